From an optimization exercise on the open Yosys and OpenROAD flow, aimed at small area, a short achievable clock period and few clock cycles; shortcuts taken in it are not production practice. The RTL was checked by simulation tests, not by an equivalence proof against the original design. Order is by start time. A run may have started before the one above it ended, and the first run may already hold edits. Some runs may be left out. An edit can pass the tests and still lose a function that they never use. Power is estimated from default activity; no workload was simulated.

## config.mk

```make
export PLATFORM = sky130hd
export DESIGN_NAME = shaper_bank
export DESIGN_NICKNAME = shaper_bank
export VERILOG_FILES = /design/flow/design.v
export SDC_FILE = /design/flow/constraint.sdc
export NUM_CORES = 4
export LEC_CHECK = 0
export CAP_MARGIN = 20
export CORE_MARGIN = 2
export CORE_UTILIZATION = 40
export SLEW_MARGIN = 20
```

## constraint.sdc

```tcl
create_clock -name core_clock -period 25.0 [get_ports {clk}]
set_input_delay 5.0000 -clock core_clock [delete_from_list [all_inputs] [get_ports {clk}]]
set_output_delay 5.0000 -clock core_clock [all_outputs]
set_load 0.01 [all_outputs]
```

## design.v

```verilog
module shaper_bank (
    input  wire        clk,
    input  wire        rst,
    input  wire        cmd_valid,
    output wire        cmd_ready,
    input  wire [1:0]  cmd_op,         
    input  wire [2:0]  cmd_idx,
    input  wire [31:0] cmd_time,
    input  wire [15:0] cmd_len,
    input  wire        cmd_tc7,
    input  wire        cmd_marked,
    input  wire        cmd_en,
    input  wire        cmd_reset_to,
    input  wire [7:0]  cmd_penalty,
    input  wire [7:0]  cmd_overhead,
    input  wire [23:0] cmd_alloc,
    input  wire [23:0] cmd_limit,
    input  wire [23:0] cmd_burst,
    output reg         resp_valid,
    output reg         resp_admitted,
    output reg         resp_in_profile,
    output reg         resp_held,
    output reg         resp_far,
    output reg  [29:0] resp_slot,
    output reg  [31:0] resp_peak,
    output reg  [31:0] resp_committed
);
    localparam NSH = 8;
    localparam CW  = 42;                                
    localparam signed [CW-1:0] CMIN = -42'sd2147483648000;  
    localparam OP_CFG   = 2'd1;
    localparam ST_IDLE   = 3'd0;
    localparam ST_REFILL = 3'd1;
    localparam ST_DECIDE = 3'd2;
    localparam ST_DIV    = 3'd3;
    localparam ST_FIN    = 3'd4;
    reg                 sh_en      [0:NSH-1];
    reg [7:0]           sh_pen     [0:NSH-1];
    reg [7:0]           sh_ovh     [0:NSH-1];
    reg [23:0]          sh_alloc   [0:NSH-1];
    reg [23:0]          sh_limit   [0:NSH-1];
    reg [23:0]          sh_burst   [0:NSH-1];
    reg signed [CW-1:0] sh_pk      [0:NSH-1];
    reg signed [CW-1:0] sh_ck      [0:NSH-1];
    reg [31:0]          sh_t0      [0:NSH-1];
    reg [2:0]           state;
    reg                 is_read;
    reg                 rd_phase;
    reg [2:0]           w_idx;
    reg [31:0]          w_time;
    reg [15:0]          w_len;
    reg                 w_tc7;
    reg                 w_marked;
    reg signed [CW-1:0] w_pk;
    reg signed [CW-1:0] w_ck;
    reg                 w_neg;            
    reg [40:0]          dv_q;             
    reg [24:0]          dv_rem;
    reg [23:0]          dv_den;
    reg [5:0]           dv_cnt;
    assign cmd_ready = (state == ST_IDLE);
    wire accept = cmd_valid && cmd_ready;
    wire [23:0] s_limit = sh_limit[w_idx];
    wire [23:0] s_alloc = sh_alloc[w_idx];
    wire [23:0] s_aeff  = (s_limit != 24'd0 && s_alloc > s_limit) ? s_limit : s_alloc;
    wire [23:0] s_bsz   = (sh_burst[w_idx] < 24'd8192) ? 24'd8192 : sh_burst[w_idx];
    wire signed [CW-1:0] s_beff = $signed({8'd0, s_bsz * 34'd1000});
    wire [31:0] dt     = w_time - sh_t0[w_idx];
    wire [55:0] pk_inc = s_limit * dt;
    wire [55:0] ck_inc = s_aeff * dt;
    wire signed [57:0] pk_sum = sh_pk[w_idx] + $signed({2'b00, pk_inc});
    wire signed [57:0] ck_sum = sh_ck[w_idx] + $signed({2'b00, ck_inc});
    wire signed [CW-1:0] pk_ref = (s_limit == 24'd0) ? sh_pk[w_idx] :
                                  (pk_sum > s_beff) ? s_beff : pk_sum[CW-1:0];
    wire signed [CW-1:0] ck_ref = (s_limit == 24'd0) ? sh_ck[w_idx] :
                                  (ck_sum > s_beff) ? s_beff : ck_sum[CW-1:0];
    wire [16:0] charge  = w_len + sh_ovh[w_idx] + (w_marked ? {sh_pen[w_idx], 6'd0} : 14'd0);
    wire [26:0] charge_mb = charge * 27'd1000;
    wire signed [CW:0] pk_chg = w_pk - $signed({16'd0, charge_mb});
    wire signed [CW:0] ck_chg = w_ck - $signed({16'd0, charge_mb});
    wire signed [CW-1:0] pk_new = (pk_chg < CMIN) ? CMIN : pk_chg[CW-1:0];
    wire signed [CW-1:0] ck_new = (ck_chg < CMIN) ? CMIN : ck_chg[CW-1:0];
    wire hold = w_pk[CW-1] && !w_tc7;
    wire [25:0] dv_try = {dv_rem, dv_q[40]} - {2'b00, dv_den};
    wire [40:0] q_ceil = dv_q + {40'd0, (dv_rem != 25'd0)};
    wire        q_far  = q_ceil > 41'd32760;
    wire [32:0] ne_sum = {1'b0, w_time} + {1'b0, q_ceil[31:0]} + 33'd7;
    wire [29:0] slot   = q_far ? ({3'b000, w_time[31:3]} + 30'd4095) : ne_sum[32:3];
    wire [31:0] rd_val = w_neg ? (32'd0 - q_ceil[31:0]) : dv_q[31:0];
    reg                 wr_cfg;
    reg                 wr_cnt;
    reg signed [CW-1:0] wr_pk, wr_ck;
    wire [23:0] c_bsz = (cmd_burst < 24'd8192) ? 24'd8192 : cmd_burst;
    wire signed [CW-1:0] c_beff = $signed({8'd0, c_bsz * 34'd1000});
    integer i;
    always @(posedge clk) begin
        if (rst) begin
            for (i = 0; i < NSH; i = i + 1) begin
                sh_en[i]       <= 1'b0;
                sh_pen[i]      <= 8'd0;
                sh_ovh[i]      <= 8'd80;
                sh_alloc[i]    <= 24'd0;
                sh_limit[i]    <= 24'd0;
                sh_burst[i]    <= 24'd65536;
                sh_pk[i]       <= {CW{1'b0}};
                sh_ck[i]       <= {CW{1'b0}};
                sh_t0[i]       <= 32'd0;
            end
        end else if (accept && cmd_op == OP_CFG) begin
            sh_en[cmd_idx]       <= cmd_en;
            sh_pen[cmd_idx]      <= cmd_penalty;
            sh_ovh[cmd_idx]      <= cmd_overhead;
            sh_alloc[cmd_idx]    <= cmd_alloc;
            sh_limit[cmd_idx]    <= cmd_limit;
            sh_burst[cmd_idx]    <= cmd_burst;
            sh_pk[cmd_idx]       <= cmd_reset_to ? c_beff : {CW{1'b0}};
            sh_ck[cmd_idx]       <= cmd_reset_to ? c_beff : {CW{1'b0}};
            sh_t0[cmd_idx]       <= cmd_time;
        end else if (wr_cnt) begin
            sh_pk[w_idx] <= wr_pk;
            sh_ck[w_idx] <= wr_ck;
            sh_t0[w_idx] <= w_time;
        end
    end
    always @(*) begin
        wr_cnt = 1'b0;
        wr_pk  = w_pk;
        wr_ck  = w_ck;
        if (state == ST_DECIDE && !is_read && sh_en[w_idx] && s_limit != 24'd0) begin
            wr_cnt = 1'b1;
            if (!hold) begin
                wr_pk = pk_new;
                wr_ck = ck_new;
            end
        end
    end
    always @(posedge clk) begin
        if (rst) begin
            state           <= ST_IDLE;
            is_read         <= 1'b0;
            rd_phase        <= 1'b0;
            w_idx           <= 3'd0;
            w_time          <= 32'd0;
            w_len           <= 16'd0;
            w_tc7           <= 1'b0;
            w_marked        <= 1'b0;
            w_pk            <= {CW{1'b0}};
            w_ck            <= {CW{1'b0}};
            w_neg           <= 1'b0;
            dv_q            <= 41'd0;
            dv_rem          <= 25'd0;
            dv_den          <= 24'd0;
            dv_cnt          <= 6'd0;
            resp_valid      <= 1'b0;
            resp_admitted   <= 1'b0;
            resp_in_profile <= 1'b0;
            resp_held       <= 1'b0;
            resp_far        <= 1'b0;
            resp_slot       <= 30'd0;
            resp_peak       <= 32'd0;
            resp_committed  <= 32'd0;
        end else begin
            resp_valid      <= 1'b0;
            case (state)
            ST_IDLE: begin
                if (accept) begin
                    w_idx    <= cmd_idx;
                    w_time   <= cmd_time;
                    w_len    <= cmd_len;
                    w_tc7    <= cmd_tc7;
                    w_marked <= cmd_marked;
                    is_read  <= cmd_op[1];
                    rd_phase <= 1'b0;
                    if (cmd_op == OP_CFG) begin
                        resp_valid      <= 1'b1;
                        resp_admitted   <= 1'b0;
                        resp_in_profile <= 1'b0;
                        resp_held       <= 1'b0;
                        resp_far        <= 1'b0;
                        resp_slot       <= 30'd0;
                        resp_peak       <= 32'd0;
                        resp_committed  <= 32'd0;
                    end else begin
                        state <= ST_REFILL;
                    end
                end
            end
            ST_REFILL: begin
                w_pk  <= pk_ref;
                w_ck  <= ck_ref;
                state <= ST_DECIDE;
            end
            ST_DECIDE: begin
                if (is_read) begin
                    w_neg  <= w_pk[CW-1];
                    dv_q   <= w_pk[CW-1] ? 41'd0 - w_pk[40:0] : w_pk[40:0];
                    dv_rem <= 25'd0;
                    dv_den <= 24'd1000;
                    dv_cnt <= 6'd0;
                    state  <= ST_DIV;
                end else if (sh_en[w_idx] && s_limit != 24'd0 && hold) begin
                    dv_q   <= 41'd0 - w_pk[40:0];
                    dv_rem <= 25'd0;
                    dv_den <= s_limit;
                    dv_cnt <= 6'd0;
                    state  <= ST_DIV;
                end else begin
                    resp_valid      <= 1'b1;
                    resp_admitted   <= 1'b1;
                    resp_held       <= 1'b0;
                    resp_far        <= 1'b0;
                    resp_slot       <= 30'd0;
                    resp_peak       <= 32'd0;
                    resp_committed  <= 32'd0;
                    if (!sh_en[w_idx])
                        resp_in_profile <= 1'b0;
                    else if (s_limit == 24'd0)
                        resp_in_profile <= (s_alloc != 24'd0);
                    else
                        resp_in_profile <= (s_aeff != 24'd0) && !w_ck[CW-1];
                    state <= ST_IDLE;
                end
            end
            ST_DIV: begin
                if (dv_try[25]) begin
                    dv_rem <= {dv_rem[23:0], dv_q[40]};
                    dv_q   <= {dv_q[39:0], 1'b0};
                end else begin
                    dv_rem <= dv_try[24:0];
                    dv_q   <= {dv_q[39:0], 1'b1};
                end
                dv_cnt <= dv_cnt + 6'd1;
                if (dv_cnt == 6'd40)
                    state <= ST_FIN;
            end
            ST_FIN: begin
                if (!is_read) begin
                    resp_valid      <= 1'b1;
                    resp_admitted   <= 1'b0;
                    resp_in_profile <= 1'b0;
                    resp_held       <= 1'b1;
                    resp_far        <= q_far;
                    resp_slot       <= slot;
                    resp_peak       <= 32'd0;
                    resp_committed  <= 32'd0;
                    state           <= ST_IDLE;
                end else if (!rd_phase) begin
                    resp_peak <= rd_val;
                    rd_phase  <= 1'b1;
                    w_neg     <= w_ck[CW-1];
                    dv_q      <= w_ck[CW-1] ? 41'd0 - w_ck[40:0] : w_ck[40:0];
                    dv_rem    <= 25'd0;
                    dv_den    <= 24'd1000;
                    dv_cnt    <= 6'd0;
                    state     <= ST_DIV;
                end else begin
                    resp_valid      <= 1'b1;
                    resp_admitted   <= 1'b0;
                    resp_in_profile <= 1'b0;
                    resp_held       <= 1'b0;
                    resp_far        <= 1'b0;
                    resp_slot       <= 30'd0;
                    resp_committed  <= rd_val;
                    state           <= ST_IDLE;
                end
            end
            default: state <= ST_IDLE;
            endcase
        end
    end
endmodule
```

## run.sh

```bash
#!/bin/bash
# synth_recipe.tcl (not shown) runs the flow's synth.tcl, then flattens the netlist and writes it again
# the make line also repeats each setting of config.mk as NAME=value (left out here)
make -C /OpenROAD-flow-scripts/flow DESIGN_CONFIG=/design/flow/config.mk WORK_HOME=/design/flow/orfs CLKGATE_MAP_FILE= SYNTH_SCRIPT=/design/flow/synth_recipe.tcl finish
```

==> results.json, run 1 <==
{
  "startpoint_type": "register",
  "fin_cells": 21573,
  "track_usage": 0.288,
  "place.detailed.hpwl_mm": 430,
  "synth_warnings": 1,
  "path_class": "register to register",
  "routabilityCongestion": 1.03,
  "cts_max_level": 4,
  "antenna_found_initial": 46,
  "clock_latency_ns": 0.95,
  "fin_crit_sh": 0.778,
  "wl_met1_mm": 236,
  "dpl.cell_count": 21152,
  "synth_nets": 18633,
  "cpPeakStageDelay_ns": 0.88,
  "initial_core_util": 0.401,
  "worst_ep_required_time_ns": 25.83,
  "areaGrowthSynthToFinish_pct": 10.2,
  "first_pass_iters": 6,
  "fin_setup_tns_ns": 0,
  "tightest_slew_ns": 1.26,
  "finalSetupViolations": 0,
  "holdPathEnd": "dv_den[21]",
  "r2r_end": "w_pk[41]",
  "overflow": 0,
  "maxSlewHeadroom": 0.157,
  "rsz0062_at_grt": "no",
  "ys_seq_elements": 1981,
  "critPathSlowestCell": "dfxtp_4",
  "io_buffers": 247,
  "ctsResizeCount": 0,
  "cts_setup_buffers": 0,
  "tritoncts": "done",
  "syn-mean-instance-area_um2": 10.4,
  "outcome": "finished clean",
  "fillers": 38807,
  "syn_inst": 15975,
  "hold_path_depth": 2,
  "die_w_um": 647,
  "row_count": 236,
  "hp-class": "register to register",
  "cts_buffers": 210,
  "final_nets": 18557,
  "synth-async-reset-ratio": 0,
  "wl_met2_mm": 274,
  "dieHeight_um": 647,
  "synthesis.area_mm2": 0.165,
  "die-area_mm2": 0.419,
  "maxUsedRoutingLayer": "met5",
  "ff2ff_path_depth": 59,
  "drv_slew": 0,
  "setup_ws_ns": 5.55,
  "hold_viol": 0,
  "drtAntennaViolNets": 0,
  "arrival_ns": 20.29,
  "yosysSeqAreaShare": 0.339,
  "ioPinCount": 248,
  "grt_pass1_wl_mm": 881,
  "cts_sinks": 1981,
  "drive_gt1_frac": 0.0904,
  "grt_max_degree": 124,
  "avgRoutedWirePerCell_um": 28.1,
  "synth_cell_types": 93,
  "grt_pass1_vias": 125868,
  "ys.flop_type": "edfxtp_1",
  "route.met3.wl_mm": 52.9,
  "pre_cts_ws_ns": 5.96,
  "synth_edf_count": 1640,
  "ctsRootBufferMaster": "clkbuf_16",
  "path_common_cell": "fa_1",
  "viasPerCell": 5.77,
  "hold_buffers": 0,
  "crit_path_end_kind": "register",
  "route.detailed.drc": 0,
  "routed_wl_mm": 606,
  "core_mm2": 0.413,
  "hp-start": "dv_den[21]",
  "path_max_fanout": 45,
  "vias": 124500,
  "clk_pin_slew_worst_paths_ns": 0.07,
  "cap_violations": 0,
  "drt_iter0_markers": 13089,
  "fin_skew_ns": 0.0832,
  "r2r_setup_slack_ns": 5.55,
  "cts_buffer_depth": 4,
  "fmax_mhz": 51.4,
  "min_period_ns": 19.45
}
## layout by cell type, fill, tap and decap left out, types with 56 or more instances in the layout
| cell | synthesis | layout |
|---|---|---|
| nor2b_1 | 88 | 84 |
| o21ai_0 | 374 | 374 |
| a22oi_1 | 86 | 86 |
| nand3_1 | 139 | 138 |
| or3_1 | 76 | 75 |
| clkdlybuf4s50_1 | 0 | 246 |
| and3_1 | 72 | 72 |
| ha_1 | 957 | 956 |
| mux2i_1 | 220 | 206 |
| a21oi_1 | 579 | 576 |
| nor3_1 | 228 | 221 |
| and2_1 | 725 | 724 |
| dfxtp_1 | 341 | 338 |
| a221oi_1 | 82 | 80 |
| nor2_1 | 2057 | 2044 |
| nand2b_1 | 119 | 111 |
| xnor2_1 | 373 | 341 |
| a211oi_1 | 96 | 96 |
| o21bai_1 | 59 | 59 |
| nand2_1 | 1542 | 1537 |
| xor2_1 | 239 | 220 |
| nor4_1 | 68 | 64 |
| nand4_1 | 81 | 81 |
| mux4_2 | 410 | 410 |
| o21a_1 | 58 | 56 |
| buf_4 | 6 | 335 |
| a21o_1 | 211 | 211 |
| a31oi_1 | 104 | 100 |
| mux2_2 | 166 | 166 |
| fa_1 | 1553 | 1553 |
| edfxtp_1 | 1640 | 1640 |
| inv_1 | 1803 | 1803 |
| clkbuf_16 | 0 | 212 |
## synth_stat cells (all sizes together), types with 77 or more instances
library cell	instances	share of area
nand4	81	0.0031
mux4	410	0.056
inv	1805	0.041
a21oi	580	0.018
mux2i	220	0.013
buf	114	0.0030
ha	957	0.072
a221oi	87	0.0048
a211oi	96	0.0044
a21o	211	0.0096
nand3	139	0.0042
nor2b	88	0.0033
or3	77	0.0029
edfxtp	1640	0.30
o21ai	378	0.011
nor3	228	0.0069
clkbuf	781	0.018
and2	727	0.027
a31oi	105	0.0040
mux2	166	0.011
fa	1553	0.19
nand2b	119	0.0045
a22oi	86	0.0039
xor2	239	0.013
nand2	1542	0.035
dfxtp	341	0.041
nor2	2058	0.047
xnor2	373	0.020
## state kept, by name, indices dropped and copies added, names as in the netlist, 41 cells and up, named ones only
name,cells
sh_limit,192
sh_pk,336
w_pk,42
sh_ck,336
sh_pen,64
w_ck,42
sh_ovh,64
dv_q,41
sh_alloc,192
sh_t0,256
sh_burst,192
## kinds of logic (layout without fill, tap and decap cells)
kind of cell               count (synthesis)  count (layout)  synth area share
DFF                                     1981            1981             0.339
muxes                                    796             796            0.0804
other                                      0              23                 0
buffers and inverters                   2703            2804            0.0618
xor gates and xnor gates                 612             612            0.0324
and+or+nand+nor                         5323            5323             0.145
adders and majority gates               2510            2510             0.260
AOI/OAI and AO/OA                       2050            2050            0.0810
## layer usage
| metal | global-route usage | vias to the layer above |
|---|---|---|
| li1 | - | 53825 |
| met1 | 0.372 | 63344 |
| met2 | 0.454 | 6007 |
| met3 | 0.0558 | 1312 |
| met4 | 0.165 | 12 |
| met5 | 0 | - |
## final cells by class
| class | count | area (um2) | share of cell area |
|---|---|---|---|
| Multi-Input combinational cell | 11291 | 100000 | 0.550 |
| Sequential cell | 1981 | 56100 | 0.308 |
| Tap cell | 5474 | 6850 | 0.0376 |
| Inverter | 1808 | 6790 | 0.0372 |
| Clock buffer | 273 | 5660 | 0.0311 |
| Timing Repair Buffer | 607 | 5180 | 0.0284 |
| Clock inverter | 116 | 1430 | 0.00783 |
| Antenna cell | 23 | 57.6 | 0.000316 |
## through the flow
stage               hold slack, ns  cell area, um2  utilization
floorplan                    0.432          165000            -
global placement             0.443          175000        0.424
detailed placement           0.448          175000        0.424
CTS                          0.457          182000        0.442
global route                 0.474          182000        0.442
finish                       0.452          182000        0.442
## worst max-delay path by stage
| stage | cells after the start | slack, ns | endpoint |
|---|---|---|---|
| CTS | 53 | 5.87 | w_pk[1] |
| detailed placement | 53 | 5.96 | w_pk[41] |
| finish | 59 | 5.55 | w_pk[41] |
| global route | 59 | 4.64 | w_pk[1] |
| global placement | 60 | 6.26 | w_ck[16] |
| floorplan | 71 | 7.24 | w_ck[4] |
## worst max-delay path, delay by kind of cell (launching register included)
kind | cells | cell delay (ns)
AO/OA/AOI/OAI | 25 | 7.52
multiplexers | 3 | 0.73
AND/OR/NAND/NOR | 10 | 2.46
XOR/XNOR | 2 | 0.34
flip-flops | 1 | 0.88
adder cells (fa/ha/maj) | 10 | 4.76
buffers and inverters | 9 | 2.43
Testbench counts, summed over its fixed seeds: cycles 656,424.
Power of run 1 is left out: the tool's default activity adds up to more than one toggle a clock period on the data nets, which glitch-free logic cannot reach.
==> run 2: changes to the inputs <==
==> design.v (replaced) <==
module shaper_bank (
    input  wire        clk,
    input  wire        rst,
    input  wire        cmd_valid,
    output wire        cmd_ready,
    input  wire [1:0]  cmd_op,         
    input  wire [2:0]  cmd_idx,
    input  wire [31:0] cmd_time,
    input  wire [15:0] cmd_len,
    input  wire        cmd_tc7,
    input  wire        cmd_marked,
    input  wire        cmd_en,
    input  wire        cmd_reset_to,
    input  wire [7:0]  cmd_penalty,
    input  wire [7:0]  cmd_overhead,
    input  wire [23:0] cmd_alloc,
    input  wire [23:0] cmd_limit,
    input  wire [23:0] cmd_burst,
    output reg         resp_valid,
    output reg         resp_admitted,
    output reg         resp_in_profile,
    output reg         resp_held,
    output reg         resp_far,
    output reg  [29:0] resp_slot,
    output reg  [31:0] resp_peak,
    output reg  [31:0] resp_committed
);
    localparam NSH = 8;
    localparam CW  = 42;                   
    localparam AW  = 45;                   
    localparam signed [AW-1:0] FLOOR = -45'sd2147483648000;   
    localparam K_ZERO = 2'd0;              
    localparam K_ADM  = 2'd1;              
    localparam K_HOLD = 2'd2;              
    localparam K_READ = 2'd3;              
    localparam ND = 4;
    function integer hsteps(input integer s);    
        hsteps = (s == 0) ? 3 : 4;
    endfunction
    function integer rsteps(input integer s);    
        rsteps = (s == 0) ? 7 : 8;
    endfunction
    function integer hbefore(input integer s);
        integer k;
        begin hbefore = 0; for (k = 0; k < s; k = k + 1) hbefore = hbefore + hsteps(k); end
    endfunction
    function integer rbefore(input integer s);
        integer k;
        begin rbefore = 0; for (k = 0; k < s; k = k + 1) rbefore = rbefore + rsteps(k); end
    endfunction
    reg                 sh_vld     [0:NSH-1];
    reg                 sh_en      [0:NSH-1];
    reg [7:0]           sh_pen     [0:NSH-1];
    reg [7:0]           sh_ovh     [0:NSH-1];
    reg [23:0]          sh_aeff    [0:NSH-1];
    reg [23:0]          sh_limit   [0:NSH-1];
    reg [23:0]          sh_bsz     [0:NSH-1];    
    reg [31:0]          sh_t0      [0:NSH-1];
    reg [CW-1:0]        sh_pk      [0:NSH-1];
    reg [CW-1:0]        sh_ck      [0:NSH-1];
    reg         rdy;                      
    reg         a_v;
    reg [1:0]   a_op;
    reg [2:0]   a_idx;
    reg [31:0]  a_time;
    reg [15:0]  a_len;
    reg         a_tc7, a_marked, a_en, a_rto;
    reg [7:0]   a_pen, a_ovh;
    reg [23:0]  a_alloc, a_limit, a_burst;
    assign cmd_ready = rdy;
    wire accept = cmd_valid & rdy;
    always @(posedge clk) begin
        if (rdy) begin
            a_op <= cmd_op; a_idx <= cmd_idx; a_time <= cmd_time; a_len <= cmd_len;
            a_tc7 <= cmd_tc7; a_marked <= cmd_marked; a_en <= cmd_en; a_rto <= cmd_reset_to;
            a_pen <= cmd_penalty; a_ovh <= cmd_overhead;
            a_alloc <= cmd_alloc; a_limit <= cmd_limit; a_burst <= cmd_burst;
        end
    end
    wire        s_vld   = sh_vld[a_idx];
    wire        s_en    = s_vld & sh_en[a_idx];
    wire [7:0]  s_pen   = sh_pen[a_idx];
    wire [7:0]  s_ovh   = sh_ovh[a_idx];
    wire [23:0] s_aeff  = sh_aeff[a_idx];
    wire [23:0] s_limit = sh_limit[a_idx];
    wire [23:0] s_bsz   = sh_bsz[a_idx];
    wire [31:0] s_t0    = sh_t0[a_idx];
    wire        a_cfg   = (a_op == 2'd1);
    wire        a_read  = a_op[1];
    wire        s_lnz   = s_vld & (s_limit != 24'd0);
    wire        s_refill = !a_cfg & s_lnz & (a_read | s_en);
    wire        s_upd   = (a_op == 2'd0) & s_en & s_lnz;
    wire [31:0] s_dt    = a_time - s_t0;
    wire        s_mp    = s_refill & (s_dt[31:8] != 24'd0);
    wire [23:0] c_bsz   = (a_burst < 24'd8192) ? 24'd8192 : a_burst;
    wire [23:0] c_aeff  = (a_limit != 24'd0 && a_alloc > a_limit) ? a_limit : a_alloc;
    wire [23:0] s_bsel  = a_cfg ? c_bsz : s_bsz;
    wire [33:0] s_beff  = {s_bsel, 10'd0} - {s_bsel, 4'd0} - {s_bsel, 3'd0};
    wire [16:0] s_chg   = a_len + s_ovh + (a_marked ? {s_pen, 6'd0} : 14'd0);
    wire [26:0] s_chg_mb = {s_chg, 10'd0} - {s_chg, 4'd0} - {s_chg, 3'd0};
    integer i;
    always @(posedge clk) begin
        if (rst) begin
            for (i = 0; i < NSH; i = i + 1) sh_vld[i] <= 1'b0;
        end else if (rdy && a_v) begin
            if (a_cfg) begin
                sh_vld[a_idx]   <= 1'b1;
                sh_en[a_idx]    <= a_en;
                sh_pen[a_idx]   <= a_pen;
                sh_ovh[a_idx]   <= a_ovh;
                sh_aeff[a_idx]  <= c_aeff;
                sh_limit[a_idx] <= a_limit;
                sh_bsz[a_idx]   <= c_bsz;
            end
            if (a_cfg || s_upd)
                sh_t0[a_idx]    <= a_time;
        end
    end
    reg         b_v;
    reg [1:0]   b_j;                      
    reg         b_first;
    reg [1:0]   b_kind;                   
    reg         b_cfg, b_upd, b_refill, b_tc7, b_zero, b_rto, b_anz, b_inp;
    reg [2:0]   b_idx;
    reg [31:0]  b_time;
    reg [23:0]  b_lim, b_aeff;
    reg [31:0]  b_dt;
    reg [33:0]  b_beff;
    reg [26:0]  b_chg;
    always @(posedge clk) begin
        if (rst) begin
            rdy <= 1'b1;
            a_v <= 1'b0;
            b_v <= 1'b0;
        end else begin
            if (rdy) begin
                a_v <= accept;
                b_v <= a_v;
                rdy <= !(a_v && s_mp);
                b_j <= (a_v && s_mp) ? ((s_dt[31:16] != 16'd0) ? 2'd3 : 2'd1) : 2'd0;
                b_first <= 1'b1;
            end else begin
                rdy <= (b_j == 2'd1);
                b_j <= b_j - 2'd1;
                b_first <= 1'b0;
            end
        end
        if (rdy) begin
            b_kind   <= a_cfg ? K_ZERO : a_read ? K_READ : K_ADM;
            b_cfg    <= a_cfg;
            b_upd    <= s_upd;
            b_refill <= s_refill;
            b_tc7    <= a_tc7;
            b_zero   <= !s_vld;
            b_rto    <= a_rto;
            b_anz    <= (s_aeff != 24'd0);
            b_inp    <= s_en & (s_aeff != 24'd0);
            b_idx    <= a_idx;
            b_time   <= a_time;
            b_lim    <= s_limit;
            b_aeff   <= s_aeff;
            b_dt     <= s_dt;
            b_beff   <= s_beff;
            b_chg    <= s_chg_mb;
        end
    end
    reg [42:0]  c_incp, c_incc;
    reg         c_ovp, c_ovc;
    wire [7:0]  b_chunk = b_dt[{b_j, 3'd0} +: 8];
    wire [31:0] m_p = b_lim  * b_chunk;
    wire [31:0] m_c = b_aeff * b_chunk;
    wire [43:0] acc_p = {1'b0, (b_first ? 35'd0 : c_incp[34:0]), 8'd0} + {12'd0, m_p};
    wire [43:0] acc_c = {1'b0, (b_first ? 35'd0 : c_incc[34:0]), 8'd0} + {12'd0, m_c};
    wire        ov_p  = !b_first && (c_ovp || c_incp[42:35] != 8'd0);
    wire        ov_c  = !b_first && (c_ovc || c_incc[42:35] != 8'd0);
    reg         c_v;
    reg [1:0]   c_kind;
    reg         c_cfg, c_upd, c_refill, c_tc7, c_zero, c_rto, c_anz, c_inp;
    reg [2:0]   c_idx;
    reg [31:0]  c_time;
    reg [23:0]  c_lim;
    reg [33:0]  c_beff;
    reg [26:0]  c_chg;
    always @(posedge clk) begin
        if (rst) c_v <= 1'b0;
        else     c_v <= b_v && (rdy || b_j == 2'd0);
        c_incp <= acc_p[42:0];
        c_incc <= acc_c[42:0];
        c_ovp  <= ov_p | acc_p[43];
        c_ovc  <= ov_c | acc_c[43];
        c_kind <= b_kind; c_cfg <= b_cfg; c_upd <= b_upd; c_refill <= b_refill;
        c_tc7 <= b_tc7; c_zero <= b_zero; c_rto <= b_rto; c_anz <= b_anz; c_inp <= b_inp;
        c_idx <= b_idx; c_time <= b_time; c_lim <= b_lim; c_beff <= b_beff; c_chg <= b_chg;
    end
    wire [AW-1:0] incp = {2'b00, c_incp[42] | c_ovp, c_incp[41:0]};
    wire [AW-1:0] incc = {2'b00, c_incc[42] | c_ovc, c_incc[41:0]};
    wire [AW-1:0] beff = {11'd0, c_beff};
    wire [AW-1:0] chg  = {18'd0, c_chg};
    wire [AW-1:0] pk   = {{(AW-CW){sh_pk[c_idx][CW-1]}}, sh_pk[c_idx]};
    wire [AW-1:0] ck   = {{(AW-CW){sh_ck[c_idx][CW-1]}}, sh_ck[c_idx]};
    function [2*AW-1:0] csa(input [AW-1:0] x, input [AW-1:0] y, input [AW-1:0] z);
        csa = {x ^ y ^ z, ((x & y) | (x & z) | (y & z)) << 1};
    endfunction
    wire [2*AW-1:0] p_cs_s = csa(pk, incp, ~beff);
    wire [2*AW-1:0] p_cs_c = csa(pk, incp, ~chg);
    wire [2*AW-1:0] c_cs_s = csa(ck, incc, ~beff);
    wire [2*AW-1:0] c_cs_c = csa(ck, incc, ~chg);
    wire signed [AW-1:0] p_a1 = pk + incp;                                    
    wire signed [AW-1:0] p_e  = p_cs_s[2*AW-1:AW] + p_cs_s[AW-1:0];          
    wire signed [AW-1:0] p_a2 = p_cs_c[2*AW-1:AW] + p_cs_c[AW-1:0] + 1'b1;   
    wire signed [AW-1:0] c_a1 = ck + incc;
    wire signed [AW-1:0] c_e  = c_cs_s[2*AW-1:AW] + c_cs_s[AW-1:0];
    wire signed [AW-1:0] c_a2 = c_cs_c[2*AW-1:AW] + c_cs_c[AW-1:0] + 1'b1;
    wire [AW-1:0]        bmc  = beff - chg;
    wire p_sat = !p_e[AW-1];
    wire c_sat = !c_e[AW-1];
    wire [CW-1:0] p_r = !c_refill ? pk[CW-1:0] : p_sat ? beff[CW-1:0] : p_a1[CW-1:0];
    wire [CW-1:0] c_r = !c_refill ? ck[CW-1:0] : c_sat ? beff[CW-1:0] : c_a1[CW-1:0];
    wire hold  = c_upd & !p_sat & p_a1[AW-1] & !c_tc7;
    wire [CW-1:0] p_n = p_sat ? bmc[CW-1:0] : (p_a2 < FLOOR) ? FLOOR[CW-1:0] : p_a2[CW-1:0];
    wire [CW-1:0] c_n = c_sat ? bmc[CW-1:0] : (c_a2 < FLOOR) ? FLOOR[CW-1:0] : c_a2[CW-1:0];
    wire [CW-1:0] cfg_v = c_rto ? beff[CW-1:0] : {CW{1'b0}};
    wire inp_upd = c_anz & (c_sat | !c_a1[AW-1]);
    always @(posedge clk) begin
        if (c_v && (c_cfg || c_upd)) begin
            sh_pk[c_idx] <= c_cfg ? cfg_v : hold ? p_r : p_n;
            sh_ck[c_idx] <= c_cfg ? cfg_v : hold ? c_r : c_n;
        end
    end
    reg         d_v;
    reg [1:0]   d_kind;
    reg         d_inp, d_zero;
    reg [CW-1:0] d_p, d_c;
    reg [23:0]  d_lim;
    reg [31:0]  d_time;
    always @(posedge clk) begin
        if (rst) d_v <= 1'b0;
        else     d_v <= c_v;
        d_kind <= hold ? K_HOLD : c_kind;
        d_inp  <= c_upd ? inp_upd : c_inp;
        d_zero <= c_zero;
        d_p    <= p_r;
        d_c    <= c_r;
        d_lim  <= c_lim;
        d_time <= c_time;
    end
    wire [40:0] h_y   = ~d_p[40:0];
    wire        h_far = (h_y[40:15] >= {2'b00, d_lim});
    wire        r_np  = !d_zero & d_p[CW-1];
    wire        r_nc  = !d_zero & d_c[CW-1];
    wire [40:0] r_yp  = d_zero ? 41'd0 : (d_p[40:0] ^ {41{r_np}});
    wire [40:0] r_yc  = d_zero ? 41'd0 : (d_c[40:0] ^ {41{r_nc}});
    genvar s;
    generate
        for (s = 0; s < ND; s = s + 1) begin : dv
            wire        in_v;
            wire [1:0]  in_kind;
            wire        in_inp, in_far, in_np, in_nc;
            wire [23:0] in_hrem, in_lim;
            wire [14:0] in_hq;
            wire [31:0] in_time;
            wire [6:0]  in_rp, in_rc;
            wire [30:0] in_qp, in_qc;
            reg         v;
            reg [1:0]   kind;
            reg         inp, far, np, nc;
            reg [23:0]  hrem, lim;
            reg [14:0]  hq;
            reg [31:0]  time_;
            reg [6:0]   rp, rc;
            reg [30:0]  qp, qc;
            reg [23:0]  t_hrem;  reg [14:0] t_hq;  reg [24:0] t_h;
            reg [6:0]   t_rp, t_rc;  reg [30:0] t_qp, t_qc;  reg [7:0] t_r;
            integer k;
            always @(*) begin
                t_hrem = in_hrem; t_hq = in_hq;
                for (k = 0; k < hsteps(s); k = k + 1) begin
                    t_h = {t_hrem, t_hq[14]};
                    if (t_h >= {1'b0, in_lim}) begin
                        t_h = t_h - {1'b0, in_lim};
                        t_hq = {t_hq[13:0], 1'b1};
                    end else
                        t_hq = {t_hq[13:0], 1'b0};
                    t_hrem = t_h[23:0];
                end
                t_rp = in_rp; t_qp = in_qp;
                for (k = 0; k < rsteps(s); k = k + 1) begin
                    t_r = {t_rp, t_qp[30]};
                    if (t_r >= 8'd125) begin
                        t_r = t_r - 8'd125;
                        t_qp = {t_qp[29:0], 1'b1};
                    end else
                        t_qp = {t_qp[29:0], 1'b0};
                    t_rp = t_r[6:0];
                end
                t_rc = in_rc; t_qc = in_qc;
                for (k = 0; k < rsteps(s); k = k + 1) begin
                    t_r = {t_rc, t_qc[30]};
                    if (t_r >= 8'd125) begin
                        t_r = t_r - 8'd125;
                        t_qc = {t_qc[29:0], 1'b1};
                    end else
                        t_qc = {t_qc[29:0], 1'b0};
                    t_rc = t_r[6:0];
                end
            end
            always @(posedge clk) begin
                if (rst) v <= 1'b0;
                else     v <= in_v;
                kind <= in_kind; inp <= in_inp; far <= in_far; np <= in_np; nc <= in_nc;
                lim <= in_lim; time_ <= in_time;
                hrem <= t_hrem; hq <= t_hq;
                rp <= t_rp; qp <= t_qp; rc <= t_rc; qc <= t_qc;
            end
            if (s == 0) begin : first
                assign in_v = d_v; assign in_kind = d_kind; assign in_inp = d_inp;
                assign in_far = h_far; assign in_np = r_np; assign in_nc = r_nc;
                assign in_hrem = h_y[38:15]; assign in_hq = h_y[14:0];
                assign in_lim = d_lim; assign in_time = d_time;
                assign in_rp = r_yp[40:34]; assign in_qp = r_yp[33:3];
                assign in_rc = r_yc[40:34]; assign in_qc = r_yc[33:3];
            end else begin : next
                assign in_v = dv[s-1].v; assign in_kind = dv[s-1].kind; assign in_inp = dv[s-1].inp;
                assign in_far = dv[s-1].far; assign in_np = dv[s-1].np; assign in_nc = dv[s-1].nc;
                assign in_hrem = dv[s-1].hrem; assign in_hq = dv[s-1].hq;
                assign in_lim = dv[s-1].lim; assign in_time = dv[s-1].time_;
                assign in_rp = dv[s-1].rp; assign in_qp = dv[s-1].qp;
                assign in_rc = dv[s-1].rc; assign in_qc = dv[s-1].qc;
            end
        end
    endgenerate
    wire [1:0]  f_kind = dv[ND-1].kind;
    wire [14:0] f_q    = dv[ND-1].hq;
    wire [31:0] f_time = dv[ND-1].time_;
    wire        f_far  = dv[ND-1].far | (f_q >= 15'd32760);
    wire [32:0] f_ne   = {1'b0, f_time} + {18'd0, f_q} + 33'd8;
    wire [29:0] f_slot = f_far ? ({1'b0, f_time[31:3]} + 30'd4095) : f_ne[32:3];
    wire [31:0] f_pk   = {1'b0, dv[ND-1].qp} ^ {32{dv[ND-1].np}};
    wire [31:0] f_ck   = {1'b0, dv[ND-1].qc} ^ {32{dv[ND-1].nc}};
    always @(posedge clk) begin
        if (rst) resp_valid <= 1'b0;
        else     resp_valid <= dv[ND-1].v;
        resp_admitted   <= (f_kind == K_ADM);
        resp_in_profile <= (f_kind == K_ADM) & dv[ND-1].inp;
        resp_held       <= (f_kind == K_HOLD);
        resp_far        <= (f_kind == K_HOLD) & f_far;
        resp_slot       <= (f_kind == K_HOLD) ? f_slot : 30'd0;
        resp_peak       <= (f_kind == K_READ) ? f_pk : 32'd0;
        resp_committed  <= (f_kind == K_READ) ? f_ck : 32'd0;
    end
endmodule
==> run 2 against run 1 <==
Effect of this change: maximum frequency down 1.5%; setup slack worse by 0.29 ns; clock skew up 0.0044 ns; critical endpoint is now dv[2].hrem[5].
==> results.json, run 2 <==
{
  "rsz0062_at_grt": "no",
  "row_count": 240,
  "io_buffers": 247,
  "tritoncts": "done",
  "die-area_mm2": 0.435,
  "fmax_mhz": 50.6,
  "synth_nets": 17052,
  "clock_latency_ns": 0.99,
  "overflow": 0,
  "path_common_cell": "o21ai_0",
  "route.detailed.drc": 0,
  "r2r_end": "dv[2].hrem[5]",
  "ctsResizeCount": 0,
  "cts_sinks": 3086,
  "most-common-layout-cells": "edfxtp_1, inv_1, dfxtp_1",
  "drtAntennaViolNets": 0,
  "synth-async-reset-ratio": 0,
  "path_class": "register to register",
  "drv_slew": 0,
  "cts_buffers": 334,
  "drive_gt1_frac": 0.0931,
  "holdPathEnd": "dv[2].qc[9]",
  "path_max_fanout": 39,
  "ioPinCount": 248,
  "synth_top_cell_by_area": "edfxtp_1",
  "multiInputGateArea_mm2": 0.0833,
  "holdWs_ns": 0.298,
  "r2r_setup_slack_ns": 5.26,
  "avgRoutedWirePerCell_um": 22.3,
  "hp-start": "dv[1].qc[1]",
  "cts_buffer_depth": 4,
  "worst_ep_required_time_ns": 25.76,
  "grt_pass1_wl_mm": 723,
  "ff2ff_path_depth": 86,
  "synth_top_area_frac": 0.344,
  "synth_common_cells": "edfxtp_1, inv_1, dfxtp_1",
  "vias": 119834,
  "die_w_um": 659,
  "crit_path_end_kind": "register",
  "final_common_cell": "edfxtp_1",
  "min_period_ns": 19.74,
  "synthTopCellsByArea": "edfxtp_1, dfxtp_1, ha_1",
  "crit-reg2reg-launch": "dv[1].lim[1]",
  "syn_inst": 15338,
  "syn-mean-instance-area_um2": 11.2,
  "fin_skew_ns": 0.0875,
  "fillers": 39706,
  "tightest_slew_ns": 1.22,
  "cts_max_level": 5,
  "reg_top3": "sh_ck x336, sh_pk x336, sh_t0 x256",
  "crit_family": "compound AO/OA/AOI/OAI gates",
  "fin_setup_tns_ns": 0,
  "critPathSlowestCell": "o21ba_2",
  "place.detailed.hpwl_mm": 351,
  "cts_setup_buffers": 0,
  "yosysSeqAreaShare": 0.474,
  "grt_max_degree": 149,
  "routabilityCongestion": 0.930,
  "finalSetupViolations": 0,
  "routed_wl_mm": 482,
  "synth_edf_count": 1968,
  "ys_seq_elements": 3086,
  "cpPeakStageDelay_ns": 0.75,
  "track_usage": 0.216,
  "hold_buffers": 0,
  "register_area_mm2": 0.0815,
  "fin_crit_sh": 0.790,
  "ys.flop_type": "edfxtp_1",
  "synth.most_common_cell": "edfxtp_1",
  "hold_viol": 0,
  "outcome": "finished clean",
  "synth_warnings": 1,
  "areaGrowthSynthToFinish_pct": 12.1,
  "maxSlewHeadroom": 0.166,
  "antenna_found_initial": 33,
  "viasPerCell": 5.54,
  "initial_core_util": 0.402,
  "cp.buffers_inverters": 6,
  "startpoint_type": "register",
  "drt_iter0_markers": 10055,
  "arrival_ns": 20.50,
  "clk_pin_slew_worst_paths_ns": 0.06,
  "hold_path_depth": 0,
  "cap_violations": 0,
  "ctsRootBufferMaster": "clkbuf_16",
  "first_pass_iters": 6,
  "final_nets": 17353,
  "core_mm2": 0.428,
  "synth_cell_types": 135,
  "hp-class": "register to register",
  "grt_pass1_vias": 116250,
  "crit_cells": 86,
  "dieHeight_um": 659,
  "synthesis.area_mm2": 0.172
}
run 2: changes by cell type in the layout (fill, tap and decap cells not counted), moves of 328 or more:
cell      change
fa_1       -1082
nor2_1     -1061
dfxtp_1     +769
nand2_1     -555
and2_1      -439
edfxtp_1    +328
run 2: worst max path at each step:
stage	from	to	slack (ns)
detailed placement	dv[1].lim[1]	dv[2].hrem[3]	5.92
CTS	dv[1].lim[1]	dv[2].hrem[0]	5.76
global placement	dv[1].lim[1]	dv[2].hrem[9]	5.70
global route	dv[1].lim[1]	dv[2].hrem[5]	2.93
floorplan	dv[1].lim[1]	dv[2].hrem[0]	8.28
finish	dv[1].lim[1]	dv[2].hrem[5]	5.26
run 2: cell families after synthesis:
kind of cell	after synthesis	share of synthesized area
fa+ha+maj	1567	0.135
xor+xnor	769	0.0393
buf+inv	1963	0.0433
compound gates	3444	0.138
simple gates	3791	0.108
mux	718	0.0622
flops	3086	0.474
run 2: metal layers:
layer  routed length (um)  part of all wire  track usage
met3                29000             0.060       0.0266
met4                14800             0.031       0.0633
met5                   27          0.000056            0
met2               224000              0.47        0.358
met1               214000              0.44        0.297
run 2: stage by stage:
stage | instances | area (um2) | util | setup WS (ns)
after floorplan | 15338 | 172000 | - | 8.28
after global placement | 20988 | 181000 | 0.424 | 5.70
after detailed placement | 20989 | 181000 | 0.424 | 5.92
after CTS | 21600 | 193000 | 0.450 | 5.76
after global routing | 21609 | 193000 | 0.450 | 2.93
final | 21623 | 193000 | 0.451 | 5.26
run 2: final cells by class:
cell class | instances | share of cell area
clock inverter | 177 | 0.00997
clock buffer | 434 | 0.0481
antenna | 22 | 0.000286
inverter | 1506 | 0.0293
timing repair buffer | 422 | 0.0201
sequential | 3086 | 0.423
tap | 5687 | 0.0369
multi-input combinational | 10289 | 0.432
Testbench counts for the RTL of run 2, summed over its fixed seeds: cycles 32,191.
Power of run 2 is not shown: the default activity estimate is doubtful for this run.
==> run 3: changes to the inputs <==
--- a/design.v
+++ b/design.v
@@ -33,20 +33,12 @@
     localparam K_ADM  = 2'd1;              
     localparam K_HOLD = 2'd2;              
     localparam K_READ = 2'd3;              
-    localparam ND = 4;
+    localparam ND = 8;
     function integer hsteps(input integer s);    
-        hsteps = (s == 0) ? 3 : 4;
+        hsteps = (s == 0) ? 1 : 2;
     endfunction
     function integer rsteps(input integer s);    
-        rsteps = (s == 0) ? 7 : 8;
-    endfunction
-    function integer hbefore(input integer s);
-        integer k;
-        begin hbefore = 0; for (k = 0; k < s; k = k + 1) hbefore = hbefore + hsteps(k); end
-    endfunction
-    function integer rbefore(input integer s);
-        integer k;
-        begin rbefore = 0; for (k = 0; k < s; k = k + 1) rbefore = rbefore + rsteps(k); end
+        rsteps = (s == 0) ? 3 : 4;
     endfunction
     reg                 sh_vld     [0:NSH-1];
     reg                 sh_en      [0:NSH-1];
@@ -62,6 +54,7 @@
     reg         a_v;
     reg [1:0]   a_op;
     reg [2:0]   a_idx;
+    reg [7:0]   a_oh;                     
     reg [31:0]  a_time;
     reg [15:0]  a_len;
     reg         a_tc7, a_marked, a_en, a_rto;
@@ -71,20 +64,33 @@
     wire accept = cmd_valid & rdy;
     always @(posedge clk) begin
         if (rdy) begin
-            a_op <= cmd_op; a_idx <= cmd_idx; a_time <= cmd_time; a_len <= cmd_len;
+            a_op <= cmd_op; a_idx <= cmd_idx; a_oh <= 8'd1 << cmd_idx;
+            a_time <= cmd_time; a_len <= cmd_len;
             a_tc7 <= cmd_tc7; a_marked <= cmd_marked; a_en <= cmd_en; a_rto <= cmd_reset_to;
             a_pen <= cmd_penalty; a_ovh <= cmd_overhead;
             a_alloc <= cmd_alloc; a_limit <= cmd_limit; a_burst <= cmd_burst;
         end
     end
-    wire        s_vld   = sh_vld[a_idx];
-    wire        s_en    = s_vld & sh_en[a_idx];
-    wire [7:0]  s_pen   = sh_pen[a_idx];
-    wire [7:0]  s_ovh   = sh_ovh[a_idx];
-    wire [23:0] s_aeff  = sh_aeff[a_idx];
-    wire [23:0] s_limit = sh_limit[a_idx];
-    wire [23:0] s_bsz   = sh_bsz[a_idx];
-    wire [31:0] s_t0    = sh_t0[a_idx];
+    reg         s_vld, s_en0;
+    reg [7:0]   s_pen, s_ovh;
+    reg [23:0]  s_aeff, s_limit, s_bsz;
+    reg [31:0]  s_t0;
+    integer i;
+    always @(*) begin
+        s_vld = 1'b0; s_en0 = 1'b0; s_pen = 8'd0; s_ovh = 8'd0;
+        s_aeff = 24'd0; s_limit = 24'd0; s_bsz = 24'd0; s_t0 = 32'd0;
+        for (i = 0; i < NSH; i = i + 1) begin
+            s_vld   = s_vld   | (a_oh[i] & sh_vld[i]);
+            s_en0   = s_en0   | (a_oh[i] & sh_en[i]);
+            s_pen   = s_pen   | ({8{a_oh[i]}}  & sh_pen[i]);
+            s_ovh   = s_ovh   | ({8{a_oh[i]}}  & sh_ovh[i]);
+            s_aeff  = s_aeff  | ({24{a_oh[i]}} & sh_aeff[i]);
+            s_limit = s_limit | ({24{a_oh[i]}} & sh_limit[i]);
+            s_bsz   = s_bsz   | ({24{a_oh[i]}} & sh_bsz[i]);
+            s_t0    = s_t0    | ({32{a_oh[i]}} & sh_t0[i]);
+        end
+    end
+    wire        s_en    = s_vld & s_en0;
     wire        a_cfg   = (a_op == 2'd1);
     wire        a_read  = a_op[1];
     wire        s_lnz   = s_vld & (s_limit != 24'd0);
@@ -92,28 +98,31 @@
     wire        s_upd   = (a_op == 2'd0) & s_en & s_lnz;
     wire [31:0] s_dt    = a_time - s_t0;
     wire        s_mp    = s_refill & (s_dt[31:8] != 24'd0);
-    wire [23:0] c_bsz   = (a_burst < 24'd8192) ? 24'd8192 : a_burst;
+    wire [23:0] c_bsz   = (a_burst[23:13] == 11'd0) ? 24'd8192 : a_burst;
     wire [23:0] c_aeff  = (a_limit != 24'd0 && a_alloc > a_limit) ? a_limit : a_alloc;
-    wire [23:0] s_bsel  = a_cfg ? c_bsz : s_bsz;
-    wire [33:0] s_beff  = {s_bsel, 10'd0} - {s_bsel, 4'd0} - {s_bsel, 3'd0};
     wire [16:0] s_chg   = a_len + s_ovh + (a_marked ? {s_pen, 6'd0} : 14'd0);
-    wire [26:0] s_chg_mb = {s_chg, 10'd0} - {s_chg, 4'd0} - {s_chg, 3'd0};
-    integer i;
     always @(posedge clk) begin
-        if (rst) begin
-            for (i = 0; i < NSH; i = i + 1) sh_vld[i] <= 1'b0;
-        end else if (rdy && a_v) begin
-            if (a_cfg) begin
-                sh_vld[a_idx]   <= 1'b1;
-                sh_en[a_idx]    <= a_en;
-                sh_pen[a_idx]   <= a_pen;
-                sh_ovh[a_idx]   <= a_ovh;
-                sh_aeff[a_idx]  <= c_aeff;
-                sh_limit[a_idx] <= a_limit;
-                sh_bsz[a_idx]   <= c_bsz;
+        for (i = 0; i < NSH; i = i + 1) begin
+            if (rst)
+                sh_vld[i] <= 1'b0;
+            else if (rdy && a_v && a_oh[i] && a_cfg)
+                sh_vld[i] <= 1'b1;
+        end
+    end
+    always @(posedge clk) begin
+        if (rdy && a_v) begin
+            for (i = 0; i < NSH; i = i + 1) begin
+                if (a_oh[i] && a_cfg) begin
+                    sh_en[i]    <= a_en;
+                    sh_pen[i]   <= a_pen;
+                    sh_ovh[i]   <= a_ovh;
+                    sh_aeff[i]  <= c_aeff;
+                    sh_limit[i] <= a_limit;
+                    sh_bsz[i]   <= c_bsz;
+                end
+                if (a_oh[i] && (a_cfg || s_upd))
+                    sh_t0[i]    <= a_time;
             end
-            if (a_cfg || s_upd)
-                sh_t0[a_idx]    <= a_time;
         end
     end
     reg         b_v;
@@ -125,8 +134,8 @@
     reg [31:0]  b_time;
     reg [23:0]  b_lim, b_aeff;
     reg [31:0]  b_dt;
-    reg [33:0]  b_beff;
-    reg [26:0]  b_chg;
+    reg [23:0]  b_bsz;
+    reg [16:0]  b_chg;
     always @(posedge clk) begin
         if (rst) begin
             rdy <= 1'b1;
@@ -160,19 +169,47 @@
             b_lim    <= s_limit;
             b_aeff   <= s_aeff;
             b_dt     <= s_dt;
-            b_beff   <= s_beff;
-            b_chg    <= s_chg_mb;
+            b_bsz    <= a_cfg ? c_bsz : s_bsz;
+            b_chg    <= s_chg;
         end
     end
+    wire [7:0]  b_chunk = b_dt[{b_j, 3'd0} +: 8];
+    reg         m_v, m_first;
+    reg [31:0]  m_pp, m_pc;
+    reg [1:0]   m_kind;
+    reg         m_cfg, m_upd, m_refill, m_tc7, m_zero, m_rto, m_anz, m_inp;
+    reg [2:0]   m_idx;
+    reg [7:0]   m_oh;
+    reg [31:0]  m_time;
+    reg [23:0]  m_lim;
+    reg [33:0]  m_beff;
+    reg [26:0]  m_chg;
+    always @(posedge clk) begin
+        if (rst) m_v <= 1'b0;
+        else     m_v <= b_v && (rdy || b_j == 2'd0);
+        m_first <= b_first;
+        m_pp    <= b_lim  * b_chunk;
+        m_pc    <= b_aeff * b_chunk;
+        m_kind <= b_kind; m_cfg <= b_cfg; m_upd <= b_upd; m_refill <= b_refill;
+        m_tc7 <= b_tc7; m_zero <= b_zero; m_rto <= b_rto; m_anz <= b_anz; m_inp <= b_inp;
+        m_idx <= b_idx; m_oh <= 8'd1 << b_idx; m_time <= b_time; m_lim <= b_lim;
+        m_beff <= {b_bsz, 10'd0} - {b_bsz, 4'd0} - {b_bsz, 3'd0};
+        m_chg  <= {b_chg, 10'd0} - {b_chg, 4'd0} - {b_chg, 3'd0};
+    end
     reg [42:0]  c_incp, c_incc;
     reg         c_ovp, c_ovc;
-    wire [7:0]  b_chunk = b_dt[{b_j, 3'd0} +: 8];
-    wire [31:0] m_p = b_lim  * b_chunk;
-    wire [31:0] m_c = b_aeff * b_chunk;
-    wire [43:0] acc_p = {1'b0, (b_first ? 35'd0 : c_incp[34:0]), 8'd0} + {12'd0, m_p};
-    wire [43:0] acc_c = {1'b0, (b_first ? 35'd0 : c_incc[34:0]), 8'd0} + {12'd0, m_c};
-    wire        ov_p  = !b_first && (c_ovp || c_incp[42:35] != 8'd0);
-    wire        ov_c  = !b_first && (c_ovc || c_incc[42:35] != 8'd0);
+    wire [43:0] acc_p = {1'b0, (m_first ? 35'd0 : c_incp[34:0]), 8'd0} + {12'd0, m_pp};
+    wire [43:0] acc_c = {1'b0, (m_first ? 35'd0 : c_incc[34:0]), 8'd0} + {12'd0, m_pc};
+    wire        ov_p  = !m_first && (c_ovp || c_incp[42:35] != 8'd0);
+    wire        ov_c  = !m_first && (c_ovc || c_incc[42:35] != 8'd0);
+    reg [CW-1:0] m_rpk, m_rck;
+    always @(*) begin
+        m_rpk = {CW{1'b0}}; m_rck = {CW{1'b0}};
+        for (i = 0; i < NSH; i = i + 1) begin
+            m_rpk = m_rpk | ({CW{m_oh[i]}} & sh_pk[i]);
+            m_rck = m_rck | ({CW{m_oh[i]}} & sh_ck[i]);
+        end
+    end
     reg         c_v;
     reg [1:0]   c_kind;
     reg         c_cfg, c_upd, c_refill, c_tc7, c_zero, c_rto, c_anz, c_inp;
@@ -181,23 +218,29 @@
     reg [23:0]  c_lim;
     reg [33:0]  c_beff;
     reg [26:0]  c_chg;
+    reg [CW-1:0] c_pk, c_ck;
+    wire        c_wr;                     
+    wire [CW-1:0] c_wpk, c_wck;           
+    wire        fwd = c_wr && (c_idx == m_idx);
     always @(posedge clk) begin
         if (rst) c_v <= 1'b0;
-        else     c_v <= b_v && (rdy || b_j == 2'd0);
+        else     c_v <= m_v;
         c_incp <= acc_p[42:0];
         c_incc <= acc_c[42:0];
         c_ovp  <= ov_p | acc_p[43];
         c_ovc  <= ov_c | acc_c[43];
-        c_kind <= b_kind; c_cfg <= b_cfg; c_upd <= b_upd; c_refill <= b_refill;
-        c_tc7 <= b_tc7; c_zero <= b_zero; c_rto <= b_rto; c_anz <= b_anz; c_inp <= b_inp;
-        c_idx <= b_idx; c_time <= b_time; c_lim <= b_lim; c_beff <= b_beff; c_chg <= b_chg;
+        c_pk   <= fwd ? c_wpk : m_rpk;
+        c_ck   <= fwd ? c_wck : m_rck;
+        c_kind <= m_kind; c_cfg <= m_cfg; c_upd <= m_upd; c_refill <= m_refill;
+        c_tc7 <= m_tc7; c_zero <= m_zero; c_rto <= m_rto; c_anz <= m_anz; c_inp <= m_inp;
+        c_idx <= m_idx; c_time <= m_time; c_lim <= m_lim; c_beff <= m_beff; c_chg <= m_chg;
     end
     wire [AW-1:0] incp = {2'b00, c_incp[42] | c_ovp, c_incp[41:0]};
     wire [AW-1:0] incc = {2'b00, c_incc[42] | c_ovc, c_incc[41:0]};
     wire [AW-1:0] beff = {11'd0, c_beff};
     wire [AW-1:0] chg  = {18'd0, c_chg};
-    wire [AW-1:0] pk   = {{(AW-CW){sh_pk[c_idx][CW-1]}}, sh_pk[c_idx]};
-    wire [AW-1:0] ck   = {{(AW-CW){sh_ck[c_idx][CW-1]}}, sh_ck[c_idx]};
+    wire [AW-1:0] pk   = {{(AW-CW){c_pk[CW-1]}}, c_pk};
+    wire [AW-1:0] ck   = {{(AW-CW){c_ck[CW-1]}}, c_ck};
     function [2*AW-1:0] csa(input [AW-1:0] x, input [AW-1:0] y, input [AW-1:0] z);
         csa = {x ^ y ^ z, ((x & y) | (x & z) | (y & z)) << 1};
     endfunction
@@ -214,17 +257,22 @@
     wire [AW-1:0]        bmc  = beff - chg;
     wire p_sat = !p_e[AW-1];
     wire c_sat = !c_e[AW-1];
-    wire [CW-1:0] p_r = !c_refill ? pk[CW-1:0] : p_sat ? beff[CW-1:0] : p_a1[CW-1:0];
-    wire [CW-1:0] c_r = !c_refill ? ck[CW-1:0] : c_sat ? beff[CW-1:0] : c_a1[CW-1:0];
+    wire [CW-1:0] p_r = !c_refill ? c_pk : p_sat ? beff[CW-1:0] : p_a1[CW-1:0];
+    wire [CW-1:0] c_r = !c_refill ? c_ck : c_sat ? beff[CW-1:0] : c_a1[CW-1:0];
     wire hold  = c_upd & !p_sat & p_a1[AW-1] & !c_tc7;
     wire [CW-1:0] p_n = p_sat ? bmc[CW-1:0] : (p_a2 < FLOOR) ? FLOOR[CW-1:0] : p_a2[CW-1:0];
     wire [CW-1:0] c_n = c_sat ? bmc[CW-1:0] : (c_a2 < FLOOR) ? FLOOR[CW-1:0] : c_a2[CW-1:0];
     wire [CW-1:0] cfg_v = c_rto ? beff[CW-1:0] : {CW{1'b0}};
     wire inp_upd = c_anz & (c_sat | !c_a1[AW-1]);
+    assign c_wr  = c_v && (c_cfg || c_upd);
+    assign c_wpk = c_cfg ? cfg_v : hold ? p_r : p_n;
+    assign c_wck = c_cfg ? cfg_v : hold ? c_r : c_n;
     always @(posedge clk) begin
-        if (c_v && (c_cfg || c_upd)) begin
-            sh_pk[c_idx] <= c_cfg ? cfg_v : hold ? p_r : p_n;
-            sh_ck[c_idx] <= c_cfg ? cfg_v : hold ? c_r : c_n;
+        for (i = 0; i < NSH; i = i + 1) begin
+            if (c_wr && c_idx == i) begin
+                sh_pk[i] <= c_wpk;
+                sh_ck[i] <= c_wck;
+            end
         end
     end
     reg         d_v;
@@ -269,39 +317,30 @@
             reg [31:0]  time_;
             reg [6:0]   rp, rc;
             reg [30:0]  qp, qc;
-            reg [23:0]  t_hrem;  reg [14:0] t_hq;  reg [24:0] t_h;
-            reg [6:0]   t_rp, t_rc;  reg [30:0] t_qp, t_qc;  reg [7:0] t_r;
+            reg [23:0]  t_hrem;  reg [14:0] t_hq;  reg [24:0] t_h;  reg [25:0] t_hd;
+            reg [6:0]   t_rp, t_rc;  reg [30:0] t_qp, t_qc;  reg [7:0] t_r;  reg [8:0] t_rd;
             integer k;
             always @(*) begin
                 t_hrem = in_hrem; t_hq = in_hq;
                 for (k = 0; k < hsteps(s); k = k + 1) begin
                     t_h = {t_hrem, t_hq[14]};
-                    if (t_h >= {1'b0, in_lim}) begin
-                        t_h = t_h - {1'b0, in_lim};
-                        t_hq = {t_hq[13:0], 1'b1};
-                    end else
-                        t_hq = {t_hq[13:0], 1'b0};
-                    t_hrem = t_h[23:0];
+                    t_hd = {1'b0, t_h} - {2'b00, in_lim};
+                    t_hq = {t_hq[13:0], !t_hd[25]};
+                    t_hrem = t_hd[25] ? t_h[23:0] : t_hd[23:0];
                 end
                 t_rp = in_rp; t_qp = in_qp;
                 for (k = 0; k < rsteps(s); k = k + 1) begin
                     t_r = {t_rp, t_qp[30]};
-                    if (t_r >= 8'd125) begin
-                        t_r = t_r - 8'd125;
-                        t_qp = {t_qp[29:0], 1'b1};
-                    end else
-                        t_qp = {t_qp[29:0], 1'b0};
-                    t_rp = t_r[6:0];
+                    t_rd = {1'b0, t_r} - 9'd125;
+                    t_qp = {t_qp[29:0], !t_rd[8]};
+                    t_rp = t_rd[8] ? t_r[6:0] : t_rd[6:0];
                 end
                 t_rc = in_rc; t_qc = in_qc;
                 for (k = 0; k < rsteps(s); k = k + 1) begin
                     t_r = {t_rc, t_qc[30]};
-                    if (t_r >= 8'd125) begin
-                        t_r = t_r - 8'd125;
-                        t_qc = {t_qc[29:0], 1'b1};
-                    end else
-                        t_qc = {t_qc[29:0], 1'b0};
-                    t_rc = t_r[6:0];
+                    t_rd = {1'b0, t_r} - 9'd125;
+                    t_qc = {t_qc[29:0], !t_rd[8]};
+                    t_rc = t_rd[8] ? t_r[6:0] : t_rd[6:0];
                 end
             end
             always @(posedge clk) begin
==> run 3 against run 2 <==
Effect of this change: synthesized cell count grew 8.6%; via count grew 6.2%; setup slack gained 10 ns; largest cell class is now sequential cells.
==> results.json, run 3 <==
{
  "fin_skew_ns": 0.0956,
  "crit_path_end_kind": "register",
  "clock_latency_ns": 1.04,
  "vias": 127315,
  "fillers": 43229,
  "min_period_ns": 9.36,
  "fin_crit_sh": 0.374,
  "cts_sinks": 4071,
  "synthTopCellsByArea": "edfxtp_1, dfxtp_1, ha_1",
  "routabilityCongestion": 0.986,
  "track_usage": 0.210,
  "ys_seq_elements": 4071,
  "cts_buffers": 411,
  "ctsResizeCount": 0,
  "antenna_found_initial": 51,
  "cpPeakStageDelay_ns": 0.67,
  "gr-usage-met2": 0.343,
  "yosysSeqAreaShare": 0.535,
  "drv_slew": 0,
  "crit-reg2reg-launch": "dv[1].lim[1]",
  "die-area_mm2": 0.478,
  "startpoint_type": "register",
  "syn-mean-instance-area_um2": 11.4,
  "ioPinCount": 248,
  "arrival_ns": 10.19,
  "ir_worst_vdd_mv": 0.125,
  "drtAntennaViolNets": 0,
  "drt_iter0_markers": 10309,
  "synth_common_cells": "dfxtp_1, edfxtp_1, inv_1",
  "fin_setup_tns_ns": 0,
  "final_common_cell": "dfxtp_1",
  "outcome": "finished clean",
  "critPathLaunch": "dv[1].lim[1]",
  "reg_top3": "sh_ck x336, sh_pk x336",
  "viasPerCell": 5.41,
  "hp-class": "register to register",
  "synth_warnings": 11,
  "critPathSlowestCell": "clkinv_1",
  "cts_buffer_depth": 4,
  "route.detailed.drc": 0,
  "fmax_mhz": 107,
  "tritoncts": "done",
  "syn_inst": 16652,
  "grt_max_degree": 79,
  "avgRoutedWirePerCell_um": 21.9,
  "synth_top_cell_by_area": "edfxtp_1",
  "path_common_cell": "o21ai_0",
  "rsz0062_at_grt": "no",
  "overflow": 0,
  "first_pass_iters": 8,
  "most-common-layout-cells": "dfxtp_1, edfxtp_1, inv_1",
  "synthesis.area_mm2": 0.189,
  "p_leak_nw": 83.5,
  "dieHeight_um": 692,
  "synth_edf_count": 1962,
  "synth.most_common_cell": "dfxtp_1",
  "synth-async-reset-ratio": 0,
  "fin_util": 0.452,
  "ctsRootBufferMaster": "clkbuf_16",
  "cts_max_level": 5,
  "row_count": 252,
  "place.detailed.hpwl_mm": 368,
  "final_nets": 18599,
  "ys.flop_type": "dfxtp_1",
  "grt_use_met3": 0.0312,
  "grt_use_met1": 0.281,
  "cap_violations": 0,
  "path_class": "register to register",
  "drive_gt1_frac": 0.0761,
  "die_w_um": 692,
  "register_area_mm2": 0.101,
  "cts_setup_buffers": 0,
  "io_buffers": 247,
  "grt_pass1_wl_mm": 776,
  "tightest_slew_ns": 1.34,
  "busiest_layer": "met2",
  "routed_wl_mm": 516,
  "hold_buffers": 0,
  "hp-start": "dv[3].time_[26]",
  "synth_nets": 18302,
  "p_per_area_mw_per_mm2": 135,
  "grt_pass1_vias": 124637,
  "path_max_fanout": 25,
  "maxSlewHeadroom": 0.106,
  "synth_cell_types": 131,
  "synth_top_area_frac": 0.312,
  "hold_viol": 0,
  "multiInputGateArea_mm2": 0.0805,
  "areaGrowthSynthToFinish_pct": 12.7,
  "clk_pin_slew_worst_paths_ns": 0.06,
  "core_mm2": 0.471,
  "worst_ep_required_time_ns": 25.83,
  "finalSetupViolations": 0,
  "initial_core_util": 0.401
}
## run 3: cell count changes after synthesis, moves of 89 or more
cell / change
xnor2_1: +123
nand2_1: -89
mux4_2: -245
dfxtp_1: +991
o21a_1: +103
mux2i_1: -96
a22oi_1: +341
a21boi_0: -102
## run 3: cells by family (layout without fill, tap and decap cells)
kind of cell	Yosys count	count (layout)	share of synthesized area
AND/OR/NAND/NOR	3809	3809	0.100
multiplexers	339	339	0.0200
AO/OA/AOI/OAI	3932	3932	0.143
adder cells (fa/ha/maj)	1502	1502	0.116
flip-flops	4071	4071	0.535
XOR/XNOR	977	977	0.0453
other	0	12	0
buffers and inverters	2022	2667	0.0405
## run 3: per-layer routing
layer,part of all wire,vias up
li1,-,60509
met4,0.042,22
met1,0.44,62108
met2,0.46,3736
met3,0.061,940
met5,0.00028,-
## run 3: critical path, delay by kind of cell, from the launching register on
family / cells / cell delay (ns)
buffers and inverters: 6 / 1.42
AND/OR/NAND/NOR: 4 / 0.94
flip-flops: 1 / 0.38
AO/OA/AOI/OAI: 18 / 5.37
adder cells (fa/ha/maj): 2 / 0.54
multiplexers: 1 / 0.53
## run 3: worst paths after layout
check	endpoint	slack (ns)	cells after the start
min	dv[4].time_[26]	0.29	0
min reg2reg	dv[4].time_[26]	0.29	0
max	dv[2].hrem[3]	15.64	31
max reg2reg	dv[2].hrem[3]	15.64	31
## run 3: power breakdown
part | leakage (nW) | internal, W | total, W | switching (W)
clock | 6.94 | 0.00367 | 0.00637 | 0.00270
sequential | 35.8 | 0.00801 | 0.00863 | 0.000622
combinational | 40.7 | 0.00588 | 0.0138 | 0.00795
## run 3: area by class of cell
cell class,count,share of cell area
flip-flops and latches,4071,0.475
repair buffers,423,0.0179
clock buffers,530,0.0536
inverters,1483,0.0261
diodes,12,0.000141
clock inverters,231,0.0129
multi-input cells,10559,0.378
well taps,6223,0.0365
## run 3: per-stage QoR
step / cell area [um2] / setup slack [ns] / hold slack, ns / std cells / power (W)
finish: 213000 / 15.64 / 0.290 / 23532 / 0.0288
global route: 213000 / 14.77 / 0.300 / 23521 / 0.0309
floorplan: 189000 / 12.64 / 0.310 / 16652 / 0.0189
detailed placement: 199000 / 15.81 / 0.312 / 22759 / 0.0224
CTS: 213000 / 15.72 / 0.290 / 23520 / 0.0289
global placement: 199000 / 15.70 / 0.310 / 22759 / 0.0223
Testbench counts for the RTL of run 3, summed over its fixed seeds: cycles 32,231.
==> run 4: changes to the inputs <==
--- a/design.v
+++ b/design.v
@@ -34,8 +34,8 @@
     localparam K_HOLD = 2'd2;              
     localparam K_READ = 2'd3;              
     localparam ND = 8;
-    function integer hsteps(input integer s);    
-        hsteps = (s == 0) ? 1 : 2;
+    function [53:0] csa27(input [26:0] x, input [26:0] y, input [26:0] z);
+        csa27 = {x ^ y ^ z, ((x & y) | (x & z) | (y & z)) << 1};
     endfunction
     function integer rsteps(input integer s);    
         rsteps = (s == 0) ? 3 : 4;
@@ -154,6 +154,11 @@
                 b_first <= 1'b0;
             end
         end
+        if (rdy)
+            b_dt <= !(a_v && s_mp) ? {s_dt[7:0], 24'd0} :
+                    (s_dt[31:16] != 16'd0) ? s_dt : {s_dt[15:0], 16'd0};
+        else
+            b_dt <= {b_dt[23:0], 8'd0};
         if (rdy) begin
             b_kind   <= a_cfg ? K_ZERO : a_read ? K_READ : K_ADM;
             b_cfg    <= a_cfg;
@@ -168,14 +173,36 @@
             b_time   <= a_time;
             b_lim    <= s_limit;
             b_aeff   <= s_aeff;
-            b_dt     <= s_dt;
             b_bsz    <= a_cfg ? c_bsz : s_bsz;
             b_chg    <= s_chg;
         end
     end
-    wire [7:0]  b_chunk = b_dt[{b_j, 3'd0} +: 8];
+    wire [7:0]  b_chunk = b_dt[31:24];
+    function [65:0] csmul(input [23:0] a, input [7:0] m);
+        reg [32:0] r0, r1, r2, r3, r4, r5, r6, r7;
+        reg [32:0] s1, c1, s2, c2, s3, c3, s4, c4, s5, c5, s6, c6;
+        begin
+            r0 = {9'd0, a & {24{m[0]}}};
+            r1 = {8'd0, a & {24{m[1]}}, 1'd0};
+            r2 = {7'd0, a & {24{m[2]}}, 2'd0};
+            r3 = {6'd0, a & {24{m[3]}}, 3'd0};
+            r4 = {5'd0, a & {24{m[4]}}, 4'd0};
+            r5 = {4'd0, a & {24{m[5]}}, 5'd0};
+            r6 = {3'd0, a & {24{m[6]}}, 6'd0};
+            r7 = {2'd0, a & {24{m[7]}}, 7'd0};
+            s1 = r0 ^ r1 ^ r2;  c1 = ((r0 & r1) | (r0 & r2) | (r1 & r2)) << 1;
+            s2 = r3 ^ r4 ^ r5;  c2 = ((r3 & r4) | (r3 & r5) | (r4 & r5)) << 1;
+            s3 = s1 ^ c1 ^ s2;  c3 = ((s1 & c1) | (s1 & s2) | (c1 & s2)) << 1;
+            s4 = c2 ^ r6 ^ r7;  c4 = ((c2 & r6) | (c2 & r7) | (r6 & r7)) << 1;
+            s5 = s3 ^ c3 ^ s4;  c5 = ((s3 & c3) | (s3 & s4) | (c3 & s4)) << 1;
+            s6 = s5 ^ c5 ^ c4;  c6 = ((s5 & c5) | (s5 & c4) | (c5 & c4)) << 1;
+            csmul = {s6, c6};
+        end
+    endfunction
+    wire [65:0] mul_p = csmul(b_lim,  b_chunk);
+    wire [65:0] mul_c = csmul(b_aeff, b_chunk);
     reg         m_v, m_first;
-    reg [31:0]  m_pp, m_pc;
+    reg [31:0]  m_pps, m_ppc, m_pcs, m_pcc;
     reg [1:0]   m_kind;
     reg         m_cfg, m_upd, m_refill, m_tc7, m_zero, m_rto, m_anz, m_inp;
     reg [2:0]   m_idx;
@@ -188,8 +215,10 @@
         if (rst) m_v <= 1'b0;
         else     m_v <= b_v && (rdy || b_j == 2'd0);
         m_first <= b_first;
-        m_pp    <= b_lim  * b_chunk;
-        m_pc    <= b_aeff * b_chunk;
+        m_pps   <= mul_p[64:33];
+        m_ppc   <= mul_p[31:0];
+        m_pcs   <= mul_c[64:33];
+        m_pcc   <= mul_c[31:0];
         m_kind <= b_kind; m_cfg <= b_cfg; m_upd <= b_upd; m_refill <= b_refill;
         m_tc7 <= b_tc7; m_zero <= b_zero; m_rto <= b_rto; m_anz <= b_anz; m_inp <= b_inp;
         m_idx <= b_idx; m_oh <= 8'd1 << b_idx; m_time <= b_time; m_lim <= b_lim;
@@ -198,8 +227,8 @@
     end
     reg [42:0]  c_incp, c_incc;
     reg         c_ovp, c_ovc;
-    wire [43:0] acc_p = {1'b0, (m_first ? 35'd0 : c_incp[34:0]), 8'd0} + {12'd0, m_pp};
-    wire [43:0] acc_c = {1'b0, (m_first ? 35'd0 : c_incc[34:0]), 8'd0} + {12'd0, m_pc};
+    wire [43:0] acc_p = {1'b0, (m_first ? 35'd0 : c_incp[34:0]), 8'd0} + {12'd0, m_pps} + {12'd0, m_ppc};
+    wire [43:0] acc_c = {1'b0, (m_first ? 35'd0 : c_incc[34:0]), 8'd0} + {12'd0, m_pcs} + {12'd0, m_pcc};
     wire        ov_p  = !m_first && (c_ovp || c_incp[42:35] != 8'd0);
     wire        ov_c  = !m_first && (c_ovc || c_incc[42:35] != 8'd0);
     reg [CW-1:0] m_rpk, m_rck;
@@ -298,35 +327,46 @@
     wire        r_nc  = !d_zero & d_c[CW-1];
     wire [40:0] r_yp  = d_zero ? 41'd0 : (d_p[40:0] ^ {41{r_np}});
     wire [40:0] r_yc  = d_zero ? 41'd0 : (d_c[40:0] ^ {41{r_nc}});
+    localparam XW = 95;
     genvar s;
     generate
         for (s = 0; s < ND; s = s + 1) begin : dv
             wire        in_v;
             wire [1:0]  in_kind;
             wire        in_inp, in_far, in_np, in_nc;
-            wire [23:0] in_hrem, in_lim;
-            wire [14:0] in_hq;
-            wire [31:0] in_time;
-            wire [6:0]  in_rp, in_rc;
-            wire [30:0] in_qp, in_qc;
+            wire [XW-1:0] in_x;
             reg         v;
             reg [1:0]   kind;
             reg         inp, far, np, nc;
-            reg [23:0]  hrem, lim;
-            reg [14:0]  hq;
-            reg [31:0]  time_;
-            reg [6:0]   rp, rc;
-            reg [30:0]  qp, qc;
+            reg [XW-1:0] x;
+            wire [23:0] in_hrem = in_x[23:0];
+            wire [14:0] in_hq   = in_x[38:24];
+            wire [23:0] in_lim  = in_x[62:39];
+            wire [31:0] in_time = in_x[94:63];
+            wire [6:0]  in_rp   = in_x[6:0];
+            wire [30:0] in_qp   = in_x[37:7];
+            wire [6:0]  in_rc   = in_x[44:38];
+            wire [30:0] in_qc   = in_x[75:45];
             reg [23:0]  t_hrem;  reg [14:0] t_hq;  reg [24:0] t_h;  reg [25:0] t_hd;
+            reg [25:0]  t_h4;  reg [26:0] t_d1, t_d2, t_d3;  reg [53:0] t_cs;
             reg [6:0]   t_rp, t_rc;  reg [30:0] t_qp, t_qc;  reg [7:0] t_r;  reg [8:0] t_rd;
             integer k;
             always @(*) begin
                 t_hrem = in_hrem; t_hq = in_hq;
-                for (k = 0; k < hsteps(s); k = k + 1) begin
+                if (s == 0) begin
                     t_h = {t_hrem, t_hq[14]};
                     t_hd = {1'b0, t_h} - {2'b00, in_lim};
                     t_hq = {t_hq[13:0], !t_hd[25]};
                     t_hrem = t_hd[25] ? t_h[23:0] : t_hd[23:0];
+                end else begin
+                    t_h4 = {t_hrem, t_hq[14:13]};
+                    t_d1 = {1'b0, t_h4} - {3'b000, in_lim};
+                    t_d2 = {1'b0, t_h4} - {2'b00, in_lim, 1'b0};
+                    t_cs = csa27({1'b0, t_h4}, ~{3'b000, in_lim}, ~{2'b00, in_lim, 1'b0});
+                    t_d3 = t_cs[53:27] + t_cs[26:0] + 27'd2;
+                    t_hq = {t_hq[12:0], !t_d3[26] | !t_d2[26], !t_d3[26] | (t_d2[26] & !t_d1[26])};
+                    t_hrem = !t_d3[26] ? t_d3[23:0] : !t_d2[26] ? t_d2[23:0] :
+                             !t_d1[26] ? t_d1[23:0] : t_h4[23:0];
                 end
                 t_rp = in_rp; t_qp = in_qp;
                 for (k = 0; k < rsteps(s); k = k + 1) begin
@@ -347,35 +387,32 @@
                 if (rst) v <= 1'b0;
                 else     v <= in_v;
                 kind <= in_kind; inp <= in_inp; far <= in_far; np <= in_np; nc <= in_nc;
-                lim <= in_lim; time_ <= in_time;
-                hrem <= t_hrem; hq <= t_hq;
-                rp <= t_rp; qp <= t_qp; rc <= t_rc; qc <= t_qc;
+                if (in_kind == K_READ)
+                    x <= {in_x[94:76], t_qc, t_rc, t_qp, t_rp};
+                else
+                    x <= {in_time, in_lim, t_hq, t_hrem};
             end
             if (s == 0) begin : first
                 assign in_v = d_v; assign in_kind = d_kind; assign in_inp = d_inp;
                 assign in_far = h_far; assign in_np = r_np; assign in_nc = r_nc;
-                assign in_hrem = h_y[38:15]; assign in_hq = h_y[14:0];
-                assign in_lim = d_lim; assign in_time = d_time;
-                assign in_rp = r_yp[40:34]; assign in_qp = r_yp[33:3];
-                assign in_rc = r_yc[40:34]; assign in_qc = r_yc[33:3];
+                assign in_x = (d_kind == K_READ) ?
+                              {d_time[31:13], r_yc[33:3], r_yc[40:34], r_yp[33:3], r_yp[40:34]} :
+                              {d_time, d_lim, h_y[14:0], h_y[38:15]};
             end else begin : next
                 assign in_v = dv[s-1].v; assign in_kind = dv[s-1].kind; assign in_inp = dv[s-1].inp;
                 assign in_far = dv[s-1].far; assign in_np = dv[s-1].np; assign in_nc = dv[s-1].nc;
-                assign in_hrem = dv[s-1].hrem; assign in_hq = dv[s-1].hq;
-                assign in_lim = dv[s-1].lim; assign in_time = dv[s-1].time_;
-                assign in_rp = dv[s-1].rp; assign in_qp = dv[s-1].qp;
-                assign in_rc = dv[s-1].rc; assign in_qc = dv[s-1].qc;
+                assign in_x = dv[s-1].x;
             end
         end
     endgenerate
     wire [1:0]  f_kind = dv[ND-1].kind;
-    wire [14:0] f_q    = dv[ND-1].hq;
-    wire [31:0] f_time = dv[ND-1].time_;
+    wire [14:0] f_q    = dv[ND-1].x[38:24];
+    wire [31:0] f_time = dv[ND-1].x[94:63];
     wire        f_far  = dv[ND-1].far | (f_q >= 15'd32760);
     wire [32:0] f_ne   = {1'b0, f_time} + {18'd0, f_q} + 33'd8;
     wire [29:0] f_slot = f_far ? ({1'b0, f_time[31:3]} + 30'd4095) : f_ne[32:3];
-    wire [31:0] f_pk   = {1'b0, dv[ND-1].qp} ^ {32{dv[ND-1].np}};
-    wire [31:0] f_ck   = {1'b0, dv[ND-1].qc} ^ {32{dv[ND-1].nc}};
+    wire [31:0] f_pk   = {1'b0, dv[ND-1].x[37:7]} ^ {32{dv[ND-1].np}};
+    wire [31:0] f_ck   = {1'b0, dv[ND-1].x[75:45]} ^ {32{dv[ND-1].nc}};
     always @(posedge clk) begin
         if (rst) resp_valid <= 1'b0;
         else     resp_valid <= dv[ND-1].v;
--- a/config.mk
+++ b/config.mk
@@ -7,5 +7,5 @@
 export LEC_CHECK = 0
 export CAP_MARGIN = 20
 export CORE_MARGIN = 2
-export CORE_UTILIZATION = 40
+export CORE_UTILIZATION = 55
 export SLEW_MARGIN = 20
==> run 4 against run 3 <==
Effect of this change: critical path depth down 7; worst hold slack is essentially flat; first-iteration DRC count is 39% higher; register-to-register slack better by 2.2 ns; non-clock buffer count increased by 41.
==> results.json, run 4 <==
{
  "rsz0062_at_grt": "no",
  "cts_sinks": 3564,
  "hp-class": "register to register",
  "final_nets": 21223,
  "grt_use_met3": 0.0417,
  "cts_max_level": 5,
  "fin_crit_sh": 0.287,
  "drive_gt1_frac": 0.0608,
  "tightest_slew_ns": 1.32,
  "viasPerCell": 6.12,
  "synthTopCellsByArea": "edfxtp_1, dfxtp_1, ha_1",
  "grt_max_degree": 86,
  "regMostFlops": "dv.x",
  "largest_reg_flops": 747,
  "grt_pass1_wl_mm": 924,
  "startpoint_type": "register",
  "areaGrowthSynthToFinish_pct": 10.4,
  "cts_buffer_depth": 4,
  "finalSetupViolations": 0,
  "hold_viol": 0,
  "vias": 147979,
  "fmax_mhz": 139,
  "row_count": 220,
  "maxSlewHeadroom": 0.121,
  "multiInputGateArea_mm2": 0.0995,
  "track_usage": 0.336,
  "reg_top3": "dv.x x747, sh_ck x336, sh_pk x336",
  "path_common_cell": "ha_1",
  "synth.most_common_cell": "edfxtp_1",
  "fin_skew_ns": 0.0850,
  "antenna_found_initial": 39,
  "synth_warnings": 11,
  "ys_seq_elements": 3564,
  "syn_inst": 18975,
  "first_pass_iters": 8,
  "overflow": 0,
  "synthesis.area_mm2": 0.198,
  "routed_wl_mm": 626,
  "grt_use_met1": 0.439,
  "final_common_cell": "edfxtp_1",
  "core_mm2": 0.359,
  "yosysSeqAreaShare": 0.457,
  "tritoncts": "done",
  "cts_buffers": 371,
  "fin_cells": 24198,
  "drv_slew": 0,
  "holdWs_ns": 0.290,
  "drtAntennaViolNets": 0,
  "critPathSlowestCell": "dfxtp_1",
  "clock_latency_ns": 0.99,
  "ctsRootBufferMaster": "clkbuf_16",
  "synth_top_area_frac": 0.292,
  "path_class": "register to register",
  "ioPinCount": 248,
  "route.detailed.drc": 0,
  "cap_violations": 0,
  "hold_buffers": 0,
  "path_max_fanout": 12,
  "dieHeight_um": 604,
  "routabilityCongestion": 1.01,
  "cpPeakStageDelay_ns": 0.64,
  "initial_core_util": 0.552,
  "grt_pass1_vias": 142806,
  "dpl.cell_count": 23456,
  "arrival_ns": 7.98,
  "synth_edf_count": 1930,
  "gr-usage-met2": 0.547,
  "worst_ep_required_time_ns": 25.80,
  "die_w_um": 604,
  "syn-mean-instance-area_um2": 10.4,
  "clk_pin_slew_worst_paths_ns": 0.06,
  "place.detailed.hpwl_mm": 463,
  "most-common-layout-cells": "edfxtp_1, dfxtp_1, nand2_1",
  "ctsResizeCount": 0,
  "synth_nets": 21141,
  "crit_path_end_kind": "register",
  "crit_chain": "inv_1 -> ha_1 -> nand2b_1 -> o21a_1 -> xnor2_1 -> ha_1 -> a21oi_1 -> nor4b_1 -> nor2_1 -> xnor2_1 -> ha_1 -> nor2_1 -> o41ai_1 -> a2111oi_1 -> o211ai_1 -> a21oi_2 -> a21oi_4 -> xnor2_1 -> ha_1 -> nor3_1 -> a31oi_4 -> o21a_1 -> nor3_1 -> a31oi_1",
  "fin_setup_tns_ns": 0,
  "ys.flop_type": "edfxtp_1",
  "avgRoutedWirePerCell_um": 25.9,
  "cts_setup_buffers": 0,
  "min_period_ns": 7.18,
  "drt_iter0_markers": 14293,
  "synth_cell_types": 123,
  "synth-async-reset-ratio": 0,
  "synth_top_cell_by_area": "edfxtp_1",
  "busiest_layer": "met2",
  "outcome": "finished clean",
  "register_area_mm2": 0.0907,
  "synth_common_cells": "edfxtp_1, dfxtp_1, nand2_1",
  "io_buffers": 247,
  "fillers": 30031,
  "die-area_mm2": 0.365
}
[run 4: cell type report]
cell class | count | share of cell area
clock buffers | 513 | 0.0482
diodes | 47 | 0.000538
multi-input cells | 13199 | 0.455
inverters | 1457 | 0.0250
repair buffers | 464 | 0.0189
clock inverters | 181 | 0.0106
well taps | 4773 | 0.0273
flip-flops and latches | 3564 | 0.415
[run 4: worst paths after layout]
| path | start | cells past startpoint | end | slack (ns) |
|---|---|---|---|---|
| worst min register to register | m_pps[0] | 0 | c_incp[0] | 0.29 |
| worst min-delay path | m_pps[0] | 0 | c_incp[0] | 0.29 |
| worst max register to register | dv[5].x[0] | 24 | dv[6].x[3] | 17.82 |
| worst max-delay path | dv[5].x[0] | 24 | dv[6].x[3] | 17.82 |
[run 4: critical path: cells and delay by family (launching register included)]
family	cells	cell delay [ns]
compound gates	10	2.28
simple gates	6	1.59
fa+ha+maj	4	1.47
xor+xnor	3	0.79
flops	1	0.64
buf+inv	1	0.25
[run 4: through the flow]
step                       util  cell area [um2]  setup slack, ns
after floorplan               -           198000            13.26
after global placement    0.573           206000            18.08
after detailed placement  0.573           206000            17.97
after CTS                 0.609           219000            17.77
after global routing      0.609           219000            17.22
final                     0.609           219000            17.82
[run 4: routing by layer]
layer	wire [um]	vias to the layer above
met2	289000	5466
li1	-	68962
met3	39600	1244
met1	259000	72287
met4	38600	20
met5	122	-
[run 4: logic make-up (layout without fill, tap and decap cells)]
group / Yosys count / in the layout / share of synthesized area
multiplexers: 234 / 234 / 0.0124
adder cells (fa/ha/maj): 2018 / 2018 / 0.152
AO/OA/AOI/OAI: 5051 / 5051 / 0.172
AND/OR/NAND/NOR: 4857 / 4857 / 0.119
buffers and inverters: 2212 / 2615 / 0.0424
flip-flops: 3564 / 3564 / 0.457
other: 0 / 47 / 0
XOR/XNOR: 1039 / 1039 / 0.0460
Testbench counts for the RTL of run 4, summed over its fixed seeds: cycles 32,231.
Power of run 4 is not shown: the default activity estimate is doubtful for this run.
==> run 5: changes to the inputs <==
--- a/design.v
+++ b/design.v
@@ -33,12 +33,15 @@
     localparam K_ADM  = 2'd1;              
     localparam K_HOLD = 2'd2;              
     localparam K_READ = 2'd3;              
-    localparam ND = 8;
+    localparam ND = 11;
+    function integer hr4(input integer s);
+        hr4 = (s >= 1 && s <= 4);
+    endfunction
     function [53:0] csa27(input [26:0] x, input [26:0] y, input [26:0] z);
         csa27 = {x ^ y ^ z, ((x & y) | (x & z) | (y & z)) << 1};
     endfunction
     function integer rsteps(input integer s);    
-        rsteps = (s == 0) ? 3 : 4;
+        rsteps = (s == 0) ? 1 : 3;
     endfunction
     reg                 sh_vld     [0:NSH-1];
     reg                 sh_en      [0:NSH-1];
@@ -60,8 +63,9 @@
     reg         a_tc7, a_marked, a_en, a_rto;
     reg [7:0]   a_pen, a_ovh;
     reg [23:0]  a_alloc, a_limit, a_burst;
-    assign cmd_ready = rdy;
-    wire accept = cmd_valid & rdy;
+    reg         rdy_o;                    
+    assign cmd_ready = rdy_o;
+    wire accept = cmd_valid & rdy_o;
     always @(posedge clk) begin
         if (rdy) begin
             a_op <= cmd_op; a_idx <= cmd_idx; a_oh <= 8'd1 << cmd_idx;
@@ -139,6 +143,7 @@
     always @(posedge clk) begin
         if (rst) begin
             rdy <= 1'b1;
+            rdy_o <= 1'b0;
             a_v <= 1'b0;
             b_v <= 1'b0;
         end else begin
@@ -146,10 +151,12 @@
                 a_v <= accept;
                 b_v <= a_v;
                 rdy <= !(a_v && s_mp);
+                rdy_o <= !(a_v && s_mp);
                 b_j <= (a_v && s_mp) ? ((s_dt[31:16] != 16'd0) ? 2'd3 : 2'd1) : 2'd0;
                 b_first <= 1'b1;
             end else begin
                 rdy <= (b_j == 2'd1);
+                rdy_o <= (b_j == 2'd1);
                 b_j <= b_j - 2'd1;
                 b_first <= 1'b0;
             end
@@ -250,7 +257,11 @@
     reg [CW-1:0] c_pk, c_ck;
     wire        c_wr;                     
     wire [CW-1:0] c_wpk, c_wck;           
-    wire        fwd = c_wr && (c_idx == m_idx);
+    reg         w_wr;                     
+    reg [2:0]   w_idx;
+    reg [CW-1:0] w_pk, w_ck;
+    wire        fwd  = c_wr && (c_idx == m_idx);
+    wire        fwdw = w_wr && (w_idx == m_idx);
     always @(posedge clk) begin
         if (rst) c_v <= 1'b0;
         else     c_v <= m_v;
@@ -258,8 +269,8 @@
         c_incc <= acc_c[42:0];
         c_ovp  <= ov_p | acc_p[43];
         c_ovc  <= ov_c | acc_c[43];
-        c_pk   <= fwd ? c_wpk : m_rpk;
-        c_ck   <= fwd ? c_wck : m_rck;
+        c_pk   <= fwd ? c_wpk : fwdw ? w_pk : m_rpk;
+        c_ck   <= fwd ? c_wck : fwdw ? w_ck : m_rck;
         c_kind <= m_kind; c_cfg <= m_cfg; c_upd <= m_upd; c_refill <= m_refill;
         c_tc7 <= m_tc7; c_zero <= m_zero; c_rto <= m_rto; c_anz <= m_anz; c_inp <= m_inp;
         c_idx <= m_idx; c_time <= m_time; c_lim <= m_lim; c_beff <= m_beff; c_chg <= m_chg;
@@ -297,10 +308,15 @@
     assign c_wpk = c_cfg ? cfg_v : hold ? p_r : p_n;
     assign c_wck = c_cfg ? cfg_v : hold ? c_r : c_n;
     always @(posedge clk) begin
+        if (rst) w_wr <= 1'b0;
+        else     w_wr <= c_wr;
+        w_idx <= c_idx;
+        w_pk  <= c_wpk;
+        w_ck  <= c_wck;
         for (i = 0; i < NSH; i = i + 1) begin
-            if (c_wr && c_idx == i) begin
-                sh_pk[i] <= c_wpk;
-                sh_ck[i] <= c_wck;
+            if (w_wr && w_idx == i) begin
+                sh_pk[i] <= w_pk;
+                sh_ck[i] <= w_ck;
             end
         end
     end
@@ -353,7 +369,7 @@
             integer k;
             always @(*) begin
                 t_hrem = in_hrem; t_hq = in_hq;
-                if (s == 0) begin
+                if (!hr4(s)) begin
                     t_h = {t_hrem, t_hq[14]};
                     t_hd = {1'b0, t_h} - {2'b00, in_lim};
                     t_hq = {t_hq[13:0], !t_hd[25]};
==> run 5 against run 4 <==
Effect of this change: maximum frequency grew 3.5%; worst hold slack gained 0.0064 ns; routed wire length grew 6.6%; setup slack improved by 0.24 ns; critical endpoint is now cmd_ready; die area grew 1.7%; final cell count grew 1.7%; non-clock buffer count rose by 26; still clean.
==> results.json, run 5 <==
{
  "synth_common_cells": "dfxtp_1, edfxtp_1, nand2_1",
  "busiest_layer": "met2",
  "clk_pin_slew_worst_paths_ns": 0.06,
  "routed_wl_mm": 667,
  "arrival_ns": 1.94,
  "grt_pass1_wl_mm": 968,
  "io_buffers": 247,
  "hp-start": "dv[0].inp",
  "synth_warnings": 11,
  "synth.most_common_cell": "dfxtp_1",
  "grt_pass1_vias": 143928,
  "startpoint_type": "register",
  "ys.flop_type": "dfxtp_1",
  "dieHeight_um": 609,
  "grt_use_met1": 0.431,
  "crit-reg2reg-launch": "dv[2].x[40]",
  "fin_cells": 24601,
  "vias": 149174,
  "outcome": "finished clean",
  "drt_iter0_markers": 13475,
  "tightest_slew_ns": 1.32,
  "r2r_setup_slack_ns": 18.42,
  "crit_chain": "clkdlybuf4s50_1",
  "ctsRootBufferMaster": "clkbuf_16",
  "hold_path_depth": 0,
  "path_class": "register to output pin",
  "cts_buffers": 410,
  "path_max_fanout": 2,
  "grt_use_met3": 0.0508,
  "syn_inst": 19182,
  "synth_nets": 21136,
  "first_pass_iters": 6,
  "ioPinCount": 248,
  "most-common-layout-cells": "dfxtp_1, edfxtp_1, nand2_1",
  "core_mm2": 0.365,
  "ff2ff_path_depth": 18,
  "final_common_cell": "dfxtp_1",
  "worst_ep_required_time_ns": 20.00,
  "min_period_ns": 6.94,
  "hold_buffers": 0,
  "fin_skew_ns": 0.104,
  "overflow": 0,
  "track_usage": 0.352,
  "tritoncts": "done",
  "row_count": 222,
  "cts_sinks": 3959,
  "cts_max_level": 5,
  "critPathSlowestCell": "clkdlybuf4s50_1",
  "synth_edf_count": 1930,
  "cpPeakStageDelay_ns": 0.57,
  "r2r_end": "dv[3].x[0]",
  "dpl.cell_count": 23741,
  "fmax_mhz": 144,
  "die_w_um": 609,
  "ys_seq_elements": 3959,
  "synthTopCellsByArea": "edfxtp_1, dfxtp_1, ha_1",
  "viasPerCell": 6.06,
  "areaGrowthSynthToFinish_pct": 11.1,
  "rsz0062_at_grt": "no",
  "cp.buffers_inverters": 1,
  "clock_latency_ns": 1.02,
  "regMostFlops": "dv.x",
  "route.detailed.drc": 0,
  "synth_cell_types": 118,
  "synth_top_area_frac": 0.287,
  "cts_buffer_depth": 4,
  "setup_ws_ns": 18.06,
  "grt_max_degree": 110,
  "hp-class": "register to register",
  "hold_viol": 0,
  "crit_family": "buffers and inverters",
  "largest_reg_flops": 1032,
  "finalSetupViolations": 0,
  "drtAntennaViolNets": 0,
  "syn-mean-instance-area_um2": 10.5,
  "pre_cts_ws_ns": 18.56,
  "fin_setup_tns_ns": 0,
  "place.detailed.hpwl_mm": 503,
  "gr-usage-met2": 0.573,
  "synth-async-reset-ratio": 0,
  "drv_slew": 0,
  "cts_setup_buffers": 0,
  "ctsResizeCount": 0,
  "fin_crit_sh": 0.278,
  "yosysSeqAreaShare": 0.489,
  "initial_core_util": 0.552,
  "routabilityCongestion": 1.06,
  "final_nets": 21293,
  "reg_top3": "dv.x x1032, sh_ck x336, sh_pk x336",
  "maxSlewHeadroom": 0.121,
  "die-area_mm2": 0.371,
  "synth_top_cell_by_area": "edfxtp_1",
  "synthesis.area_mm2": 0.202,
  "avgRoutedWirePerCell_um": 27.1,
  "holdPathEnd": "dv[1].inp",
  "crit_path_end_kind": "output pin",
  "drive_gt1_frac": 0.0641,
  "antenna_found_initial": 61,
  "fin_util": 0.613,
  "cap_violations": 0
}
==> run 5: logic make-up (layout without fill, tap and decap cells) <==
family,after synthesis,count (layout),synth area share
buf+inv,2228,2742,0.0418
flops,3959,3959,0.489
other cells,0,89,0
xor+xnor,1012,1012,0.0440
compound gates,5025,5025,0.164
mux,244,244,0.0127
simple gates,4908,4908,0.115
fa+ha+maj,1806,1806,0.133
==> run 5: final cells by class <==
type                       instances  area, um2
sequential                      3959      98600
timing repair buffer             490       4410
clock inverter                   236       2750
fill                           30332     141000
antenna                           89        223
tap                             4816       6030
multi-input combinational      12995      95000
inverter                        1483       5570
clock buffer                     533      11400
==> run 5: metrics by stage <==
stage	cell area, um2	hold WS, ns
2_1_floorplan	202000	0.310
3_3_place_gp	210000	0.310
3_5_place_dp	210000	0.312
4_1_cts	224000	0.312
5_1_grt	224000	0.312
6_report	224000	0.296
==> run 5: worst max-delay path by stage <==
stage | startpoint | to | slack, ns | depth (start not counted)
6_report | rdy_o | cmd_ready | 18.06 | 1
5_1_grt | rdy_o | cmd_ready | 18.01 | 1
4_1_cts | rdy_o | cmd_ready | 17.96 | 1
3_5_place_dp | rst | b_first | 18.56 | 3
3_3_place_gp | rst | b_first | 18.56 | 3
2_1_floorplan | rdy | sh_aeff[0][0] | 14.47 | 3
==> run 5: per-layer routing <==
metal	part of all wire	up-vias
met4	0.083	28
li1	-	69152
met3	0.064	1538
met5	0.00029	-
met2	0.46	5778
met1	0.39	72678
Testbench counts for the RTL of run 5, summed over its fixed seeds: cycles 32,255.
Power of run 5 is not shown: the default activity estimate is doubtful for this run.
==> run 6: changes to the inputs <==
--- a/config.mk
+++ b/config.mk
@@ -8,4 +8,6 @@
 export CAP_MARGIN = 20
 export CORE_MARGIN = 2
 export CORE_UTILIZATION = 55
+export CTS_CLUSTER_DIAMETER = 70
+export CTS_CLUSTER_SIZE = 30
 export SLEW_MARGIN = 20
==> run 6 against run 5 <==
Effect of this change: critical path type unchanged; die area unchanged; maximum frequency shrank 0.35%; largest cell class unchanged; non-clock buffer count rose by 2; register-to-register slack got worse by 0.09 ns; setup slack worse by 0.025 ns; critical endpoint unchanged; worst hold slack improved by 0.028 ns; routed wire length decreased by 0.72%; clock-buffer cell count down 273; global-route usage is 0.28 points lower; first-iteration DRC count rose by 6.6%.
==> results.json, run 6 <==
{
  "tritoncts": "done",
  "min_period_ns": 6.97,
  "hp-class": "register to register",
  "synth_top_area_frac": 0.287,
  "synth_top_cell_by_area": "edfxtp_1",
  "finalSetupViolations": 0,
  "ctsRootBufferMaster": "clkbuf_16",
  "viasPerCell": 6.08,
  "syn_inst": 19182,
  "routed_wl_mm": 662,
  "synth_common_cells": "dfxtp_1, edfxtp_1, nand2_1",
  "die_w_um": 609,
  "drtAntennaViolNets": 0,
  "grt_use_met1": 0.429,
  "clock_latency_ns": 1.03,
  "clk_pin_slew_worst_paths_ns": 0.11,
  "grt_pass1_wl_mm": 959,
  "busiest_layer": "met2",
  "grt_pass1_vias": 141944,
  "synth_nets": 21136,
  "startpoint_type": "register",
  "syn-mean-instance-area_um2": 10.5,
  "initial_core_util": 0.552,
  "track_usage": 0.349,
  "synth_warnings": 11,
  "final_common_cell": "dfxtp_1",
  "place.detailed.hpwl_mm": 503,
  "synthesis.area_mm2": 0.202,
  "tightest_slew_ns": 1.42,
  "die-area_mm2": 0.371,
  "core_mm2": 0.365,
  "cp.buffers_inverters": 1,
  "maxSlewHeadroom": 0.0542,
  "antenna_found_initial": 60,
  "hold_viol": 0,
  "cts_max_level": 4,
  "synth.most_common_cell": "dfxtp_1",
  "regMostFlops": "dv.x",
  "final_nets": 21115,
  "cts_buffer_depth": 4,
  "fmax_mhz": 144,
  "crit_path_end_kind": "output pin",
  "avgRoutedWirePerCell_um": 27.3,
  "outcome": "finished clean",
  "vias": 147388,
  "ys_seq_elements": 3959,
  "ioPinCount": 248,
  "yosysSeqAreaShare": 0.489,
  "ctsResizeCount": 0,
  "cpPeakStageDelay_ns": 0.57,
  "row_count": 222,
  "path_max_fanout": 2,
  "overflow": 0,
  "cts_buffers": 230,
  "fin_crit_sh": 0.279,
  "crit_family": "buffers and inverters",
  "worst_ep_required_time_ns": 20.00,
  "drv_slew": 0,
  "rsz0062_at_grt": "no",
  "synth_cell_types": 118,
  "largest_reg_flops": 1032,
  "hold_buffers": 0,
  "routabilityCongestion": 1.06,
  "ys.flop_type": "dfxtp_1",
  "gr-usage-met2": 0.570,
  "first_pass_iters": 8,
  "drive_gt1_frac": 0.0513,
  "synth_edf_count": 1930,
  "drt_iter0_markers": 14362,
  "dieHeight_um": 609,
  "route.detailed.drc": 0,
  "path_class": "register to output pin",
  "fin_setup_tns_ns": 0,
  "critPathSlowestCell": "clkdlybuf4s50_1",
  "io_buffers": 247,
  "crit_chain": "clkdlybuf4s50_1",
  "cap_violations": 0,
  "synthTopCellsByArea": "edfxtp_1, dfxtp_1, ha_1",
  "cts_sinks": 3959,
  "areaGrowthSynthToFinish_pct": 8.50,
  "synth-async-reset-ratio": 0,
  "cts_setup_buffers": 0,
  "reg_top3": "dv.x x1032, sh_ck x336, sh_pk x336",
  "arrival_ns": 1.97,
  "grt_max_degree": 110,
  "most-common-layout-cells": "dfxtp_1, edfxtp_1, nand2_1",
  "grt_use_met3": 0.0488,
  "fin_skew_ns": 0.0895
}
[run 6: kinds of logic after synthesis]
logic type / after synthesis / share of synthesized area
compound gates: 5025 / 0.164
xor+xnor: 1012 / 0.0440
fa+ha+maj: 1806 / 0.133
buf+inv: 2228 / 0.0418
flops: 3959 / 0.489
mux: 244 / 0.0127
simple gates: 4908 / 0.115
[run 6: path summary, 6_finish.rpt]
path	start	endpoint	slack (ns)	depth (start not counted)
setup reg to reg	dv[2].x[40]	dv[3].x[0]	18.33	18
hold / removal	c_time[19]	d_time[19]	0.32	0
setup / recovery	rdy_o	cmd_ready	18.03	1
hold reg to reg	c_time[19]	d_time[19]	0.32	0
[run 6: cell type report]
class / count / area (um2)
repair buffers: 492 / 4410
fillers: 30776 / 147000
diodes: 84 / 210
multi-input cells: 12995 / 95000
flip-flops and latches: 3959 / 98600
inverters: 1483 / 5570
clock buffers: 260 / 6000
clock inverters: 168 / 2890
well taps: 4816 / 6030
[run 6: per-stage QoR]
| stage | cells | area, um2 | util | setup WS [ns] | hold WS, ns |
|---|---|---|---|---|---|
| floorplan | 19182 | 202000 | - | 14.47 | 0.310 |
| global placement | 23738 | 210000 | 0.574 | 18.56 | 0.310 |
| detailed placement | 23741 | 210000 | 0.574 | 18.56 | 0.312 |
| CTS | 24169 | 218000 | 0.598 | 17.92 | 0.324 |
| global route | 24223 | 219000 | 0.599 | 17.98 | 0.326 |
| finish | 24257 | 219000 | 0.599 | 18.03 | 0.324 |
[run 6: routing by layer]
layer  wire length [um]  vias to the layer above
met3              42400                     1334
met1             258000                    71957
met5                213                        -
li1                   -                    68602
met4              54200                       26
met2             308000                     5469
Power of run 6 is not shown: the default activity estimate is doubtful for this run.
==> run 7: changes to the inputs <==
--- a/config.mk
+++ b/config.mk
@@ -5,6 +5,7 @@
 export SDC_FILE = /design/flow/constraint.sdc
 export NUM_CORES = 4
 export LEC_CHECK = 0
+export ABC_AREA = 1
 export CAP_MARGIN = 20
 export CORE_MARGIN = 2
 export CORE_UTILIZATION = 55
==> run 7 against run 6 <==
Effect of this change: die area rose by 3.4%; final area rose by 2.8%; critical path depth did not move; critical path type unchanged; largest cell class unchanged.
==> results.json, run 7 <==
{
  "outcome": "finished clean",
  "hold_viol": 0,
  "overflow": 0,
  "most-common-layout-cells": "nand2_1, inv_1, dfxtp_1",
  "areaGrowthSynthToFinish_pct": 7.91,
  "ioPinCount": 248,
  "place.detailed.hpwl_mm": 556,
  "row_count": 226,
  "reg_top3": "dv.x x1032, sh_ck x336, sh_pk x336",
  "syn-mean-instance-area_um2": 8.92,
  "synth_cell_types": 74,
  "synthTopCellsByArea": "edfxtp_1, dfxtp_1, nand2_1",
  "drtAntennaViolNets": 0,
  "crit-reg2reg-launch": "c_pk[41]",
  "ys.flop_type": "dfxtp_1",
  "cts_setup_buffers": 0,
  "hp-start": "dv[1].x[86]",
  "cts_buffers": 225,
  "holdWs_ns": 0.318,
  "hp-class": "register to register",
  "r2r_setup_slack_ns": 19.40,
  "hold_buffers": 0,
  "ctsRootBufferMaster": "clkbuf_16",
  "io_buffers": 247,
  "vias": 164665,
  "synth_top_cell_by_area": "edfxtp_1",
  "hold_path_depth": 0,
  "crit_chain": "clkdlybuf4s50_1",
  "viasPerCell": 5.76,
  "path_class": "register to output pin",
  "tightest_slew_ns": 1.26,
  "r2r_end": "c_pk[40]",
  "routed_wl_mm": 718,
  "track_usage": 0.367,
  "rsz0062_at_grt": "no",
  "final_nets": 25272,
  "syn_inst": 23355,
  "cts_buffer_depth": 4,
  "final_common_cell": "nand2_1",
  "ys_seq_elements": 3959,
  "grt_pass1_vias": 155883,
  "fin_util": 0.595,
  "worst_ep_required_time_ns": 20.00,
  "drive_gt1_frac": 0.0407,
  "synth_common_cells": "nand2_1, inv_1, dfxtp_1",
  "placedInstanceArea_mm2": 0.216,
  "arrival_ns": 1.93,
  "fmax_mhz": 144,
  "crit_path_end_kind": "output pin",
  "antenna_found_initial": 63,
  "fin_skew_ns": 0.118,
  "ctsResizeCount": 0,
  "initial_core_util": 0.551,
  "stdcell_area_mm2": 0.225,
  "crit_family": "buffers and inverters",
  "avgRoutedWirePerCell_um": 25.1,
  "regMostFlops": "dv.x",
  "holdPathEnd": "dv[2].x[86]",
  "die-area_mm2": 0.384,
  "synthesis.area_mm2": 0.208,
  "fin_setup_tns_ns": 0,
  "fin_crit_sh": 0.277,
  "synth-async-reset-ratio": 0,
  "core_mm2": 0.378,
  "die_w_um": 620,
  "largest_reg_flops": 1032,
  "yosysSeqAreaShare": 0.473,
  "maxSlewHeadroom": 0.153,
  "routabilityCongestion": 1.07,
  "critPathSlowestCell": "clkdlybuf4s50_1",
  "grt_max_degree": 119,
  "dieHeight_um": 620,
  "synth_nets": 25309,
  "cts_sinks": 3959,
  "finalSetupViolations": 0,
  "startpoint_type": "register",
  "grt_pass1_wl_mm": 1040,
  "first_pass_iters": 9,
  "tritoncts": "done",
  "path_max_fanout": 2,
  "min_period_ns": 6.93,
  "cts_max_level": 4,
  "cp.buffers_inverters": 1,
  "clock_latency_ns": 1.06,
  "route.detailed.drc": 0,
  "drt_iter0_markers": 16877,
  "synth_top_area_frac": 0.278,
  "synth_edf_count": 1930,
  "drv_slew": 0,
  "synth.most_common_cell": "nand2_1",
  "synth_warnings": 11,
  "ff2ff_path_depth": 21,
  "cpPeakStageDelay_ns": 0.56,
  "clk_pin_slew_worst_paths_ns": 0.11,
  "cap_violations": 0
}
-- run 7: cell types whose count changed in the layout (fill, tap and decap cells not counted), moves of 296 or more --
cell / previous run / this run
inv_1: 1482 / 2824
xnor2_1: 738 / 346
and2_1: 393 / 27
nand3_1: 238 / 1050
a22oi_1: 601 / 23
nand2_1: 1799 / 6091
xor2_1: 271 / 567
-- run 7: worst max-delay path by stage --
| stage | slack (ns) | cells after the start | end | from |
|---|---|---|---|---|
| global placement | 18.55 | 5 | b_v | rst |
| detailed placement | 18.55 | 5 | b_v | rst |
| CTS | 18.00 | 1 | cmd_ready | rdy_o |
| floorplan | 10.75 | 4 | sh_aeff[4][0] | rdy |
| finish | 18.07 | 1 | cmd_ready | rdy_o |
| global route | 18.02 | 1 | cmd_ready | rdy_o |
-- run 7: metrics by stage --
step                worst slack, ns  cells
floorplan                     10.75  23355
detailed placement            18.55  28107
CTS                           18.00  28524
global placement              18.55  28104
finish                        18.07  28589
global route                  18.02  28548
-- run 7: cell type report --
type | instances | area, um2
fillers | 33593 | 153000
flip-flops and latches | 3959 | 98600
multi-input cells | 15843 | 96600
inverters | 2856 | 10700
well taps | 5016 | 6280
clock buffers | 266 | 5940
repair buffers | 433 | 3990
clock inverters | 151 | 2610
diodes | 65 | 163
-- run 7: metal layers --
layer,global-route usage,part of all wire,vias up
met5,0,0.00051,-
met4,0.217,0.069,52
met3,0.0568,0.079,1386
met2,0.581,0.45,6703
met1,0.478,0.40,78874
li1,-,-,77650
-- run 7: logic make-up after synthesis --
family,share of synthesized area
AO/OA/AOI/OAI,0.108
XOR/XNOR,0.0384
adder cells (fa/ha/maj),0.129
buffers and inverters,0.0649
flip-flops,0.473
AND/OR/NAND/NOR,0.187
Power of run 7 is not shown: the default activity estimate is doubtful for this run.
==> run 8: changes to the inputs <==
==> flow/run.sh (new file) <==
#!/bin/bash
# Layout flow: the standard flow (standard.sh, unchanged synthesis and
# steps), except that the port buffers that global placement inserts on every
# input and output are sky130_fd_sc_hd__buf_4 cells instead of the cell
# buffer_ports picks on its own (a slow clkdlybuf4s50_1 delay cell).
# The full output of standard.sh is kept in standard.log in this folder; the
# ORFS logs of each step are under orfs/logs/.
set -o pipefail
export BUFFER_PORTS_ARGS="-buffer_cell sky130_fd_sc_hd__buf_4"
bash standard.sh 2>&1 | tee standard.log
exit ${PIPESTATUS[0]}
==> standard.sh (new file) <==
#!/bin/bash
# synth_recipe.tcl (not shown) runs the flow's synth.tcl, then flattens the netlist and writes it again
# the make line also repeats each setting of config.mk as NAME=value (left out here)
make -C /OpenROAD-flow-scripts/flow DESIGN_CONFIG=/design/flow/config.mk WORK_HOME=/design/flow/orfs CLKGATE_MAP_FILE= SYNTH_SCRIPT=/design/flow/synth_recipe.tcl "${@:-finish}"
--- a/config.mk
+++ b/config.mk
@@ -5,10 +5,7 @@
 export SDC_FILE = /design/flow/constraint.sdc
 export NUM_CORES = 4
 export LEC_CHECK = 0
-export ABC_AREA = 1
 export CAP_MARGIN = 20
 export CORE_MARGIN = 2
 export CORE_UTILIZATION = 55
-export CTS_CLUSTER_DIAMETER = 70
-export CTS_CLUSTER_SIZE = 30
 export SLEW_MARGIN = 20
removed: run.sh
==> run 8 against run 7 <==
Effect of this change: the layout now fails its checks (max-capacitance violations, max-slew violations); maximum frequency grew 2.4%; worst hold slack lost 0.049 ns; via count shrank 9.6%; synthesized cell count shrank 18%; register-to-register slack lost 1.2 ns; sequential share of layout area grew 0.28 points; clock skew shrank 0.018 ns; setup slack gained 0.16 ns; global-route usage shrank 1.6 points; final area shrank 0.64%; die area shrank 3.2%; critical path depth grew 17.
==> results.json, run 8 <==
{
  "drive_gt1_frac": 0.0757,
  "ctsResizeCount": 0,
  "syn_inst": 19182,
  "crit_chain": "buf_4 -> buf_4 -> a22oi_1 -> nand4_1 -> inv_1 -> ha_1 -> nor2b_1 -> o31ai_2 -> a211oi_1 -> o41a_1 -> o211ai_1 -> a21oi_1 -> or3_1 -> a2111oi_0 -> and4b_1 -> nand2_1 -> nand2_1 -> o21ai_0",
  "ctsRootBufferMaster": "clkbuf_16",
  "synth.most_common_cell": "dfxtp_1",
  "cts_max_level": 5,
  "syn-mean-instance-area_um2": 10.5,
  "largest_reg_flops": 1032,
  "ys_seq_elements": 3959,
  "crit-reg2reg-launch": "a_oh[0]",
  "die-area_mm2": 0.371,
  "fin_setup_tns_ns": 0,
  "worst_ep_required_time_ns": 25.71,
  "finalSetupViolations": 0,
  "path_max_fanout": 37,
  "pre_cts_ws_ns": 18.29,
  "rsz0062_at_grt": "no",
  "maxSlewHeadroom": -0.0836,
  "min_period_ns": 6.77,
  "final_nets": 21294,
  "cts_buffer_depth": 4,
  "failed_checks": "max-capacitance violations, max-slew violations",
  "hold_viol": 0,
  "r2r_setup_slack_ns": 18.23,
  "synthesis.area_mm2": 0.202,
  "dieHeight_um": 609,
  "io_buffers": 247,
  "reg_top3": "dv.x x1032, sh_ck x336, sh_pk x336",
  "final_common_cell": "dfxtp_1",
  "cap_violations": 2,
  "synth_cell_types": 118,
  "routabilityCongestion": 1.04,
  "drv_slew": 18,
  "gr-usage-met2": 0.576,
  "ioPinCount": 248,
  "hp-class": "register to register",
  "crit_family": "compound AO/OA/AOI/OAI gates",
  "synth_edf_count": 1930,
  "synthTopCellsByArea": "edfxtp_1, dfxtp_1, ha_1",
  "critPathSlowestCell": "edfxtp_1",
  "routed_wl_mm": 667,
  "clock_latency_ns": 1.05,
  "synth-async-reset-ratio": 0,
  "hold_buffers": 0,
  "grt_pass1_vias": 143208,
  "synth_common_cells": "dfxtp_1, edfxtp_1, nand2_1",
  "cp-endpoint": "b_j[1]",
  "arrival_ns": 7.48,
  "grt_use_met1": 0.435,
  "core_mm2": 0.365,
  "tritoncts": "done",
  "avgRoutedWirePerCell_um": 27.1,
  "setup_ws_ns": 18.23,
  "most-common-layout-cells": "dfxtp_1, edfxtp_1, nand2_1",
  "cts_buffers": 410,
  "place.detailed.hpwl_mm": 503,
  "cpPeakStageDelay_ns": 0.74,
  "crit_cells": 18,
  "synth_top_cell_by_area": "edfxtp_1",
  "drtAntennaViolNets": 0,
  "fillers": 30336,
  "clk_pin_slew_worst_paths_ns": 0.06,
  "tightest_slew_ns": 1.61,
  "crit_path_end_kind": "register",
  "grt_pass1_wl_mm": 965,
  "initial_core_util": 0.552,
  "cp.buffers_inverters": 3,
  "route.detailed.drc": 0,
  "track_usage": 0.352,
  "grt_max_degree": 126,
  "ff2ff_path_depth": 18,
  "row_count": 222,
  "path_class": "register to register",
  "ys.flop_type": "dfxtp_1",
  "synth_warnings": 11,
  "cts_setup_buffers": 0,
  "antenna_found_initial": 57,
  "busiest_layer": "met2",
  "vias": 148775,
  "outcome": "complete, but fails checks",
  "regMostFlops": "dv.x",
  "drt_iter0_markers": 13139,
  "fmax_mhz": 148,
  "fin_crit_sh": 0.271,
  "critPathLaunch": "a_oh[0]",
  "cts_sinks": 3959,
  "synth_nets": 21136,
  "r2r_end": "b_j[1]",
  "first_pass_iters": 6,
  "overflow": 0,
  "die_w_um": 609,
  "areaGrowthSynthToFinish_pct": 10.8,
  "fin_skew_ns": 0.101,
  "viasPerCell": 6.05,
  "grt_use_met3": 0.0496,
  "startpoint_type": "register",
  "synth_top_area_frac": 0.287,
  "yosysSeqAreaShare": 0.489
}
==> run 8: layout make-up <==
class	count	area [um2]	area share
Clock inverter	239	2960	0.0132
Tap cell	4816	6030	0.0270
Clock buffer	534	11300	0.0507
Timing Repair Buffer	491	3800	0.0170
Inverter	1483	5570	0.0249
Sequential cell	3959	98600	0.441
Antenna cell	73	183	0.000818
Multi-Input combinational cell	12995	95000	0.425
==> run 8: worst min path at each step <==
stage	from	end	slack, ns	cells after the start
after floorplan	m_anz	c_anz	0.31	0
after global placement	m_refill	c_refill	0.31	0
after detailed placement	m_cfg	c_cfg	0.31	0
after CTS	dv[8].far	dv[9].far	0.27	0
after global routing	dv[8].far	dv[9].far	0.27	0
final	dv[8].far	dv[9].far	0.27	0
==> run 8: logic make-up after synthesis <==
kind of cell / count (synthesis) / synth area share
adders and majority gates: 1806 / 0.133
AOI/OAI and AO/OA: 5025 / 0.164
buffers and inverters: 2228 / 0.0418
and+or+nand+nor: 4908 / 0.115
muxes: 244 / 0.0127
DFF: 3959 / 0.489
xor gates and xnor gates: 1012 / 0.0440
==> run 8: per-stage QoR <==
stage / hold slack (ns) / area (um2) / cells / util
after CTS: 0.268 / 223000 / 24514 / 0.611
after detailed placement: 0.312 / 209000 / 23741 / 0.572
after floorplan: 0.310 / 202000 / 19182 / -
final: 0.269 / 223000 / 24590 / 0.612
after global routing: 0.269 / 223000 / 24555 / 0.611
after global placement: 0.309 / 209000 / 23738 / 0.572
==> run 8: worst register-to-register path: stages (launching register included) <==
cell and delay, ns:
edfxtp_1 0.74, buf_4 0.52, buf_4 0.63, a22oi_1 0.21
nand4_1 0.21, inv_1 0.07, ha_1 0.27, nor2b_1 0.14
o31ai_2 0.31, a211oi_1 0.17, o41a_1 0.50, o211ai_1 0.33
a21oi_1 0.12, or3_1 0.34, a2111oi_0 0.37, and4b_1 0.56
nand2_1 0.33, nand2_1 0.45, o21ai_0 0.15
==> run 8: metal layers <==
metal | up-vias | wire (um)
met5 | - | 245
met1 | 72634 | 262000
li1 | 69069 | -
met4 | 36 | 51700
met3 | 1406 | 42000
met2 | 5630 | 311000
Power of run 8 is not shown: the default activity estimate is doubtful for this run.
==> run 9: changes to the inputs <==
--- a/config.mk
+++ b/config.mk
@@ -8,4 +8,6 @@
 export CAP_MARGIN = 20
 export CORE_MARGIN = 2
 export CORE_UTILIZATION = 55
+export CTS_CLUSTER_DIAMETER = 70
+export CTS_CLUSTER_SIZE = 30
 export SLEW_MARGIN = 20
==> run 9 against run 8 <==
Effect of this change: via count decreased by 1.1%; sequential cell count stayed put; utilization fell by 1.6 points; critical path depth did not move; register-to-register slack about the same; non-clock buffer count shrank 2; routed wire length fell by 0.84%; die area did not move; now clean on timing, DRC and antenna; maximum frequency hardly changed; worst hold slack improved by 0.035 ns; final area down 2.6%; area after synthesis did not move.
==> results.json, run 9 <==
{
  "outcome": "finished clean",
  "clk_pin_slew_worst_paths_ns": 0.11,
  "synth_compound_area_frac": 0.164,
  "ioPinCount": 248,
  "first_pass_iters": 8,
  "critPathLaunch": "a_oh[0]",
  "row_count": 222,
  "synth-async-reset-ratio": 0,
  "cp-endpoint": "b_j[1]",
  "cts_sinks": 3959,
  "tightest_slew_ns": 1.46,
  "track_usage": 0.348,
  "cts_max_level": 4,
  "ys.flop_type": "dfxtp_1",
  "crit_path_end_kind": "register",
  "drtAntennaViolNets": 0,
  "grt_max_degree": 126,
  "syn-mean-instance-area_um2": 10.5,
  "synth_cell_types": 118,
  "synthesis.area_mm2": 0.202,
  "synthAdderAreaFrac": 0.133,
  "most-common-layout-cells": "dfxtp_1, edfxtp_1, nand2_1",
  "synth_warnings": 11,
  "fin_setup_tns_ns": 0,
  "register_area_mm2": 0.0986,
  "synthTopCellsByArea": "edfxtp_1, dfxtp_1, ha_1",
  "ctsRootBufferMaster": "clkbuf_16",
  "die-area_mm2": 0.371,
  "ctsResizeCount": 0,
  "antenna_found_initial": 52,
  "tritoncts": "done",
  "holdWs_ns": 0.304,
  "synth_common_cells": "dfxtp_1, edfxtp_1, nand2_1",
  "startpoint_type": "register",
  "synth_edf_count": 1930,
  "overflow": 0,
  "reg_top3": "dv.x x1032, sh_ck x336, sh_pk x336",
  "drt_iter0_markers": 13449,
  "routed_wl_mm": 661,
  "fillers": 30860,
  "crit-reg2reg-launch": "a_oh[0]",
  "path_class": "register to register",
  "synth_top_area_frac": 0.287,
  "finalSetupViolations": 0,
  "path_max_fanout": 37,
  "core_mm2": 0.365,
  "cts_buffers": 225,
  "die_w_um": 609,
  "fmax_mhz": 148,
  "drive_gt1_frac": 0.0625,
  "cts_buffer_depth": 4,
  "place.detailed.hpwl_mm": 503,
  "fin_crit_sh": 0.271,
  "synth_top_cell_by_area": "edfxtp_1",
  "fin_skew_ns": 0.0657,
  "final_common_cell": "dfxtp_1",
  "avgRoutedWirePerCell_um": 27.3,
  "syn_inst": 19182,
  "synth.most_common_cell": "dfxtp_1",
  "hp-class": "register to register",
  "cts_setup_buffers": 0,
  "grt_pass1_wl_mm": 955,
  "min_period_ns": 6.76,
  "clock_latency_ns": 1.03,
  "multiInputGateArea_mm2": 0.0950,
  "rsz0062_at_grt": "no",
  "synth_nets": 21136,
  "grt_pass1_vias": 140960,
  "dieHeight_um": 609,
  "areaGrowthSynthToFinish_pct": 7.91,
  "muxShareOfSynthArea": 0.0127,
  "arrival_ns": 7.49,
  "io_buffers": 247,
  "route.detailed.drc": 0,
  "yosysSeqAreaShare": 0.489,
  "final_nets": 21107,
  "maxSlewHeadroom": 0.0243,
  "hold_buffers": 0,
  "cap_violations": 0,
  "routabilityCongestion": 1.04,
  "synth_comb_area_leader": "compound AO/OA/AOI/OAI gates",
  "ys_seq_elements": 3959,
  "drv_slew": 0,
  "regMostFlops": "dv.x",
  "synth-xor-area-share": 0.0440,
  "yosys.area_share.simple": 0.115,
  "ff2ff_path_depth": 18,
  "initial_core_util": 0.552,
  "largest_reg_flops": 1032,
  "hold_path_depth": 0,
  "viasPerCell": 6.07,
  "worst_ep_required_time_ns": 25.73,
  "vias": 147106,
  "r2r_end": "b_j[1]",
  "r2r_setup_slack_ns": 18.24,
  "hold_viol": 0
}
[run 9: cell types whose count changed in the layout (fill, tap and decap cells not counted), moves of 26 or more]
cell        before  now
clkbuf_1        68   25
clkinv_8         1   27
clkbuf_8        46    3
clkinv_2        69   10
bufinv_16       43    7
clkinv_1        38    4
clkbuf_16      416  232
clkinvlp_4      31    3
[run 9: worst max-delay path, stage by stage, from the launching register on]
cell	delay (ns)
edfxtp_1	0.77
buf_4	0.54
buf_4	0.58
a22oi_1	0.19
nand4_1	0.21
inv_1	0.07
ha_1	0.27
nor2b_1	0.14
o31ai_2	0.31
a211oi_1	0.18
o41a_1	0.50
o211ai_1	0.32
a21oi_1	0.12
or3_1	0.34
a2111oi_0	0.37
and4b_1	0.57
nand2_1	0.34
nand2_1	0.46
o21ai_0	0.15
[run 9: worst min-delay path by stage]
stage,from,end,slack [ns]
final,dv[8].far,dv[9].far,0.30
after detailed placement,m_cfg,c_cfg,0.31
after global routing,dv[8].far,dv[9].far,0.30
after CTS,dv[8].far,dv[9].far,0.31
after floorplan,m_anz,c_anz,0.31
after global placement,m_refill,c_refill,0.31
[run 9: area by class of cell]
class                           instances  share of cell area
Sequential cell                      3959               0.453
Multi-Input combinational cell      12995               0.436
Tap cell                             4816              0.0277
Clock buffer                          260              0.0273
Inverter                             1483              0.0256
Timing Repair Buffer                  489              0.0174
Clock inverter                        157              0.0115
Antenna cell                           65            0.000748
[run 9: per-stage QoR]
stage	setup WS (ns)	std cells	util	instance area, um2
after floorplan	14.47	19182	-	202000
after global placement	18.30	23738	0.572	209000
after detailed placement	18.29	23741	0.572	209000
after CTS	18.30	24158	0.595	217000
after global routing	17.78	24194	0.595	217000
final	18.24	24224	0.596	218000
[run 9: layer usage]
metal	routed length, um	global-route usage	vias to the layer above	share of wire
li1	-	-	68518	-
met1	261000	0.433	72026	0.39
met2	308000	0.571	5287	0.47
met3	40900	0.0460	1245	0.062
met4	51100	0.229	30	0.077
met5	217	0	-	0.00033
[run 9: cell families (layout without fill, tap and decap cells)]
logic type,Yosys count,in the layout
mux,244,244
simple gates,4908,4908
compound gates,5025,5025
flops,3959,3959
xor+xnor,1012,1012
buf+inv,2228,2389
other cells,0,65
fa+ha+maj,1806,1806
Power of run 9 is not shown: the default activity estimate is doubtful for this run.

==> what the ideal ports hide <==
The flow's constraints put no driver on any port. The routed layouts listed below were extracted and timed again, unchanged, in two steps. Step 1 assumes that a clkbuf_16 drives the clock port and a buf_2 every other input. Step 2 times the ports against the registers' clock, not the clock port: input delays grow and output delays shrink by t, the midpoint of the rising clock arrivals with the driver on. a / b / c = no drivers / after step 1 / after step 2; a / b = the first two.
run | t, ns | setup WS [ns] | clock arrival spread, ns | worst data-port slew with drivers (ns) | pins driven straight from the clock port
run 1 | 1.014 | 5.546 / 5.546 / 5.546 | 0.085 / 0.085 | 0.34 | 1
run 2 | 1.058 | 5.257 / 5.257 / 5.257 | 0.092 / 0.092 | 0.08 | 1
run 3 | 1.103 | 15.641 / 15.641 / 15.641 | 0.108 / 0.108 | 0.16 | 1
run 4 | 1.070 | 17.818 / 17.744 / 17.818 | 0.090 / 0.089 | 0.05 | 1
run 5 | 1.109 | 18.057 / 17.929 / 18.416 | 0.125 / 0.125 | 0.06 | 1
run 6 | 1.115 | 18.033 / 17.903 / 18.331 | 0.091 / 0.090 | 0.06 | 1
run 7 | 1.121 | 18.066 / 17.934 / 18.577 | 0.140 / 0.140 | 0.04 | 1
run 8 | 1.119 | 18.230 / 18.230 / 18.230 | 0.118 / 0.118 | 0.14 | 1
run 9 | 1.115 | 18.236 / 18.236 / 18.236 | 0.088 / 0.088 | 0.11 | 1
